Context: an optimization exercise on an open-source flow, tuned for small area, a short achievable clock period and few clock cycles per item. The choices shown serve that exercise and are no tape-out recipe. RTL that was checked went through simulation tests only; none was proved equivalent to the original. Order is by start time. A run may have started before the one above it ended, and the first run may already hold edits. Some runs may be left out. An edit can pass the tests and still lose a function that they never use. For runs 1, 4 and 5, only the layout was checked, not whether the RTL still works.

$ cat flow/design.v
module fp8_mul (
    input  wire [7:0] ca, cw,
    input  wire       afp, wfp,
    output wire [8:0] x,         
    output wire [5:0] pe,        
    output wire       spc        
);
    wire       za = (ca[6:3] == 4'd0) & ~(afp & ca[2]);
    wire       zw = (cw[6:3] == 4'd0) & ~(wfp & cw[2]);
    wire [3:0] a  = {~afp & (~za | ca[2]), za ? ca[1] : (afp | ca[2]),
                     za ? ca[0] : ca[1], ~za & ca[0]};
    wire [3:0] b  = {~wfp & (~zw | cw[2]), zw ? cw[1] : (wfp | cw[2]),
                     zw ? cw[0] : cw[1], ~zw & cw[0]};
    wire [4:0] fa = afp ? ca[6:2] : {1'b0, ca[6:3]};
    wire [4:0] fw = wfp ? cw[6:2] : {1'b0, cw[6:3]};
    wire [7:0] r0 = {4'd0, a & {4{b[0]}}};
    wire [7:0] r1 = {3'd0, a & {4{b[1]}}, 1'b0};
    wire [7:0] r2 = {2'd0, a & {4{b[2]}}, 2'b0};
    wire [7:0] r3 = {1'd0, a & {4{b[3]}}, 3'b0};
    wire [7:0] s1 = r0 ^ r1 ^ r2;
    wire [7:0] c1 = ((r0 & r1) | (r0 & r2) | (r1 & r2)) << 1;
    wire [7:0] s2 = s1 ^ c1 ^ r3;
    wire [7:0] c2 = ((s1 & c1) | (s1 & r3) | (c1 & r3)) << 1;
    wire [7:0] p  = s2 + c2;
    wire       s  = ca[7] ^ cw[7];
    assign x   = s ? (9'd0 - {1'b0, p}) : {1'b0, p};
    assign pe  = fa + fw;
    assign spc = (afp ? (ca[6:2] == 5'h1F) : (ca[6:0] == 7'h7F))
               | (wfp ? (cw[6:2] == 5'h1F) : (cw[6:0] == 7'h7F));
endmodule
module fp8_row (
    input  wire [8:0]  x,
    input  wire [5:0]  pe,
    output wire [70:0] row,
    output wire [7:0]  oh        
);
    wire [15:0] y  = {{7{x[8]}}, x} << pe[2:0];
    wire [15:0] yf = {~y[15], y[14:0]};
    assign oh = 8'd1 << pe[5:3];
    genvar j;
    generate
        for (j = 0; j < 71; j = j + 1) begin : g_bit
            localparam integer Q = j / 8;
            localparam integer R = j % 8;
            if (Q == 0) begin : g_q0
                assign row[j] = oh[0] & yf[R];
            end else if (Q == 8) begin : g_q8
                assign row[j] = oh[7] & yf[R+8];
            end else begin : g_qn
                assign row[j] = (oh[Q] & yf[R]) | (oh[Q-1] & yf[R+8]);
            end
        end
    endgenerate
endmodule
module csa_tree17 (
    input  wire [1206:0] rows,
    input  wire          cin,
    output wire [70:0]   oa, ob
);
    function [141:0] csa;
        input [70:0] a, b, c;
        input        ci;
        reg   [70:0] s, cy;
        begin
            s   = a ^ b ^ c;
            cy  = (a & b) | (a & c) | (b & c);
            csa = {cy[69:0], ci, s};
        end
    endfunction
    wire [70:0] row [0:16];
    wire [70:0] l1 [0:11];
    wire [70:0] l2 [0:7];
    wire [70:0] l3 [0:5];
    wire [70:0] l4 [0:3];
    wire [70:0] l5 [0:2];
    genvar k;
    generate
        for (k = 0; k < 17; k = k + 1) begin : g_r
            assign row[k] = rows[71*k +: 71];
        end
        for (k = 0; k < 5; k = k + 1) begin : g_l1
            assign {l1[2*k+1], l1[2*k]} = csa(row[3*k], row[3*k+1], row[3*k+2], k == 0 ? cin : 1'b0);
        end
        assign l1[10] = row[15];
        assign l1[11] = row[16];
        for (k = 0; k < 4; k = k + 1) begin : g_l2
            assign {l2[2*k+1], l2[2*k]} = csa(l1[3*k], l1[3*k+1], l1[3*k+2], 1'b0);
        end
        for (k = 0; k < 2; k = k + 1) begin : g_l3
            assign {l3[2*k+1], l3[2*k]} = csa(l2[3*k], l2[3*k+1], l2[3*k+2], 1'b0);
        end
        assign l3[4] = l2[6];
        assign l3[5] = l2[7];
        for (k = 0; k < 2; k = k + 1) begin : g_l4
            assign {l4[2*k+1], l4[2*k]} = csa(l3[3*k], l3[3*k+1], l3[3*k+2], 1'b0);
        end
        assign {l5[1], l5[0]} = csa(l4[0], l4[1], l4[2], 1'b0);
        assign l5[2] = l4[3];
        assign {ob, oa} = csa(l5[0], l5[1], l5[2], 1'b0);
    endgenerate
endmodule
module popcnt16 (
    input  wire [15:0] v,
    output wire [4:0]  n
);
    wire [1:0] a0 = v[0] + v[1] + v[2];
    wire [1:0] a1 = v[3] + v[4] + v[5];
    wire [1:0] a2 = v[6] + v[7] + v[8];
    wire [1:0] a3 = v[9] + v[10] + v[11];
    wire [1:0] a4 = v[12] + v[13] + v[14];
    assign n = a0 + a1 + a2 + a3 + a4 + v[15];
endmodule
module clz70 (
    input  wire [69:0] v,
    output wire [6:0]  n
);
    wire [71:0] w = {v, 2'b11};
    wire [8:0]  nz;
    wire [2:0]  g [0:8];
    genvar q;
    generate
        for (q = 0; q < 9; q = q + 1) begin : g_grp
            wire [7:0] b = w[71 - 8*q -: 8];
            assign nz[q] = |b;
            assign g[q] = b[7] ? 3'd0 : b[6] ? 3'd1 : b[5] ? 3'd2 : b[4] ? 3'd3 :
                          b[3] ? 3'd4 : b[2] ? 3'd5 : b[1] ? 3'd6 : 3'd7;
        end
    endgenerate
    reg [6:0] r;
    integer   i;
    always @* begin
        r = {4'd8, g[8]};
        for (i = 7; i >= 0; i = i - 1)
            if (nz[i]) r = {i[3:0], g[i]};
    end
    assign n = r;
endmodule
module sum_round (
    input  wire [70:0] ca, cb,
    input  wire [1:0]  nfmt,      
    output wire [31:0] t32
);
    wire [70:0] sum = ca + cb;
    wire        neg = sum[70];
    wire [69:0] mag = (sum[69:0] ^ {70{neg}}) + {69'd0, neg};
    wire [6:0]  lz, tz;
    clz70 u_lz (.v(mag), .n(lz));
    wire [69:0] rev;
    genvar i;
    generate
        for (i = 0; i < 70; i = i + 1) begin : g_rev
            assign rev[i] = mag[69 - i];
        end
    endgenerate
    clz70 u_tz (.v(rev), .n(tz));
    wire [69:0] s64 = lz[6] ? {mag[5:0], 64'd0} : mag;
    wire [69:0] s32 = lz[5] ? {s64[37:0], 32'd0} : s64;
    wire [69:0] s16 = lz[4] ? {s32[53:0], 16'd0} : s32;
    wire [69:0] s8  = lz[3] ? {s16[61:0], 8'd0} : s16;
    wire [69:0] s4  = lz[2] ? {s8[65:0], 4'd0} : s8;
    wire [69:0] s2  = lz[1] ? {s4[67:0], 2'd0} : s4;
    wire [69:0] s1  = lz[0] ? {s2[68:0], 1'd0} : s2;
    wire        stk = ({1'b0, tz} + {1'b0, lz}) <= 8'd44;
    wire        rup = s1[45] & (stk | s1[46]);
    wire [7:0]  ex  = 8'd162 + {nfmt, 3'd0} - {6'd0, nfmt} - {1'b0, lz};
    wire [30:0] tpk = {ex, s1[68:46]} + {30'd0, rup};
    assign t32 = (sum == 71'd0) ? 32'd0 : {neg, tpk};
endmodule
module fadd_a (
    input  wire [31:0] av, tv,
    output wire [27:0] r,
    output wire [7:0]  xe,
    output wire        xs
);
    wire        ge  = av[30:0] >= tv[30:0];
    wire [31:0] xv  = ge ? av : tv;
    wire [31:0] yv  = ge ? tv : av;
    wire        xz  = xv[30:23] == 8'd0;
    wire        yz  = yv[30:23] == 8'd0;
    assign      xe  = xz ? 8'd1 : xv[30:23];
    wire [7:0]  ye  = yz ? 8'd1 : yv[30:23];
    wire [7:0]  d   = xe - ye;
    wire [23:0] ym  = {~yz, yv[22:0]};
    wire [26:0] ysh = (d >= 8'd27) ? 27'd0 : ({ym, 3'b000} >> d[4:0]);
    reg  [4:0]  tz;
    integer     i;
    always @* begin
        tz = 5'd24;
        for (i = 23; i >= 0; i = i - 1)
            if (ym[i]) tz = i[4:0];
    end
    wire        yst = (ym != 24'd0) & ({3'd0, tz} + 8'd3 < d);
    wire [27:0] yal = {1'b0, ysh[26:1], ysh[0] | yst};
    wire [27:0] xal = {1'b0, ~xz, xv[22:0], 3'b000};
    assign      r   = (xv[31] ^ yv[31]) ? (xal - yal) : (xal + yal);
    assign      xs  = xv[31];
endmodule
module fadd_b (
    input  wire [27:0] r,
    input  wire [7:0]  xe,
    input  wire        xs, nan, pass,
    output reg  [31:0] res
);
    reg  [4:0]  rlz;
    reg  [7:0]  sh;
    reg  [27:0] rn;
    reg  [8:0]  fld;
    reg         rup;
    reg  [31:0] rpk;
    integer     jj;
    always @* begin
        rlz = 5'd28;
        for (jj = 0; jj < 28; jj = jj + 1)
            if (r[jj]) rlz = 5'd27 - jj[4:0];
        sh  = ({3'd0, rlz} <= xe) ? {3'd0, rlz} : xe;
        rn  = r << sh;
        fld = rn[27] ? ({1'b0, xe} + 9'd1 - {1'b0, sh}) : 9'd0;
        rup = rn[3] & ((|rn[2:0]) | rn[4]);
        rpk = {fld, rn[26:4]} + {31'd0, rup};
        if (nan)                                 res = 32'h7FC00000;
        else if (r == 28'd0)                     res = 32'd0;
        else if (!pass && rpk[31:23] >= 9'd255)  res = {xs, 31'h7F7FFFFF};
        else                                     res = {xs, rpk[30:0]};
    end
endmodule
module fp8_dot16_acc (
    input  wire         clk,
    input  wire         rst,         
    input  wire         in_valid,
    input  wire         in_clr,      
    input  wire         in_afp,      
    input  wire         in_wfp,      
    input  wire [127:0] in_act,      
    input  wire [127:0] in_wgt,      
    input  wire [31:0]  in_acc,      
    output reg          out_valid,
    output reg  [31:0]  out_result,  
    output reg          out_nan      
);
    reg         v0, clr0, afp0, wfp0;
    reg [127:0] act0, wgt0;
    reg [31:0]  acc0;
    always @(posedge clk) begin
        v0   <= rst ? 1'b0 : in_valid;
        clr0 <= in_clr;
        afp0 <= in_afp;
        wfp0 <= in_wfp;
        act0 <= in_act;
        wgt0 <= in_wgt;
        acc0 <= in_acc;
    end
    wire [143:0] xA;
    wire [95:0]  eA;
    wire [15:0]  spc;
    genvar k;
    generate
        for (k = 0; k < 16; k = k + 1) begin : g_a
            fp8_mul u_mul (.ca(act0[8*k +: 8]), .cw(wgt0[8*k +: 8]), .afp(afp0), .wfp(wfp0),
                           .x(xA[9*k +: 9]), .pe(eA[6*k +: 6]), .spc(spc[k]));
        end
    endgenerate
    reg         v1, clr1, nan1;
    reg [1:0]   nf1;
    reg [31:0]  acc1;
    reg [143:0] x1;
    reg [95:0]  e1;
    always @(posedge clk) begin
        v1   <= rst ? 1'b0 : v0;
        clr1 <= clr0;
        nan1 <= |spc;
        nf1  <= {1'b0, ~afp0} + {1'b0, ~wfp0};
        acc1 <= acc0;
        x1   <= xA;
        e1   <= eA;
    end
    wire [1206:0] rows;
    wire [127:0]  oh;
    wire [70:0]   csa_a, csa_b;
    generate
        for (k = 0; k < 16; k = k + 1) begin : g_b
            fp8_row u_row (.x(x1[9*k +: 9]), .pe(e1[6*k +: 6]), .row(rows[71*k +: 71]),
                           .oh(oh[8*k +: 8]));
        end
    endgenerate
    wire [70:0] corr;
    assign corr[14:0] = 15'd0;
    generate
        for (k = 0; k < 7; k = k + 1) begin : g_cnt
            wire [15:0] col;
            genvar t;
            for (t = 0; t < 16; t = t + 1) begin : g_col
                assign col[t] = oh[8*t + k];
            end
            wire [4:0] n;
            popcnt16 u_cnt (.v(col), .n(n));
            if (k < 6) begin : g_full
                assign corr[8*k+15 +: 8] = {3'd0, n};
            end else begin : g_last
                assign corr[70:63] = {3'd0, n};
            end
        end
    endgenerate
    assign rows[71*16 +: 71] = ~corr;        
    csa_tree17 u_tree (.rows(rows), .cin(1'b1), .oa(csa_a), .ob(csa_b));
    reg         v2, clr2, nan2;
    reg [1:0]   nf2;
    reg [31:0]  acc2;
    reg [70:0]  ca2, cb2;
    always @(posedge clk) begin
        v2   <= rst ? 1'b0 : v1;
        clr2 <= clr1;
        nan2 <= nan1;
        nf2  <= nf1;
        acc2 <= acc1;
        ca2  <= csa_a;
        cb2  <= csa_b;
    end
    wire [31:0] t32;
    sum_round u_round (.ca(ca2), .cb(cb2), .nfmt(nf2), .t32(t32));
    wire        pass2 = ~clr2 & (acc2[30:23] == 8'hFF);
    reg         v3, nan3, pass3;
    reg [31:0]  av3, tv3;
    always @(posedge clk) begin
        v3    <= rst ? 1'b0 : v2;
        nan3  <= nan2;
        pass3 <= pass2;
        av3   <= clr2 ? 32'd0 : acc2;
        tv3   <= pass2 ? 32'd0 : t32;
    end
    wire [27:0] r4;
    wire [7:0]  xe;
    wire        xs;
    fadd_a u_fadd_a (.av(av3), .tv(tv3), .r(r4), .xe(xe), .xs(xs));
    reg         v4, nan4, pass4, xs4;
    reg [27:0]  r;
    reg [7:0]   xe4;
    always @(posedge clk) begin
        v4    <= rst ? 1'b0 : v3;
        nan4  <= nan3;
        pass4 <= pass3;
        r     <= r4;
        xe4   <= xe;
        xs4   <= xs;
    end
    wire [31:0] res;
    fadd_b u_fadd_b (.r(r), .xe(xe4), .xs(xs4), .nan(nan4), .pass(pass4), .res(res));
    always @(posedge clk) begin
        out_valid  <= rst ? 1'b0 : v4;
        out_nan    <= nan4;
        out_result <= res;
    end
endmodule
$ cat flow/run.sh
#!/bin/bash
# synth_recipe.tcl (not shown) runs the flow's synth.tcl, then flattens the netlist and writes it again
# the make line also repeats each setting of config.mk as NAME=value (left out here)
make -C /OpenROAD-flow-scripts/flow DESIGN_CONFIG=/design/flow/config.mk WORK_HOME=/design/flow/orfs CLKGATE_MAP_FILE= SYNTH_SCRIPT=/design/flow/synth_recipe.tcl finish
$ cat flow/config.mk
export PLATFORM = sky130hd
export DESIGN_NAME = fp8_dot16_acc
export DESIGN_NICKNAME = fp8_dot16_acc
export VERILOG_FILES = /design/flow/design.v
export SDC_FILE = /design/flow/constraint.sdc
export NUM_CORES = 4
export LEC_CHECK = 0
export CAP_MARGIN = 20
export CELL_PAD_IN_SITES_DETAIL_PLACEMENT = 1
export CELL_PAD_IN_SITES_GLOBAL_PLACEMENT = 2
export CORE_MARGIN = 2
export CORE_UTILIZATION = 30
export PLACE_DENSITY = 0.5
export SLEW_MARGIN = 20
$ cat flow/constraint.sdc
create_clock -name core_clock -period 36.0 [get_ports {clk}]
set_input_delay 7.2000 -clock core_clock [delete_from_list [all_inputs] [get_ports {clk}]]
set_output_delay 7.2000 -clock core_clock [all_outputs]
set_load 0.01 [all_outputs]
==> results of run 1 <==
## per-stage QoR
step	hold slack (ns)	utilization	cell area, µm²	std cells	worst slack, ns
after floorplan	0.3096	-	100100	11510	24.37
after global placement	0.3121	0.3272	108800	15890	22.54
after detailed placement	0.3143	0.3274	108900	15890	22.23
after CTS	0.3290	0.3394	112900	16100	22.20
after global routing	0.3345	0.3396	112900	16110	21.11
final	0.3260	0.3396	113000	16110	22.17
## kinds of logic after synthesis
kind of cell	synth area share
XOR/XNOR	0.04065
adder cells (fa/ha/maj)	0.2987
multiplexers	0.06364
buffers and inverters	0.07915
AO/OA/AOI/OAI	0.1829
other	0.00003747
flip-flops	0.1774
AND/OR/NAND/NOR	0.1575
## flip-flops by register name (all words and copies together), names as in the netlist, 69 cells and up
register  cells
e1           96
wgt0        128
act0        128
x1          144
cb2          69
ca2          71
## layer usage
layer | wire, µm | vias up | share of wire | track usage
met1 | 216700 | 45710 | 0.43 | 0.3811
met2 | 218700 | 3465 | 0.43 | 0.4484
met4 | 37660 | 12 | 0.074 | 0.1787
met5 | 89 | - | 0.00018 | 0
met3 | 34420 | 866 | 0.068 | 0.05416
li1 | - | 40070 | - | -
## worst max-delay path: cells and delay by family, from the launching register on
family / cells / cell delay [ns]
AO/OA/AOI/OAI: 12 / 3.46
XOR/XNOR: 1 / 0.29
adder cells (fa/ha/maj): 3 / 1.08
buffers and inverters: 5 / 1.58
flip-flops: 1 / 0.30
AND/OR/NAND/NOR: 19 / 6.97
## Yosys cell counts, types with 299 or more instances
cell type / n / area share
nand2_1: 704 / 0.026
fa_1: 1191 / 0.24
nor2_1: 813 / 0.030
mux2i_1: 333 / 0.033
a22oi_1: 494 / 0.037
clkbuf_1: 498 / 0.019
ha_1: 483 / 0.060
o22ai_1: 400 / 0.025
inv_1: 1446 / 0.054
o21ai_0: 420 / 0.021
a21oi_1: 515 / 0.026
xnor2_1: 299 / 0.026
dfxtp_1: 887 / 0.18
## worst paths after layout
check,cells past startpoint,endpoint,slack [ns],startpoint
min reg2reg,0,acc1[31]$_DFF_P_,0.33,acc0[31]$_DFF_P_
min,0,acc1[31]$_DFF_P_,0.33,acc0[31]$_DFF_P_
max,40,tv3[26]$_SDFF_PP0_,22.17,ca2[15]$_DFF_P_
max reg2reg,40,tv3[26]$_SDFF_PP0_,22.17,ca2[15]$_DFF_P_
## area by class of cell
cell class / count / area share
sequential: 887 / 0.1573
inverter: 1466 / 0.04883
clock buffer: 138 / 0.02728
tap: 4387 / 0.04860
antenna: 5 / 0.0001108
multi-input combinational: 8565 / 0.6634
timing repair buffer: 592 / 0.04660
clock inverter: 70 / 0.007920
==> impl_metrics.csv, run 1 <==
group,metric,value,unit
sta,final.setup.tns,0,ns
synthesis,synth_cell_types,132,
floorplanning,chip_width,581.6,µm
place,gpl.final_weighted_congestion,1.083,
global_route,antenna_found_initial,28,
finish,syn2layout_area_growth,12.87,%
synthesis,total_nets_after_synthesis,13480,
routing,detail_route.wl_per_cell,31.50,µm
finish,num-nets-final,13590,
floorplanning,dieArea,0.3382,mm²
finish,n_fill_cell,38440,
cts,max-clock-path-buffers,4,
cts,hold_buffer_count_at_cts,0,
synthesis,ys_async_sr_fraction,0,
routing,vias_per_cell,5.594,
synthesis,syn_area_per_cell,8.693,µm²
sta,finalMaxSlewViolations,0,
global_route,grt_pass1_wl,714300,µm
setup_path,path_class,"reg -> reg",
finish,ff_latch_area,0.01776,mm²
sta,final_min_period_over_clock_period,0.3841,
sta,slew-limit-headroom,0.1610,
floorplanning,floorplan.core_area,0.3326,mm²
routing,wl,507500,µm
cts,insertion_delay,0.88,ns
routing,vias,90120,
outcome,status,"timing/DRC/antenna clean",
synthesis,seq_area_frac_synth,0.1774,
sta,setup_viol,0,
sta,timing_hold_violations_final,0,
setup_path,cp-start-kind,"register",
floorplanning,rows,212,
cts,cts_setup_buffers,0,
setup_path,timing.critical_path.required,36.79,ns
synthesis,yosys_warnings,5,
cts,cts_tree,"done",
place,placement.io_buffers,327,
setup_path,cp-end-kind,"register",
finish,multiInputGateArea,0.07493,mm²
sta,fmax,72.32,MHz
floorplanning,die_y,581.6,µm
routing,detail_route.drc_violations,0,
finish,layout.cells.most_common_list,"inv_1 (1,445), fa_1 (1,191), dfxtp_1 (885)",
sta,fin_skew,0.09366,ns
synthesis,synthFlopType,"dfxtp_1",
sta,final_period_minus_worst_setup_slack,13.83,ns
global_route,first_global_vias,93920,
synthesis,seq_cells_post_synth,887,
worst_hold_path,hold_class,"reg -> reg",
floorplanning,io_pins,328,
cts,clkTransAtPathRegs,0.06,ns
place,place_hpwl,425500,µm
finish,ratio_of_cells_with_drive_above_1_in_the_final_layout,0.08423,
setup_path,critical-path-max-stage-delay,0.75,ns
sta,worst_slew_pin_slew,1.259,ns
global_route,grt.overflow.total,0,
finish,layout.cells.most_common,"inv_1",
cts,tritoncts.num_buffers,113,
synthesis,syn-instance-count,11510,
global_route,grtUsageTotal,0.2926,
setup_path,critPathArrivalTime,14.62,ns
global_route,grt_start_max_net_pins,60,
flow_run,maxCapViolCount,0,
floorplanning,start_util,0.3008,
cts,htree_levels,3,
setup_path,worst_path_max_delay_cell,"nor4_1",
cts,cts_root_buffer,"clkbuf_16",
synthesis,syn_area,0.1001,mm²
cts,resize_count_post_cts,0,
routing,detail_route.first_pass.iterations,6,
synthesis,synth-edff-count,0,
routing,drt_first_iter_violations,7549,
setup_path,path_max_fanout,35,
sta,grt_setup_unrepaired,"false",
routing,route.antenna.remaining_nets,0,
cts,numClockSinks,887,
Power of run 1 is not shown: default switching activity piles up to over one toggle a cycle in this logic, so the estimate is an artifact.
==> run 2: changes to the inputs <==
==> flow/design.v (replaced) <==
module fp8_mul (
    input  wire [7:0] ca, cw,
    input  wire       afp, wfp,
    output wire [8:0] x,         
    output wire [5:0] pe,        
    output wire       spc        
);
    wire       za = (ca[6:3] == 4'd0) & ~(afp & ca[2]);
    wire       zw = (cw[6:3] == 4'd0) & ~(wfp & cw[2]);
    wire [3:0] a  = {~afp & (~za | ca[2]), za ? ca[1] : (afp | ca[2]),
                     za ? ca[0] : ca[1], ~za & ca[0]};
    wire [3:0] b  = {~wfp & (~zw | cw[2]), zw ? cw[1] : (wfp | cw[2]),
                     zw ? cw[0] : cw[1], ~zw & cw[0]};
    wire [4:0] fa = afp ? ca[6:2] : {1'b0, ca[6:3]};
    wire [4:0] fw = wfp ? cw[6:2] : {1'b0, cw[6:3]};
    wire [7:0] r0 = {4'd0, a & {4{b[0]}}};
    wire [7:0] r1 = {3'd0, a & {4{b[1]}}, 1'b0};
    wire [7:0] r2 = {2'd0, a & {4{b[2]}}, 2'b0};
    wire [7:0] r3 = {1'd0, a & {4{b[3]}}, 3'b0};
    wire [7:0] s1 = r0 ^ r1 ^ r2;
    wire [7:0] c1 = ((r0 & r1) | (r0 & r2) | (r1 & r2)) << 1;
    wire [7:0] s2 = s1 ^ c1 ^ r3;
    wire [7:0] c2 = ((s1 & c1) | (s1 & r3) | (c1 & r3)) << 1;
    wire [7:0] p  = s2 + c2;
    wire       s  = ca[7] ^ cw[7];
    assign x   = s ? (9'd0 - {1'b0, p}) : {1'b0, p};
    assign pe  = fa + fw;
    assign spc = (afp ? (ca[6:2] == 5'h1F) : (ca[6:0] == 7'h7F))
               | (wfp ? (cw[6:2] == 5'h1F) : (cw[6:0] == 7'h7F));
endmodule
module fp8_row (
    input  wire [8:0]  x,
    input  wire [5:0]  pe,
    output wire [70:0] row,
    output wire [7:0]  oh        
);
    wire [15:0] y  = {{7{x[8]}}, x} << pe[2:0];
    wire [15:0] yf = {~y[15], y[14:0]};
    assign oh = 8'd1 << pe[5:3];
    genvar j;
    generate
        for (j = 0; j < 71; j = j + 1) begin : g_bit
            localparam integer Q = j / 8;
            localparam integer R = j % 8;
            if (Q == 0) begin : g_q0
                assign row[j] = oh[0] & yf[R];
            end else if (Q == 8) begin : g_q8
                assign row[j] = oh[7] & yf[R+8];
            end else begin : g_qn
                assign row[j] = (oh[Q] & yf[R]) | (oh[Q-1] & yf[R+8]);
            end
        end
    endgenerate
endmodule
module csa_tree17 (
    input  wire [1135:0] rows,
    input  wire [70:0]   late,
    output wire [70:0]   oa, ob
);
    function [141:0] csa;
        input [70:0] a, b, c;
        reg   [70:0] s, cy;
        begin
            s   = a ^ b ^ c;
            cy  = (a & b) | (a & c) | (b & c);
            csa = {cy[69:0], 1'b0, s};
        end
    endfunction
    wire [70:0] row [0:15];
    wire [70:0] l1 [0:10];
    wire [70:0] l2 [0:8];
    wire [70:0] l3 [0:5];
    wire [70:0] l4 [0:3];
    wire [70:0] l5 [0:2];
    genvar k;
    generate
        for (k = 0; k < 16; k = k + 1) begin : g_r
            assign row[k] = rows[71*k +: 71];
        end
        for (k = 0; k < 5; k = k + 1) begin : g_l1
            assign {l1[2*k+1], l1[2*k]} = csa(row[3*k], row[3*k+1], row[3*k+2]);
        end
        assign l1[10] = row[15];
        for (k = 0; k < 3; k = k + 1) begin : g_l2
            assign {l2[2*k+1], l2[2*k]} = csa(l1[3*k], l1[3*k+1], l1[3*k+2]);
        end
        assign l2[6] = l1[9];
        assign l2[7] = l1[10];
        assign l2[8] = late;
        for (k = 0; k < 3; k = k + 1) begin : g_l3
            assign {l3[2*k+1], l3[2*k]} = csa(l2[3*k], l2[3*k+1], l2[3*k+2]);
        end
        for (k = 0; k < 2; k = k + 1) begin : g_l4
            assign {l4[2*k+1], l4[2*k]} = csa(l3[3*k], l3[3*k+1], l3[3*k+2]);
        end
        assign {l5[1], l5[0]} = csa(l4[0], l4[1], l4[2]);
        assign l5[2] = l4[3];
        assign {ob, oa} = csa(l5[0], l5[1], l5[2]);
    endgenerate
endmodule
module popcnt16 (
    input  wire [15:0] v,
    output wire [4:0]  n
);
    wire s0 = v[0] ^ v[1] ^ v[2],    c0 = (v[0] & v[1]) | (v[0] & v[2]) | (v[1] & v[2]);
    wire s1 = v[3] ^ v[4] ^ v[5],    c1 = (v[3] & v[4]) | (v[3] & v[5]) | (v[4] & v[5]);
    wire s2 = v[6] ^ v[7] ^ v[8],    c2 = (v[6] & v[7]) | (v[6] & v[8]) | (v[7] & v[8]);
    wire s3 = v[9] ^ v[10] ^ v[11],  c3 = (v[9] & v[10]) | (v[9] & v[11]) | (v[10] & v[11]);
    wire s4 = v[12] ^ v[13] ^ v[14], c4 = (v[12] & v[13]) | (v[12] & v[14]) | (v[13] & v[14]);
    wire a  = s0 ^ s1 ^ s2,  a2 = (s0 & s1) | (s0 & s2) | (s1 & s2);
    wire b  = s3 ^ s4 ^ v[15], b2 = (s3 & s4) | (s3 & v[15]) | (s4 & v[15]);
    wire c  = c0 ^ c1 ^ c2,  c4x = (c0 & c1) | (c0 & c2) | (c1 & c2);
    wire d2 = a & b;
    wire e2 = a2 ^ b2 ^ c,   e4 = (a2 & b2) | (a2 & c) | (b2 & c);
    wire f2 = c3 ^ c4 ^ d2,  f4 = (c3 & c4) | (c3 & d2) | (c4 & d2);
    wire g4 = e2 & f2;
    wire h4 = c4x ^ e4 ^ f4, h8 = (c4x & e4) | (c4x & f4) | (e4 & f4);
    wire i8 = h4 & g4;
    assign n = {h8 & i8, h8 ^ i8, h4 ^ g4, e2 ^ f2, a ^ b};
endmodule
module bk_prefix #(parameter N = 71, parameter L = 7) (
    input  wire [N-1:0] g, p,
    output wire [N-1:0] G, P
);
    wire [N-1:0] gu [0:L];
    wire [N-1:0] pu [0:L];
    assign gu[0] = g;
    assign pu[0] = p;
    genvar l, i;
    generate
        for (l = 0; l < L; l = l + 1) begin : g_up
            for (i = 0; i < N; i = i + 1) begin : g_b
                if (((i + 1) % (2 << l)) == 0) begin : g_op
                    assign gu[l+1][i] = gu[l][i] | (pu[l][i] & gu[l][i - (1 << l)]);
                    assign pu[l+1][i] = pu[l][i] & pu[l][i - (1 << l)];
                end else begin : g_pass
                    assign gu[l+1][i] = gu[l][i];
                    assign pu[l+1][i] = pu[l][i];
                end
            end
        end
    endgenerate
    wire [N-1:0] gd [0:L];
    wire [N-1:0] pd [0:L];
    assign gd[L] = gu[L];
    assign pd[L] = pu[L];
    generate
        for (l = L - 1; l >= 0; l = l - 1) begin : g_dn
            for (i = 0; i < N; i = i + 1) begin : g_b
                if (((i + 1) % (2 << l)) == (1 << l) && i >= (2 << l)) begin : g_op
                    assign gd[l][i] = gd[l+1][i] | (pd[l+1][i] & gd[l+1][i - (1 << l)]);
                    assign pd[l][i] = pd[l+1][i] & pd[l+1][i - (1 << l)];
                end else begin : g_pass
                    assign gd[l][i] = gd[l+1][i];
                    assign pd[l][i] = pd[l+1][i];
                end
            end
        end
    endgenerate
    assign G = gd[0];
    assign P = pd[0];
endmodule
module c_cmp(input [70:0] a, b, output [69:0] mag, output neg);
    wire [70:0] p = a ^ b;
    wire [70:0] G, P;
    bk_prefix #(71, 7) u (.g(a & b), .p(p), .G(G), .P(P));
    wire [70:0] c0 = {G[69:0], 1'b0};
    wire [70:0] c1 = {G[69:0] | P[69:0], 1'b1};
    assign neg = p[70] ^ c1[70];
    assign mag = p[69:0] ^ (neg ? ~c0[69:0] : c1[69:0]);
endmodule
module clz70 (
    input  wire [69:0] v,
    output wire [6:0]  n
);
    wire [71:0] w = {v, 2'b11};
    wire [8:0]  nz;
    wire [2:0]  g [0:8];
    genvar q;
    generate
        for (q = 0; q < 9; q = q + 1) begin : g_grp
            wire [7:0] b = w[71 - 8*q -: 8];
            assign nz[q] = |b;
            assign g[q] = b[7] ? 3'd0 : b[6] ? 3'd1 : b[5] ? 3'd2 : b[4] ? 3'd3 :
                          b[3] ? 3'd4 : b[2] ? 3'd5 : b[1] ? 3'd6 : 3'd7;
        end
    endgenerate
    reg [6:0] r;
    integer   i;
    always @* begin
        r = {4'd8, g[8]};
        for (i = 7; i >= 0; i = i - 1)
            if (nz[i]) r = {i[3:0], g[i]};
    end
    assign n = r;
endmodule
module sum_round (
    input  wire [69:0] mag,
    input  wire [6:0]  lz,
    input  wire        stk,       
    input  wire [1:0]  nfmt,      
    output wire [30:0] tpk
);
    wire [69:0] s64 = lz[6] ? {mag[5:0], 64'd0} : mag;
    wire [69:0] s32 = lz[5] ? {s64[37:0], 32'd0} : s64;
    wire [69:0] s16 = lz[4] ? {s32[53:0], 16'd0} : s32;
    wire [69:0] s8  = lz[3] ? {s16[61:0], 8'd0} : s16;
    wire [69:0] s4  = lz[2] ? {s8[65:0], 4'd0} : s8;
    wire [69:0] s2  = lz[1] ? {s4[67:0], 2'd0} : s4;
    wire [69:0] s1  = lz[0] ? {s2[68:0], 1'd0} : s2;
    wire        rup = s1[45] & (stk | s1[46]);
    wire [7:0]  ex  = 8'd162 + {nfmt, 3'd0} - {6'd0, nfmt} - {1'b0, lz};
    assign tpk = {ex, s1[68:46]} + {30'd0, rup};
endmodule
module ctz24 (
    input  wire [23:0] v,
    output reg  [4:0]  n
);
    function [2:0] ctz8;
        input [7:0] b;
        ctz8 = b[0] ? 3'd0 : b[1] ? 3'd1 : b[2] ? 3'd2 : b[3] ? 3'd3 :
               b[4] ? 3'd4 : b[5] ? 3'd5 : b[6] ? 3'd6 : 3'd7;
    endfunction
    always @* begin
        if (|v[7:0])        n = {2'd0, ctz8(v[7:0])};
        else if (|v[15:8])  n = {2'd1, ctz8(v[15:8])};
        else if (|v[23:16]) n = {2'd2, ctz8(v[23:16])};
        else                n = 5'd24;
    end
endmodule
module clz28 (
    input  wire [27:0] v,
    output reg  [4:0]  n
);
    wire [31:0] w = {v, 4'b1000};
    function [2:0] clz8;
        input [7:0] b;
        clz8 = b[7] ? 3'd0 : b[6] ? 3'd1 : b[5] ? 3'd2 : b[4] ? 3'd3 :
               b[3] ? 3'd4 : b[2] ? 3'd5 : b[1] ? 3'd6 : 3'd7;
    endfunction
    always @* begin
        if (|w[31:24])      n = {2'd0, clz8(w[31:24])};
        else if (|w[23:16]) n = {2'd1, clz8(w[23:16])};
        else if (|w[15:8])  n = {2'd2, clz8(w[15:8])};
        else                n = {2'd3, clz8(w[7:0])};
    end
endmodule
module fadd_order (
    input  wire [31:0] av, tv,
    output wire        xs, sub,
    output wire [7:0]  xe, d,
    output wire [23:0] xm, ym
);
    wire        ge  = av[30:0] >= tv[30:0];
    wire        az  = av[30:23] == 8'd0;
    wire        tz  = tv[30:23] == 8'd0;
    wire [7:0]  ae  = az ? 8'd1 : av[30:23];
    wire [7:0]  te  = tz ? 8'd1 : tv[30:23];
    wire [7:0]  da  = ae - te;
    wire [7:0]  dt  = te - ae;
    assign d   = ge ? da : dt;
    assign xe  = ge ? ae : te;
    assign xs  = ge ? av[31] : tv[31];
    assign sub = av[31] ^ tv[31];
    assign xm  = ge ? {~az, av[22:0]} : {~tz, tv[22:0]};
    assign ym  = ge ? {~tz, tv[22:0]} : {~az, av[22:0]};
endmodule
module fadd_add (
    input  wire [23:0] xm, ym,
    input  wire [7:0]  d,
    input  wire        sub,
    output wire [27:0] r,
    output wire [4:0]  lz
);
    wire [26:0] ysh = (d >= 8'd27) ? 27'd0 : ({ym, 3'b000} >> d[4:0]);
    wire [4:0]  tzn;
    ctz24 u_tz (.v(ym), .n(tzn));
    wire        yst = (ym != 24'd0) & ({3'd0, tzn} + 8'd3 < d);
    wire [27:0] yal = {1'b0, ysh[26:1], ysh[0] | yst};
    wire [27:0] xal = {1'b0, xm, 3'b000};
    wire [28:0] aa  = {xal, 1'b1};
    wire [28:0] bb  = {yal ^ {28{sub}}, sub};
    wire [28:0] G, P;
    bk_prefix #(29, 5) u_add (.g(aa & bb), .p(aa ^ bb), .G(G), .P(P));
    wire [28:0] sm  = (aa ^ bb) ^ {G[27:0], 1'b0};
    assign      r   = sm[28:1];
    clz28 u_lz (.v(r), .n(lz));
endmodule
module fadd_norm (
    input  wire [27:0] r,
    input  wire [4:0]  rlz,
    input  wire [7:0]  xe,
    input  wire        xs, nan, pass,
    output reg  [31:0] res
);
    reg  [7:0]  sh;
    reg  [27:0] rn;
    reg  [8:0]  fld;
    reg         rup;
    reg  [31:0] rpk;
    always @* begin
        sh  = ({3'd0, rlz} <= xe) ? {3'd0, rlz} : xe;
        rn  = r << sh[4:0];
        fld = rn[27] ? ({1'b0, xe} + 9'd1 - {1'b0, sh}) : 9'd0;
        rup = rn[3] & ((|rn[2:0]) | rn[4]);
        rpk = {fld, rn[26:4]} + {31'd0, rup};
        if (nan)                                 res = 32'h7FC00000;
        else if (rlz[4] & rlz[3] & rlz[2])       res = 32'd0;       
        else if (!pass && rpk[31:23] >= 9'd255)  res = {xs, 31'h7F7FFFFF};
        else                                     res = {xs, rpk[30:0]};
    end
endmodule
module fp8_dot16_acc (
    input  wire         clk,
    input  wire         rst,         
    input  wire         in_valid,
    input  wire         in_clr,      
    input  wire         in_afp,      
    input  wire         in_wfp,      
    input  wire [127:0] in_act,      
    input  wire [127:0] in_wgt,      
    input  wire [31:0]  in_acc,      
    output reg          out_valid,
    output reg  [31:0]  out_result,  
    output reg          out_nan      
);
    reg         v0, clr0, afp0, wfp0;
    reg [127:0] act0, wgt0;
    reg [31:0]  acc0;
    always @(posedge clk) begin
        v0   <= rst ? 1'b0 : in_valid;
        clr0 <= in_clr;
        afp0 <= in_afp;
        wfp0 <= in_wfp;
        act0 <= in_act;
        wgt0 <= in_wgt;
        acc0 <= in_acc;
    end
    wire [143:0] xA;
    wire [95:0]  eA;
    wire [15:0]  spc;
    genvar k;
    generate
        for (k = 0; k < 16; k = k + 1) begin : g_a
            fp8_mul u_mul (.ca(act0[8*k +: 8]), .cw(wgt0[8*k +: 8]), .afp(afp0), .wfp(wfp0),
                           .x(xA[9*k +: 9]), .pe(eA[6*k +: 6]), .spc(spc[k]));
        end
    endgenerate
    wire [34:0] cnt;
    generate
        for (k = 0; k < 7; k = k + 1) begin : g_cnt
            wire [15:0] col;
            genvar t;
            for (t = 0; t < 16; t = t + 1) begin : g_col
                assign col[t] = (eA[6*t+3 +: 3] == k);
            end
            popcnt16 u_cnt (.v(col), .n(cnt[5*k +: 5]));
        end
    endgenerate
    reg         v1, clr1, nan1;
    reg [1:0]   nf1;
    reg [34:0]  corr1;
    reg [31:0]  acc1;
    reg [143:0] x1;
    reg [95:0]  e1;
    always @(posedge clk) begin
        v1   <= rst ? 1'b0 : v0;
        clr1 <= clr0;
        nan1 <= |spc;
        nf1  <= {1'b0, ~afp0} + {1'b0, ~wfp0};
        acc1 <= acc0;
        x1   <= xA;
        e1   <= eA;
        corr1 <= cnt;
    end
    wire [1135:0] rows;
    wire [127:0]  oh;
    wire [70:0]   corr = {corr1[34:30], 3'd0, corr1[29:25], 3'd0, corr1[24:20], 3'd0,
                          corr1[19:15], 3'd0, corr1[14:10], 3'd0, corr1[9:5], 3'd0,
                          corr1[4:0], 15'd0};
    wire [70:0]   csa_a, csa_b;
    generate
        for (k = 0; k < 16; k = k + 1) begin : g_b
            fp8_row u_row (.x(x1[9*k +: 9]), .pe(e1[6*k +: 6]), .row(rows[71*k +: 71]),
                           .oh(oh[8*k +: 8]));
        end
    endgenerate
    csa_tree17 u_tree (.rows(rows), .late(~corr), .oa(csa_a), .ob(csa_b));
    reg         v2, clr2, nan2;
    reg [1:0]   nf2;
    reg [31:0]  acc2;
    reg [70:0]  ca2, cb2;
    always @(posedge clk) begin
        v2   <= rst ? 1'b0 : v1;
        clr2 <= clr1;
        nan2 <= nan1;
        nf2  <= nf1;
        acc2 <= acc1;
        ca2  <= csa_a;
        cb2  <= csa_b;
    end
    wire [69:0] mag;
    wire        neg;
    c_cmp u_add (.a(ca2), .b(cb2), .mag(mag), .neg(neg));
    wire [6:0]  lz, tz;
    clz70 u_lz (.v(mag), .n(lz));
    wire [69:0] rev;
    generate
        for (k = 0; k < 70; k = k + 1) begin : g_rev
            assign rev[k] = mag[69 - k];
        end
    endgenerate
    clz70 u_tz (.v(rev), .n(tz));
    reg         v3, clr3, nan3, neg3, stk3;
    reg [1:0]   nf3;
    reg [31:0]  acc3;
    reg [69:0]  mag3;
    reg [6:0]   lz3;
    always @(posedge clk) begin
        v3   <= rst ? 1'b0 : v2;
        clr3 <= clr2;
        nan3 <= nan2;
        nf3  <= nf2;
        acc3 <= acc2;
        neg3 <= neg;
        mag3 <= mag;
        lz3  <= lz;
        stk3 <= ({1'b0, tz} + {1'b0, lz}) <= 8'd44;
    end
    wire [30:0] tpk;
    sum_round u_round (.mag(mag3), .lz(lz3), .stk(stk3), .nfmt(nf3), .tpk(tpk));
    wire        tzero = lz3[6] & lz3[2] & lz3[1];          
    wire        pass  = ~clr3 & (acc3[30:23] == 8'hFF);
    wire [31:0] av    = clr3 ? 32'd0 : acc3;
    wire [31:0] tv    = (pass | tzero) ? 32'd0 : {neg3, tpk};
    wire        xs, sub;
    wire [7:0]  xe, d;
    wire [23:0] xm, ym;
    fadd_order u_ord (.av(av), .tv(tv), .xs(xs), .sub(sub), .xe(xe), .d(d), .xm(xm), .ym(ym));
    reg         v4, nan4, pass4, xs4, sub4;
    reg [7:0]   xe4, d4;
    reg [23:0]  xm4, ym4;
    always @(posedge clk) begin
        v4    <= rst ? 1'b0 : v3;
        nan4  <= nan3;
        pass4 <= pass;
        xs4   <= xs;
        sub4  <= sub;
        xe4   <= xe;
        d4    <= d;
        xm4   <= xm;
        ym4   <= ym;
    end
    wire [27:0] r;
    wire [4:0]  rlz;
    fadd_add u_fadd (.xm(xm4), .ym(ym4), .d(d4), .sub(sub4), .r(r), .lz(rlz));
    reg         v5, nan5, pass5, xs5;
    reg [27:0]  r5;
    reg [4:0]   rlz5;
    reg [7:0]   xe5;
    always @(posedge clk) begin
        v5    <= rst ? 1'b0 : v4;
        nan5  <= nan4;
        pass5 <= pass4;
        xs5   <= xs4;
        r5    <= r;
        rlz5  <= rlz;
        xe5   <= xe4;
    end
    wire [31:0] res;
    fadd_norm u_norm (.r(r5), .rlz(rlz5), .xe(xe5), .xs(xs5), .nan(nan5), .pass(pass5),
                      .res(res));
    always @(posedge clk) begin
        out_valid  <= rst ? 1'b0 : v5;
        out_nan    <= nan5;
        out_result <= res;
    end
endmodule
==> run 2 against run 1 <==
Against the previous run: still clean on timing, DRC and antenna; first-iteration DRC count is 28% lower; clock skew is 0.047 ns lower; area after synthesis fell by 2.6%; count of clock-buffer cells in the layout rose by 47; sequential share of layout area rose by 3.3 points; critical path depth decreased by 12; largest cell class unchanged.
==> impl_metrics.csv, run 2 <==
group,metric,value,unit
outcome,status,"timing/DRC/antenna clean",
finish,layout.cells.most_common_list,"inv_1 (1,380), fa_1 (1,209), nor2_1 (1,109)",
synthesis,synth_top_area_share,0.2483,
sta,setup_viol,0,
routing,detail_route.first_pass.iterations,8,
sta,final.setup.tns,0,ns
cts,resize_count_post_cts,0,
routing,wl,473200,µm
cts,cts_setup_buffers,0,
setup_path,cp-start-kind,"register",
finish,num-nets-final,13070,
global_route,grt_start_max_net_pins,54,
global_route,grt.overflow.total,0,
floorplanning,floorplan.core_area,0.3237,mm²
sta,final_period_minus_worst_setup_slack,9.172,ns
synthesis,total_nets_after_synthesis,12920,
routing,vias,80130,
cts,insertion_delay,0.86,ns
routing,drt_first_iter_violations,5412,
flow_run,maxCapViolCount,0,
finish,largestRegisters,"x1 x144, act0 x128, wgt0 x128",
sta,fin_skew,0.04620,ns
cts,hold_buffer_count_at_cts,0,
setup_path,critPathArrivalTime,9.91,ns
floorplanning,die_y,574.0,µm
sta,grt_setup_unrepaired,"false",
sta,fmax,109.0,MHz
sta,final_min_period_over_clock_period,0.2548,
global_route,grtUsageTotal,0.2812,
routing,vias_per_cell,5.148,
setup_path,path_delay_family,"compound AO/OA/AOI/OAI gates",
sta,worst_slew_pin_slew,1.197,ns
setup_path,crit_start,"ca2[49]$_DFF_P_",
sta,timing_hold_violations_final,0,
cts,htree_levels,4,
place,gpl.final_weighted_congestion,1.003,
routing,detail_route.drc_violations,0,
cts,cts_tree,"done",
synthesis,ys_async_sr_fraction,0,
finish,ff_latch_area,0.02091,mm²
synthesis,synth-edff-count,0,
worst_hold_path,timing.hold.worst.start,"acc1[21]$_DFF_P_",
routing,route.antenna.remaining_nets,0,
setup_path,path_class,"reg -> reg",
cts,tritoncts.num_buffers,142,
cts,numClockSinks,1044,
setup_path,worst_path_max_delay_cell,"and3_1",
synthesis,seq_area_frac_synth,0.2144,
setup_path,critical-path-max-stage-delay,0.78,ns
synthesis,synthFlopType,"dfxtp_1",
finish,final_design_area_no_fill,0.1102,mm²
global_route,first_global_vias,85310,
synthesis,seq_cells_post_synth,1044,
setup_path,crit-reg2reg-launch,"ca2[49]$_DFF_P_",
worst_hold_path,hold_class,"reg -> reg",
finish,ratio_of_cells_with_drive_above_1_in_the_final_layout,0.07293,
global_route,grt_pass1_wl,658200,µm
synthesis,yosys_warnings,8,
synthesis,syn_area_per_cell,8.895,µm²
synthesis,syn_area,0.09748,mm²
floorplanning,dieArea,0.3295,mm²
finish,reg_with_most_ffs,"x1",
place,place_hpwl,411600,µm
synthesis,most_frequent_cell_after_synthesis,"inv_1",
place,placement.io_buffers,327,
setup_path,path_max_fanout,50,
floorplanning,start_util,0.3011,
cts,cts_root_buffer,"clkbuf_16",
synthesis,synth_cell_types,117,
floorplanning,rows,209,
synthesis,syn-instance-count,10960,
finish,multiInputGateArea,0.06956,mm²
place,placement.cell_area,0.1053,mm²
cts,clkTransAtPathRegs,0.06,ns
routing,detail_route.wl_per_cell,30.40,µm
finish,layout.cells.most_common,"inv_1",
synthesis,post_synth_most_frequent_cells,"inv_1 (1,380), fa_1 (1,209), nor2_1 (1,109), nand2_1 (1,093), dfxtp_1 (1,044)",
floorplanning,io_pins,328,
global_route,antenna_found_initial,55,
setup_path,cp-end-kind,"register",
synthesis,synth_area_leaders,"fa_1 (25%), dfxtp_1 (21%), ha_1 (5.9%)",
finish,largest_register_ffs,144,
sta,slew-limit-headroom,0.1966,
finish,syn2layout_area_growth,13.02,%
finish,n_fill_cell,37370,
sta,finalMaxSlewViolations,0,
cts,max-clock-path-buffers,4,
setup_path,timing.critical_path.required,36.74,ns
floorplanning,chip_width,574.0,µm
synthesis,synth_top_cell_by_area,"fa_1",
setup_path,cp_common_cell,"a21oi_1",
setup_path,critical_path_buf_inv_count,4,
==> run 2: area by class of cell <==
type / count / area share
Antenna cell: 24 / 0.0005451
Clock buffer: 185 / 0.03619
Tap cell: 4325 / 0.04912
Sequential cell: 1044 / 0.1898
Timing Repair Buffer: 450 / 0.03814
Clock inverter: 63 / 0.007280
Multi-Input combinational cell: 8082 / 0.6314
Inverter: 1393 / 0.04751
==> run 2: worst paths after layout <==
| kind | slack, ns | cells past startpoint | to |
|---|---|---|---|
| hold reg to reg | 0.31 | 0 | acc2[21]$_DFF_P_ |
| setup reg to reg | 26.83 | 28 | stk3$_DFF_P_ |
| setup / recovery | 26.83 | 28 | stk3$_DFF_P_ |
| hold / removal | 0.31 | 0 | acc2[21]$_DFF_P_ |
==> run 2: worst reg2reg max path, delay by kind of cell, from the launching register on <==
family	cells	cell delay [ns]
buf+inv	4	1.51
xor+xnor	1	0.56
mux	1	0.22
fa+ha+maj	3	1.10
flops	1	0.30
compound gates	10	2.93
simple gates	9	2.45
==> run 2: cell families after synthesis <==
logic type / share of synthesized area
flops: 0.2144
mux: 0.08165
xor+xnor: 0.03774
compound gates: 0.1176
other cells: 0.00003847
fa+ha+maj: 0.3071
buf+inv: 0.07279
simple gates: 0.1687
==> run 2: routing by layer <==
| layer | GRT usage | share of wire |
|---|---|---|
| met1 | 0.3617 | 0.43 |
| met2 | 0.4551 | 0.45 |
| met3 | 0.03245 | 0.041 |
| met4 | 0.1648 | 0.070 |
| met5 | 0 | 0.00018 |
==> run 2: per-stage QoR <==
step	hold WS, ns	worst slack [ns]	util	instances
2_1_floorplan	0.3096	28.47	-	10960
3_3_place_gp	0.3101	26.62	0.3252	15290
3_5_place_dp	0.3135	26.41	0.3253	15290
4_1_cts	0.3131	26.44	0.3400	15540
5_1_grt	0.3207	26.23	0.3402	15560
6_report	0.3132	26.83	0.3403	15570
Testbench counts for the RTL of run 2, summed over its fixed seeds: cycles 16,056, items 16,000.
Power of run 2 is left out for the same reason.
==> run 3: changes to the inputs <==
==> flow/flow/run.sh (new file) <==
#!/bin/bash
# Standard layout, with the port buffers made of buf_4 cells instead of
# the default buffer choice.
set -e
export BUFFER_PORTS_ARGS="-buffer_cell sky130_fd_sc_hd__buf_4"
bash standard.sh > standard_flow.log 2>&1
==> flow/standard.sh (new file) <==
#!/bin/bash
# synth_recipe.tcl (not shown) runs the flow's synth.tcl, then flattens the netlist and writes it again
# the make line also repeats each setting of config.mk as NAME=value (left out here)
make -C /OpenROAD-flow-scripts/flow DESIGN_CONFIG=/design/flow/config.mk WORK_HOME=/design/flow/orfs CLKGATE_MAP_FILE= SYNTH_SCRIPT=/design/flow/synth_recipe.tcl "${@:-finish}"
removed: flow/run.sh
==> run 3 against run 2 <==
Against the previous run: still clean on timing, DRC and antenna; register-to-register slack improved by 0.48 ns; routed wire length rose by 0.54%; critical path depth rose by 1; critical path type unchanged; critical endpoint unchanged.
==> impl_metrics.csv, run 3 <==
group,metric,value,unit
outcome,status,"timing/DRC/antenna clean",
cts,hold_buffer_count_at_cts,0,
routing,drt_first_iter_violations,5165,
sta,worst_slew_pin_slew,1.162,ns
global_route,grtUsageTotal,0.2831,
finish,layout.cells.most_common,"inv_1",
cts,cts_root_buffer,"clkbuf_16",
floorplanning,chip_width,574.0,µm
place,place_hpwl,414900,µm
setup_path,path_max_fanout,45,
sta,grt_setup_unrepaired,"false",
synthesis,post_synth_most_frequent_cells,"inv_1 (1,380), fa_1 (1,209), nor2_1 (1,109), nand2_1 (1,093), dfxtp_1 (1,044)",
synthesis,synthFlopType,"dfxtp_1",
synthesis,synth_cell_types,117,
routing,detail_route.drc_violations,0,
global_route,antenna_found_initial,37,
setup_path,reg2reg_slack,27.31,ns
sta,fin_skew,0.06041,ns
finish,reg_with_most_ffs,"x1",
global_route,grt_pass1_wl,660800,µm
synthesis,syn-instance-count,10960,
routing,vias_per_cell,5.148,
cts,max-clock-path-buffers,4,
finish,largest_register_ffs,144,
setup_path,timing.reg2reg.worst_path_depth,29,
flow_run,maxCapViolCount,0,
setup_path,cp-start-kind,"register",
cts,cts_setup_buffers,0,
routing,detail_route.first_pass.iterations,5,
setup_path,crit-reg2reg-launch,"ca2[3]$_DFF_P_",
place,placement.io_buffers,327,
global_route,grt.overflow.total,0,
setup_path,cp_common_cell,"a21oi_1",
synthesis,seq_area_frac_synth,0.2144,
cts,insertion_delay,0.89,ns
setup_path,worst_path_max_delay_cell,"o21ai_1",
finish,finish.utilization,0.3374,
sta,slew-limit-headroom,0.2174,
floorplanning,dieArea,0.3295,mm²
floorplanning,io_pins,328,
sta,finalMaxSlewViolations,0,
synthesis,synth-edff-count,0,
floorplanning,rows,209,
cts,tritoncts.num_buffers,141,
routing,vias,80050,
routing,route.antenna.remaining_nets,0,
synthesis,syn_area,0.09748,mm²
setup_path,critical-path-max-stage-delay,0.74,ns
setup_path,crit_start,"ca2[3]$_DFF_P_",
floorplanning,start_util,0.3011,
sta,timing_hold_violations_final,0,
floorplanning,die_y,574.0,µm
place,gpl.final_weighted_congestion,1.009,
worst_hold_path,min_path_cells,0,
sta,final_period_minus_worst_setup_slack,8.694,ns
sta,setup_viol,0,
cts,cts_tree,"done",
finish,layout.cells.most_common_list,"inv_1 (1,380), fa_1 (1,209), nor2_1 (1,109)",
setup_path,timing.critical_path.required,36.78,ns
sta,timing.hold.ws,0.3206,ns
worst_hold_path,hold_class,"reg -> reg",
routing,detail_route.wl_per_cell,30.59,µm
cts,htree_levels,4,
synthesis,most_frequent_cell_after_synthesis,"inv_1",
finish,num-nets-final,13070,
cts,clkTransAtPathRegs,0.06,ns
synthesis,total_nets_after_synthesis,12920,
sta,fmax,115.0,MHz
synthesis,synth_area_leaders,"fa_1 (25%), dfxtp_1 (21%), ha_1 (5.9%)",
cts,resize_count_post_cts,0,
finish,syn2layout_area_growth,12.06,%
finish,largestRegisters,"x1 x144, act0 x128, wgt0 x128",
setup_path,rr_endpoint,"stk3$_DFF_P_",
sta,final_min_period_over_clock_period,0.2415,
sta,final.setup.tns,0,ns
setup_path,path_class,"reg -> reg",
synthesis,synth_top_cell_by_area,"fa_1",
routing,wl,475700,µm
setup_path,critPathArrivalTime,9.47,ns
synthesis,seq_cells_post_synth,1044,
setup_path,cp-end-kind,"register",
global_route,grt_start_max_net_pins,52,
cts,numClockSinks,1044,
synthesis,syn_area_per_cell,8.895,µm²
floorplanning,floorplan.core_area,0.3237,mm²
global_route,first_global_vias,84870,
synthesis,yosys_warnings,8,
worst_hold_path,hold_ep,"acc3[1]$_DFF_P_",
worst_hold_path,timing.hold.worst.start,"acc2[1]$_DFF_P_",
finish,ratio_of_cells_with_drive_above_1_in_the_final_layout,0.1011,
synthesis,ys_async_sr_fraction,0,
synthesis,synth_top_area_share,0.2483,
run 3: cell types whose count changed in the layout (fill, tap and decap cells not counted), moves of 3 or more:
cell and delta:
clkdlybuf4s50_1 -327, o21ai_0 +3, clkbuf_1 +6, diode_2 -14
inv_6 +3, buf_4 +326, o21ai_1 -3, clkinv_4 -7
run 3: kinds of logic (layout without fill, tap and decap cells):
group	count (synthesis)	count (layout)	synth area share
buffers and inverters	1833	2090	0.07279
multiplexers	703	703	0.08165
XOR/XNOR	420	420	0.03774
AND/OR/NAND/NOR	3523	3523	0.1687
AO/OA/AOI/OAI	1768	1768	0.1176
flip-flops	1044	1044	0.2144
other	1	11	0.00003847
adder cells (fa/ha/maj)	1667	1667	0.3071
run 3: area by class of cell:
cell class | instances | area, µm²
fillers | 37480 | 214500
multi-input cells | 8082 | 69540
flip-flops and latches | 1044 | 20910
well taps | 4325 | 5411
inverters | 1393 | 5234
clock buffers | 191 | 3999
repair buffers | 449 | 3366
clock inverters | 57 | 750.7
diodes | 10 | 25.02
run 3: worst max-delay path by stage:
stage / end / slack (ns) / cells after the start
floorplan: out_nan / 28.47 / 0
global placement: stk3$_DFF_P_ / 27.56 / 29
detailed placement: stk3$_DFF_P_ / 27.43 / 29
CTS: stk3$_DFF_P_ / 27.36 / 29
global route: stk3$_DFF_P_ / 26.82 / 29
finish: stk3$_DFF_P_ / 27.31 / 29
run 3: per-stage QoR:
step,instances,area (µm²),setup WS [ns]
floorplan,10960,97480,28.47
global placement,15290,104400,27.56
detailed placement,15290,104400,27.43
CTS,15540,109200,27.36
global route,15540,109200,26.82
finish,15550,109200,27.31
run 3: metal layers:
metal	share of wire	global-route usage	vias to the layer above
met5	0.00011	0	-
met3	0.039	0.03043	615
met4	0.068	0.1604	8
met1	0.44	0.3662	41040
li1	-	-	36480
met2	0.46	0.4598	1903
run 3: critical path, delay by kind of cell (launching register included):
kind / cells / cell delay, ns
AO/OA/AOI/OAI: 15 / 4.55
AND/OR/NAND/NOR: 8 / 1.77
buffers and inverters: 3 / 1.13
adder cells (fa/ha/maj): 2 / 0.65
flip-flops: 1 / 0.30
XOR/XNOR: 1 / 0.10
Power of run 3 is left out for the same reason.
==> run 4: changes to the inputs <==
--- a/flow/design.v
+++ b/flow/design.v
@@ -246,17 +246,27 @@
     end
 endmodule
+module fadd_cmp (
+    input  wire [31:0] av, tv,
+    output wire        ge,
+    output wire [7:0]  da, dt
+);
+    wire [7:0] ae = (av[30:23] == 8'd0) ? 8'd1 : av[30:23];
+    wire [7:0] te = (tv[30:23] == 8'd0) ? 8'd1 : tv[30:23];
+    assign ge = av[30:0] >= tv[30:0];
+    assign da = ae - te;
+    assign dt = te - ae;
+endmodule
 module fadd_order (
     input  wire [31:0] av, tv,
+    input  wire        ge,
+    input  wire [7:0]  da, dt,
     output wire        xs, sub,
     output wire [7:0]  xe, d,
     output wire [23:0] xm, ym
 );
-    wire        ge  = av[30:0] >= tv[30:0];
     wire        az  = av[30:23] == 8'd0;
     wire        tz  = tv[30:23] == 8'd0;
     wire [7:0]  ae  = az ? 8'd1 : av[30:23];
     wire [7:0]  te  = tz ? 8'd1 : tv[30:23];
-    wire [7:0]  da  = ae - te;
-    wire [7:0]  dt  = te - ae;
     assign d   = ge ? da : dt;
     assign xe  = ge ? ae : te;
@@ -270,6 +280,5 @@
     input  wire [7:0]  d,
     input  wire        sub,
-    output wire [27:0] r,
-    output wire [4:0]  lz
+    output wire [27:0] r
 );
     wire [26:0] ysh = (d >= 8'd27) ? 27'd0 : ({ym, 3'b000} >> d[4:0]);
@@ -285,13 +294,13 @@
     wire [28:0] sm  = (aa ^ bb) ^ {G[27:0], 1'b0};
     assign      r   = sm[28:1];
-    clz28 u_lz (.v(r), .n(lz));
 endmodule
 module fadd_norm (
     input  wire [27:0] r,
-    input  wire [4:0]  rlz,
     input  wire [7:0]  xe,
     input  wire        xs, nan, pass,
     output reg  [31:0] res
 );
+    wire [4:0]  rlz;
+    clz28 u_lz (.v(r), .n(rlz));
     reg  [7:0]  sh;
     reg  [27:0] rn;
@@ -347,18 +356,6 @@
         end
     endgenerate
-    wire [34:0] cnt;
-    generate
-        for (k = 0; k < 7; k = k + 1) begin : g_cnt
-            wire [15:0] col;
-            genvar t;
-            for (t = 0; t < 16; t = t + 1) begin : g_col
-                assign col[t] = (eA[6*t+3 +: 3] == k);
-            end
-            popcnt16 u_cnt (.v(col), .n(cnt[5*k +: 5]));
-        end
-    endgenerate
     reg         v1, clr1, nan1;
     reg [1:0]   nf1;
-    reg [34:0]  corr1;
     reg [31:0]  acc1;
     reg [143:0] x1;
@@ -372,11 +369,11 @@
         x1   <= xA;
         e1   <= eA;
-        corr1 <= cnt;
     end
     wire [1135:0] rows;
     wire [127:0]  oh;
-    wire [70:0]   corr = {corr1[34:30], 3'd0, corr1[29:25], 3'd0, corr1[24:20], 3'd0,
-                          corr1[19:15], 3'd0, corr1[14:10], 3'd0, corr1[9:5], 3'd0,
-                          corr1[4:0], 15'd0};
+    wire [34:0]   cnt;
+    wire [70:0]   corr = {cnt[34:30], 3'd0, cnt[29:25], 3'd0, cnt[24:20], 3'd0,
+                          cnt[19:15], 3'd0, cnt[14:10], 3'd0, cnt[9:5], 3'd0,
+                          cnt[4:0], 15'd0};
     wire [70:0]   csa_a, csa_b;
     generate
@@ -386,4 +383,14 @@
         end
     endgenerate
+    generate
+        for (k = 0; k < 7; k = k + 1) begin : g_cnt
+            wire [15:0] col;
+            genvar t;
+            for (t = 0; t < 16; t = t + 1) begin : g_col
+                assign col[t] = oh[8*t + k];
+            end
+            popcnt16 u_cnt (.v(col), .n(cnt[5*k +: 5]));
+        end
+    endgenerate
     csa_tree17 u_tree (.rows(rows), .late(~corr), .oa(csa_a), .ob(csa_b));
     reg         v2, clr2, nan2;
@@ -434,28 +441,29 @@
     wire [31:0] av    = clr3 ? 32'd0 : acc3;
     wire [31:0] tv    = (pass | tzero) ? 32'd0 : {neg3, tpk};
-    wire        xs, sub;
-    wire [7:0]  xe, d;
-    wire [23:0] xm, ym;
-    fadd_order u_ord (.av(av), .tv(tv), .xs(xs), .sub(sub), .xe(xe), .d(d), .xm(xm), .ym(ym));
-    reg         v4, nan4, pass4, xs4, sub4;
-    reg [7:0]   xe4, d4;
-    reg [23:0]  xm4, ym4;
+    wire        ge;
+    wire [7:0]  da, dt;
+    fadd_cmp u_cmp (.av(av), .tv(tv), .ge(ge), .da(da), .dt(dt));
+    reg         v4, nan4, pass4, ge4;
+    reg [31:0]  av4, tv4;
+    reg [7:0]   da4, dt4;
     always @(posedge clk) begin
         v4    <= rst ? 1'b0 : v3;
         nan4  <= nan3;
         pass4 <= pass;
-        xs4   <= xs;
-        sub4  <= sub;
-        xe4   <= xe;
-        d4    <= d;
-        xm4   <= xm;
-        ym4   <= ym;
+        ge4   <= ge;
+        av4   <= av;
+        tv4   <= tv;
+        da4   <= da;
+        dt4   <= dt;
     end
+    wire        xs, sub;
+    wire [7:0]  xe, d;
+    wire [23:0] xm, ym;
+    fadd_order u_ord (.av(av4), .tv(tv4), .ge(ge4), .da(da4), .dt(dt4), .xs(xs), .sub(sub),
+                      .xe(xe), .d(d), .xm(xm), .ym(ym));
     wire [27:0] r;
-    wire [4:0]  rlz;
-    fadd_add u_fadd (.xm(xm4), .ym(ym4), .d(d4), .sub(sub4), .r(r), .lz(rlz));
+    fadd_add u_fadd (.xm(xm), .ym(ym), .d(d), .sub(sub), .r(r));
     reg         v5, nan5, pass5, xs5;
     reg [27:0]  r5;
-    reg [4:0]   rlz5;
     reg [7:0]   xe5;
     always @(posedge clk) begin
@@ -463,12 +471,10 @@
         nan5  <= nan4;
         pass5 <= pass4;
-        xs5   <= xs4;
+        xs5   <= xs;
         r5    <= r;
-        rlz5  <= rlz;
-        xe5   <= xe4;
+        xe5   <= xe;
     end
     wire [31:0] res;
-    fadd_norm u_norm (.r(r5), .rlz(rlz5), .xe(xe5), .xs(xs5), .nan(nan5), .pass(pass5),
-                      .res(res));
+    fadd_norm u_norm (.r(r5), .xe(xe5), .xs(xs5), .nan(nan5), .pass(pass5), .res(res));
     always @(posedge clk) begin
         out_valid  <= rst ? 1'b0 : v5;
==> run 4 against run 3 <==
Against the previous run: still clean; non-clock buffer count is 119 higher; die area increased by 0.68%; register-to-register slack got worse by 0.50 ns; setup slack got worse by 0.50 ns; clock skew grew 0.0015 ns; global-route usage rose by 0.57 points; maximum frequency down 5.4%; routed wire length increased by 3.1%; sequential share of layout area down 0.70 points.
==> impl_metrics.csv, run 4 <==
group,metric,value,unit
synthesis,seq_area_frac_synth,0.2076,
setup_path,cp-start-kind,"register",
cts,htree_levels,4,
floorplanning,die_y,576.0,µm
sta,fmax,108.8,MHz
synthesis,synthFlopType,"dfxtp_1",
place,place_hpwl,415400,µm
finish,largest_register_ffs,144,
place,gpl.final_weighted_congestion,0.9812,
sta,slew-limit-headroom,0.1753,
place,placement.io_buffers,327,
synthesis,synth_area_leaders,"fa_1 (25%), dfxtp_1 (21%), ha_1 (5.9%)",
setup_path,timing.critical_path.required,36.73,ns
sta,grt_setup_unrepaired,"false",
sta,fin_skew,0.06187,ns
finish,num-nets-final,12890,
cts,cts_root_buffer,"clkbuf_16",
setup_path,worst_path_max_delay_cell,"a221oi_1",
cts,cts_tree,"done",
global_route,first_global_vias,87640,
finish,layout.cells.most_common,"inv_1",
cts,numClockSinks,1018,
cts,max-clock-path-buffers,4,
outcome,status,"timing/DRC/antenna clean",
place,dp_cells,15130,
synthesis,most_frequent_cell_after_synthesis,"inv_1",
setup_path,reg2reg_slack,26.81,ns
floorplanning,dieArea,0.3317,mm²
synthesis,synth_top_area_share,0.2466,
sta,worst_slew_pin_slew,1.237,ns
global_route,grt_pass1_wl,684100,µm
routing,detail_route.wl_per_cell,31.87,µm
setup_path,rr_endpoint,"stk3$_DFF_P_",
synthesis,syn_area_per_cell,9.076,µm²
setup_path,critical-path-max-stage-delay,0.78,ns
routing,drt_first_iter_violations,6995,
cts,tritoncts.num_buffers,136,
floorplanning,chip_width,576.0,µm
finish,syn2layout_area_growth,12.65,%
sta,final_period_minus_worst_setup_slack,9.191,ns
worst_hold_path,hold_ep,"acc1[18]$_DFF_P_",
cts,insertion_delay,0.86,ns
global_route,grt.overflow.total,0,
synthesis,syn_area,0.09814,mm²
routing,vias,83920,
synthesis,synth_top_cell_by_area,"fa_1",
finish,final_design_area_no_fill,0.1106,mm²
cts,clkTransAtPathRegs,0.06,ns
setup_path,critPathArrivalTime,9.92,ns
synthesis,total_nets_after_synthesis,12780,
setup_path,path_max_fanout,69,
place,placement.cell_area,0.1057,mm²
routing,route.antenna.remaining_nets,0,
synthesis,syn-instance-count,10810,
worst_hold_path,hold_class,"reg -> reg",
finish,layout.cells.most_common_list,"inv_1 (1,439), fa_1 (1,209), dfxtp_1 (1,013)",
setup_path,cp-end-kind,"register",
global_route,grt_start_max_net_pins,70,
sta,final.setup.tns,0,ns
global_route,grtUsageTotal,0.2888,
setup_path,cp_common_cell,"a21oi_1",
floorplanning,start_util,0.3007,
setup_path,timing.reg2reg.worst_path_depth,29,
sta,final_min_period_over_clock_period,0.2553,
worst_hold_path,min_path_cells,0,
synthesis,yosys_warnings,8,
routing,wl,490400,µm
floorplanning,rows,210,
floorplanning,floorplan.core_area,0.3263,mm²
routing,detail_route.drc_violations,0,
synthesis,synth-edff-count,0,
cts,hold_buffer_count_at_cts,0,
sta,finalMaxSlewViolations,0,
synthesis,ys_async_sr_fraction,0,
finish,ratio_of_cells_with_drive_above_1_in_the_final_layout,0.1172,
cts,cts_setup_buffers,0,
routing,vias_per_cell,5.454,
global_route,antenna_found_initial,44,
flow_run,maxCapViolCount,0,
finish,largestRegisters,"x1 x144, act0 x128, wgt0 x128",
sta,setup_viol,0,
finish,instances_no_fill,15390,
finish,reg_with_most_ffs,"x1",
setup_path,path_class,"reg -> reg",
synthesis,synth_cell_types,114,
floorplanning,io_pins,328,
synthesis,post_synth_most_frequent_cells,"inv_1 (1,441), fa_1 (1,209), dfxtp_1 (1,018), nor2_1 (750), nand2_1 (634)",
worst_hold_path,timing.hold.worst.start,"acc0[18]$_DFF_P_",
routing,detail_route.first_pass.iterations,8,
setup_path,crit-reg2reg-launch,"ca2[9]$_DFF_P_",
cts,resize_count_post_cts,0,
sta,timing_hold_violations_final,0,
synthesis,seq_cells_post_synth,1018,
==> run 4: worst max-delay path by stage <==
| stage | to | slack, ns | from |
|---|---|---|---|
| final | stk3$_DFF_P_ | 26.81 | ca2[9]$_DFF_P_ |
| after global routing | stk3$_DFF_P_ | 26.08 | ca2[9]$_DFF_P_ |
| after CTS | stk3$_DFF_P_ | 26.78 | ca2[11]$_DFF_P_ |
| after detailed placement | stk3$_DFF_P_ | 26.79 | ca2[11]$_DFF_P_ |
| after global placement | stk3$_DFF_P_ | 26.89 | ca2[11]$_DFF_P_ |
| after floorplan | out_nan | 28.47 | out_nan$_DFF_P_ |
==> run 4: stage by stage <==
stage	setup WS, ns	hold WS, ns	util
after floorplan	28.47	0.3096	-
after global placement	26.89	0.3102	0.3240
after detailed placement	26.79	0.3132	0.3240
after CTS	26.78	0.3209	0.3387
after global routing	26.08	0.3279	0.3388
final	26.81	0.3191	0.3388
==> run 4: critical path, delay by kind of cell (launching register included) <==
family                     cells  cell delay, ns
xor gates and xnor gates       2            0.82
and+or+nand+nor                5            1.14
buffers and inverters          3            1.22
DFF                            1            0.31
adders and majority gates      2            0.70
AOI/OAI and AO/OA             17            4.77
==> run 4: cell type report <==
type,instances,area [µm²]
Inverter,1454,5460
Sequential cell,1018,20390
Clock inverter,66,929.6
Timing Repair Buffer,568,4264
Clock buffer,179,3860
Multi-Input combinational cell,7746,70190
Fill cell,37380,215800
Antenna cell,9,22.52
Tap cell,4346,5438
==> run 4: cells by family (layout without fill, tap and decap cells) <==
kind of cell | after synthesis | in the layout | share of synthesized area
simple gates | 2553 | 2553 | 0.1285
compound gates | 2475 | 2475 | 0.1672
buf+inv | 2050 | 2267 | 0.07998
fa+ha+maj | 1668 | 1668 | 0.3051
flops | 1018 | 1018 | 0.2076
mux | 614 | 614 | 0.07273
xor+xnor | 435 | 435 | 0.03882
other cells | 1 | 10 | 0.00003821
==> run 4: metal layers <==
| metal | part of all wire | global-route usage | up-vias | wire (µm) |
|---|---|---|---|---|
| met5 | 0.000067 | 0 | - | 33 |
| met4 | 0.056 | 0.1338 | 4 | 27450 |
| met3 | 0.057 | 0.03758 | 670 | 28150 |
| met2 | 0.44 | 0.4503 | 2986 | 215600 |
| met1 | 0.45 | 0.3961 | 43090 | 219100 |
| li1 | - | - | 37170 | - |
Power of run 4 is left out for the same reason.
==> run 5: changes to the inputs <==
==> flow/config.mk (replaced) <==
export PLATFORM = sky130hd
export DESIGN_NAME = fp8_dot16_acc
export DESIGN_NICKNAME = fp8_dot16_acc
export VERILOG_FILES = /design/flow/design.v
export SDC_FILE = /design/flow/constraint.sdc
export NUM_CORES = 4
export LEC_CHECK = 0
export CAP_MARGIN = 20
export CELL_PAD_IN_SITES_DETAIL_PLACEMENT = 0
export CELL_PAD_IN_SITES_GLOBAL_PLACEMENT = 1
export CORE_MARGIN = 2
export CORE_UTILIZATION = 50
export PLACE_DENSITY = 0.65
export SLEW_MARGIN = 20
==> run 5 against run 4 <==
Against the previous run: area after synthesis is the same; register-to-register slack gained 0.68 ns; highest routed layer unchanged; worst hold slack gained 0.0033 ns; critical endpoint unchanged; critical path type unchanged; clock skew grew 0.017 ns.
==> impl_metrics.csv, run 5 <==
group,metric,value,unit
outcome,status,"timing/DRC/antenna clean",
setup_path,timing.critical_path.required,36.69,ns
synthesis,synth-edff-count,0,
sta,setup_viol,0,
cts,cts_setup_buffers,0,
finish,reg_with_most_ffs,"x1",
sta,finalMaxSlewViolations,0,
routing,wl,409500,µm
sta,worst_slew_pin_slew,1.257,ns
cts,htree_levels,3,
floorplanning,die_y,447.0,µm
global_route,first_global_vias,82660,
setup_path,cp_common_cell,"a21oi_1",
place,placement.io_buffers,327,
synthesis,syn_area_per_cell,9.076,µm²
routing,drt_first_iter_violations,10570,
routing,vias_per_cell,6.281,
setup_path,critPathArrivalTime,9.20,ns
synthesis,seq_area_frac_synth,0.2076,
routing,detail_route.first_pass.iterations,8,
sta,final.setup.tns,0,ns
cts,cts_tree,"done",
finish,largestRegisters,"x1 x144, act0 x128, wgt0 x128",
place,place_hpwl,339000,µm
floorplanning,dieArea,0.1998,mm²
cts,tritoncts.num_buffers,107,
worst_hold_path,min_path_cells,0,
cts,cts_root_buffer,"clkbuf_16",
sta,fin_skew,0.07868,ns
sta,final_min_period_over_clock_period,0.2364,
floorplanning,start_util,0.5033,
floorplanning,floorplan.core_area,0.1950,mm²
synthesis,synthFlopType,"dfxtp_1",
sta,final_period_minus_worst_setup_slack,8.510,ns
setup_path,path_max_fanout,69,
sta,slew-limit-headroom,0.1383,
routing,route.antenna.remaining_nets,0,
cts,max-clock-path-buffers,3,
finish,finish.utilization,0.5467,
finish,layout.cells.most_common,"inv_1",
setup_path,worst_path_max_delay_cell,"inv_4",
sta,grt_setup_unrepaired,"false",
synthesis,total_nets_after_synthesis,12780,
setup_path,cp-end-kind,"register",
worst_hold_path,hold_class,"reg -> reg",
finish,syn2layout_area_growth,8.622,%
setup_path,critical-path-max-stage-delay,0.65,ns
floorplanning,chip_width,447.0,µm
cts,insertion_delay,0.81,ns
cts,hold_buffer_count_at_cts,0,
synthesis,yosys_warnings,8,
synthesis,synth_top_cell_by_area,"fa_1",
cts,resize_count_post_cts,0,
floorplanning,io_pins,328,
finish,largest_register_ffs,144,
global_route,grtUsageTotal,0.4017,
cts,numClockSinks,1018,
synthesis,post_synth_most_frequent_cells,"inv_1 (1,441), fa_1 (1,209), dfxtp_1 (1,018), nor2_1 (750), nand2_1 (634)",
finish,num-nets-final,12790,
place,gpl.final_weighted_congestion,1.132,
routing,vias,85070,
floorplanning,rows,162,
synthesis,most_frequent_cell_after_synthesis,"inv_1",
synthesis,syn-instance-count,10810,
routing,detail_route.drc_violations,0,
global_route,grt_pass1_wl,579600,µm
routing,detail_route.wl_per_cell,30.23,µm
finish,layout.cells.most_common_list,"inv_1 (1,441), fa_1 (1,209), dfxtp_1 (1,013)",
sta,timing_hold_violations_final,0,
setup_path,timing.reg2reg.worst_path_depth,28,
setup_path,path_class,"reg -> reg",
flow_run,maxCapViolCount,0,
global_route,antenna_found_initial,23,
synthesis,synth_top_area_share,0.2466,
setup_path,cp-start-kind,"register",
synthesis,syn_area,0.09814,mm²
synthesis,synth_area_leaders,"fa_1 (25%), dfxtp_1 (21%), ha_1 (5.9%)",
global_route,grt.overflow.total,0,
synthesis,synth_cell_types,114,
cts,clkTransAtPathRegs,0.06,ns
synthesis,ys_async_sr_fraction,0,
global_route,grt_start_max_net_pins,74,
sta,fmax,117.5,MHz
synthesis,seq_cells_post_synth,1018,
finish,ratio_of_cells_with_drive_above_1_in_the_final_layout,0.1058,
## run 5: layer usage
layer  wire (µm)  GRT usage
met5         317   0.002198
met4       30530     0.2447
met3       44420     0.1171
met2      172700     0.5912
met1      161500     0.5198
## run 5: layout make-up
class	instances	area, µm²
fill	17810	88390
clock inverter	56	693.2
sequential	1018	20390
tap	2624	3283
inverter	1454	5460
multi-input combinational	7746	70040
antenna	5	12.51
timing repair buffer	498	3734
clock buffer	143	2994
## run 5: path summary, 6_finish.rpt
| path | from | endpoint | slack (ns) |
|---|---|---|---|
| worst max-delay path | ca2[11]$_DFF_P_ | stk3$_DFF_P_ | 27.49 |
| worst min-delay path | nf1[1]$_DFF_P_ | nf2[1]$_DFF_P_ | 0.32 |
| worst max register to register | ca2[11]$_DFF_P_ | stk3$_DFF_P_ | 27.49 |
| worst min register to register | nf1[1]$_DFF_P_ | nf2[1]$_DFF_P_ | 0.32 |
## run 5: worst max-delay path, delay by kind of cell, from the launching register on
kind | cells | cell delay [ns]
AOI/OAI and AO/OA | 13 | 3.95
adders and majority gates | 3 | 1.06
buffers and inverters | 3 | 0.93
DFF | 1 | 0.31
and+or+nand+nor | 9 | 2.06
## run 5: cells by family (layout without fill, tap and decap cells)
logic type	Yosys count	in the layout	synth area share
compound gates	2475	2475	0.1672
xor+xnor	435	435	0.03882
fa+ha+maj	1668	1668	0.3051
buf+inv	2050	2151	0.07998
flops	1018	1018	0.2076
mux	614	614	0.07273
other cells	1	6	0.00003821
simple gates	2553	2553	0.1285
## run 5: per-stage QoR
| stage | hold slack [ns] | std cells | cell area, µm² | setup slack [ns] |
|---|---|---|---|---|
| 2_1_floorplan | 0.3096 | 10810 | 98140 | 28.47 |
| 3_3_place_gp | 0.3110 | 13340 | 102900 | 27.93 |
| 3_5_place_dp | 0.3121 | 13340 | 102900 | 27.83 |
| 4_1_cts | 0.3235 | 13540 | 106600 | 27.52 |
| 6_report | 0.3225 | 13540 | 106600 | 27.49 |
| 5_1_grt | 0.3298 | 13540 | 106600 | 26.99 |
Power of run 5 is left out for the same reason.
==> run 6: changes to the inputs <==
--- a/flow/design.v
+++ b/flow/design.v
@@ -161,5 +161,5 @@
     assign P = pd[0];
 endmodule
-module c_cmp(input [70:0] a, b, output [69:0] mag, output neg);
+module c_cmp(input [70:0] a, b, output [69:0] mag, output [69:0] s1, output neg);
     wire [70:0] p = a ^ b;
     wire [70:0] G, P;
@@ -169,4 +169,5 @@
     assign neg = p[70] ^ c1[70];
     assign mag = p[69:0] ^ (neg ? ~c0[69:0] : c1[69:0]);
+    assign s1  = p[69:0] ^ c1[69:0];
 endmodule
 module clz70 (
@@ -301,6 +302,8 @@
     output reg  [31:0] res
 );
-    wire [4:0]  rlz;
-    clz28 u_lz (.v(r), .n(rlz));
+    wire [27:0] mark = (xe < 8'd28) ? (28'h8000000 >> xe[4:0]) : 28'd0;
+    wire [4:0]  slz;
+    clz28 u_lz (.v(r | mark), .n(slz));
+    wire        rz = (r == 28'd0);
     reg  [7:0]  sh;
     reg  [27:0] rn;
@@ -309,5 +312,5 @@
     reg  [31:0] rpk;
     always @* begin
-        sh  = ({3'd0, rlz} <= xe) ? {3'd0, rlz} : xe;
+        sh  = {3'd0, slz};
         rn  = r << sh[4:0];
         fld = rn[27] ? ({1'b0, xe} + 9'd1 - {1'b0, sh}) : 9'd0;
@@ -315,5 +318,5 @@
         rpk = {fld, rn[26:4]} + {31'd0, rup};
         if (nan)                                 res = 32'h7FC00000;
-        else if (rlz[4] & rlz[3] & rlz[2])       res = 32'd0;       
+        else if (rz)                             res = 32'd0;
         else if (!pass && rpk[31:23] >= 9'd255)  res = {xs, 31'h7F7FFFFF};
         else                                     res = {xs, rpk[30:0]};
@@ -407,7 +410,7 @@
         cb2  <= csa_b;
     end
-    wire [69:0] mag;
+    wire [69:0] mag, s1;
     wire        neg;
-    c_cmp u_add (.a(ca2), .b(cb2), .mag(mag), .neg(neg));
+    c_cmp u_add (.a(ca2), .b(cb2), .mag(mag), .s1(s1), .neg(neg));
     wire [6:0]  lz, tz;
     clz70 u_lz (.v(mag), .n(lz));
@@ -415,9 +418,10 @@
     generate
         for (k = 0; k < 70; k = k + 1) begin : g_rev
-            assign rev[k] = mag[69 - k];
+            assign rev[k] = s1[69 - k];
         end
     endgenerate
     clz70 u_tz (.v(rev), .n(tz));
-    reg         v3, clr3, nan3, neg3, stk3;
+    reg         v3, clr3, nan3, neg3;
+    reg [6:0]   tz3;
     reg [1:0]   nf3;
     reg [31:0]  acc3;
@@ -433,6 +437,7 @@
         mag3 <= mag;
         lz3  <= lz;
-        stk3 <= ({1'b0, tz} + {1'b0, lz}) <= 8'd44;
+        tz3  <= tz;
     end
+    wire        stk3 = ({1'b0, tz3} + {1'b0, lz3}) <= 8'd44;
     wire [30:0] tpk;
     sum_round u_round (.mag(mag3), .lz(lz3), .stk(stk3), .nfmt(nf3), .tpk(tpk));
==> flow/config.mk (replaced) <==
export PLATFORM = sky130hd
export DESIGN_NAME = fp8_dot16_acc
export DESIGN_NICKNAME = fp8_dot16_acc
export VERILOG_FILES = /design/flow/design.v
export SDC_FILE = /design/flow/constraint.sdc
export NUM_CORES = 4
export LEC_CHECK = 0
export ABC_AREA = 1
export CAP_MARGIN = 20
export CELL_PAD_IN_SITES_DETAIL_PLACEMENT = 1
export CELL_PAD_IN_SITES_GLOBAL_PLACEMENT = 2
export CORE_MARGIN = 2
export CORE_UTILIZATION = 30
export PLACE_DENSITY = 0.5
export SLEW_MARGIN = 20
==> run 6 against run 5 <==
Against the previous run: worst hold slack got worse by 0.046 ns; sequential share of layout area down 0.24 points; utilization decreased by 21 points; critical path depth decreased by 27; first-iteration DRC count is 40% lower; sequential cell count is 6 higher; clock skew increased by 0.012 ns; maximum frequency is 0.74% lower; global-route usage decreased by 12 points; register-to-register slack improved by 1.1 ns; via count grew 3.3%; critical path type is now reg -> out; critical endpoint is now out_result[12]; largest cell class unchanged.
==> impl_metrics.csv, run 6 <==
group,metric,value,unit
cts,clkTransAtPathRegs,0.06,ns
setup_path,path_delay_family,"flip-flops",
finish,syn2layout_area_growth,12.25,%
finish,multiInputGateArea,0.06435,mm²
finish,reg_with_most_ffs,"x1",
finish,largest_register_ffs,144,
sta,grt_setup_unrepaired,"false",
sta,final.setup.tns,0,ns
sta,fin_skew,0.09032,ns
setup_path,critical-path-max-stage-delay,0.33,ns
routing,vias,87850,
setup_path,worst_path_max_delay_cell,"dfxtp_1",
routing,vias_per_cell,5.089,
floorplanning,io_pins,328,
synthesis,syn_area_per_cell,7.655,µm²
synthesis,synthFlopType,"dfxtp_1",
global_route,grtUsageTotal,0.2845,
place,gpl.final_weighted_congestion,1.025,
synthesis,synth_cell_types,69,
synthesis,total_nets_after_synthesis,14590,
sta,final_period_minus_worst_setup_slack,8.573,ns
sta,slew-limit-headroom,0.1658,
flow_run,maxCapViolCount,0,
floorplanning,floorplan.core_area,0.3209,mm²
cts,cts_tree,"done",
finish,layout.cells.most_common_list,"inv_1 (2,720), nand2_1 (2,103), fa_1 (1,210)",
setup_path,critPathArrivalTime,1.37,ns
finish,n_fill_cell,38700,
synthesis,most_frequent_cell_after_synthesis,"inv_1",
cts,tritoncts.num_buffers,125,
synthesis,syn-instance-count,12630,
synthesis,seq_area_frac_synth,0.2120,
floorplanning,rows,208,
floorplanning,chip_width,571.7,µm
routing,route.antenna.remaining_nets,0,
synthesis,synth_top_cell_by_area,"fa_1",
outcome,status,"timing/DRC/antenna clean",
place,dp_cells,17030,
routing,detail_route.drc_violations,0,
floorplanning,start_util,0.3013,
cts,resize_count_post_cts,0,
sta,timing_hold_violations_final,0,
place,placement.io_buffers,327,
finish,ff_latch_area,0.02051,mm²
finish,num-nets-final,14810,
synthesis,ys_async_sr_fraction,0,
routing,detail_route.first_pass.iterations,8,
finish,largestRegisters,"x1 x144, act0 x128, wgt0 x128",
synthesis,synth-edff-count,0,
floorplanning,die_y,571.7,µm
setup_path,path_class,"reg -> out",
synthesis,syn_area,0.09670,mm²
finish,layout.cells.most_common,"inv_1",
cts,max-clock-path-buffers,4,
cts,hold_buffer_count_at_cts,0,
setup_path,path_max_fanout,1,
sta,final_min_period_over_clock_period,0.2381,
finish,finish.utilization,0.3383,
setup_path,timing.critical_path.required,28.80,ns
synthesis,seq_cells_post_synth,1024,
routing,detail_route.wl_per_cell,27.55,µm
synthesis,yosys_warnings,8,
cts,cts_setup_buffers,0,
global_route,grt.overflow.total,0,
setup_path,critical_path_buf_inv_count,1,
sta,worst_slew_pin_slew,1.243,ns
worst_hold_path,hold_class,"reg -> reg",
synthesis,synth_top_area_share,0.2505,
cts,insertion_delay,0.92,ns
setup_path,cp-start-kind,"register",
synthesis,synth_area_leaders,"fa_1 (25%), dfxtp_1 (21%), inv_1 (11%)",
setup_path,cp-end-kind,"output pin",
finish,ratio_of_cells_with_drive_above_1_in_the_final_layout,0.06371,
global_route,grt_start_max_net_pins,67,
global_route,grt_pass1_wl,667400,µm
synthesis,post_synth_most_frequent_cells,"inv_1 (2,721), nand2_1 (2,103), fa_1 (1,210), dfxtp_1 (1,024), nor2_1 (1,003)",
place,place_hpwl,409600,µm
sta,setup_viol,0,
global_route,antenna_found_initial,19,
floorplanning,dieArea,0.3269,mm²
cts,numClockSinks,1024,
sta,fmax,116.6,MHz
cts,cts_root_buffer,"clkbuf_16",
routing,wl,475600,µm
sta,finalMaxSlewViolations,0,
global_route,first_global_vias,90900,
cts,htree_levels,3,
setup_path,crit_chain,"buf_4",
finish,instances_no_fill,17260,
routing,drt_first_iter_violations,6337,
-- run 6: cell count changes after synthesis, moves of 253 or more --
cell	previous run	this run
inv_1	1441	2721
a22oi_1	481	199
nand2_1	634	2103
nand3_1	145	493
nor2_1	750	1003
o22ai_1	424	704
o21ai_0	326	776
mux2i_1	316	49
-- run 6: cell families (layout without fill, tap and decap cells) --
| group | count (synthesis) | count (layout) | synth area share |
|---|---|---|---|
| simple gates | 4039 | 4039 | 0.1730 |
| mux | 49 | 49 | 0.005072 |
| compound gates | 2293 | 2293 | 0.1397 |
| other cells | 1 | 9 | 0.00003878 |
| fa+ha+maj | 1665 | 1665 | 0.3094 |
| xor+xnor | 412 | 412 | 0.03732 |
| buf+inv | 3148 | 3467 | 0.1234 |
| flops | 1024 | 1024 | 0.2120 |
-- run 6: layer usage --
metal	up-vias	GRT usage	wire length (µm)
li1	40360	-	-
met1	44100	0.3871	214400
met2	2790	0.4470	209500
met3	598	0.04080	27180
met4	2	0.1254	24470
met5	-	0	13
-- run 6: final timing paths --
| path | from | end | slack, ns | cells after the start |
|---|---|---|---|---|
| worst max-delay path | out_result[12]$_SDFF_PP0_ | out_result[12] | 27.43 | 1 |
| worst min-delay path | acc2[15]$_DFF_P_ | acc3[15]$_DFF_P_ | 0.28 | 0 |
| worst max register to register | e1[47]$_DFF_P_ | ca2[50]$_DFF_P_ | 28.57 | 20 |
| worst min register to register | acc2[15]$_DFF_P_ | acc3[15]$_DFF_P_ | 0.28 | 0 |
-- run 6: final cells by class --
| type | instances | share of cell area |
|---|---|---|
| Multi-Input combinational cell | 8459 | 0.5929 |
| Sequential cell | 1024 | 0.1889 |
| Inverter | 2770 | 0.09584 |
| Tap cell | 4305 | 0.04962 |
| Timing Repair Buffer | 472 | 0.03264 |
| Clock buffer | 161 | 0.03173 |
| Clock inverter | 64 | 0.008184 |
| Antenna cell | 8 | 0.0001844 |
-- run 6: stage by stage --
stage | cell area, µm² | setup WS, ns | hold slack [ns]
after floorplan | 96700 | 28.47 | 0.3096
after global placement | 104100 | 28.39 | 0.3121
after detailed placement | 104200 | 28.37 | 0.3132
after CTS | 108500 | 27.34 | 0.2721
after global routing | 108500 | 27.34 | 0.2876
final | 108500 | 27.43 | 0.2763
Testbench counts for the RTL of run 6, summed over its fixed seeds: cycles 16,056, items 16,000.
Power of run 6 is left out for the same reason.
==> run 7: changes to the inputs <==
==> flow/flow/run.sh (replaced) <==
#!/bin/bash
# Standard layout, with the port buffers made of buf_2 cells instead of
# the default buffer choice, and without the generic abc pass inside
# yosys's coarse synthesis (the full adders are then extracted from the
# plain XOR/majority logic; registers are unchanged).
set -e
export BUFFER_PORTS_ARGS="-buffer_cell sky130_fd_sc_hd__buf_2"
export SYNTH_ARGS="-noabc"
bash standard.sh > standard_flow.log 2>&1
--- a/flow/config.mk
+++ b/flow/config.mk
@@ -8,8 +8,10 @@
 export ABC_AREA = 1
 export CAP_MARGIN = 20
-export CELL_PAD_IN_SITES_DETAIL_PLACEMENT = 1
-export CELL_PAD_IN_SITES_GLOBAL_PLACEMENT = 2
+export CELL_PAD_IN_SITES_DETAIL_PLACEMENT = 0
+export CELL_PAD_IN_SITES_GLOBAL_PLACEMENT = 1
 export CORE_MARGIN = 2
-export CORE_UTILIZATION = 30
-export PLACE_DENSITY = 0.5
+export CORE_UTILIZATION = 60
+export CTS_CLUSTER_DIAMETER = 100
+export CTS_CLUSTER_SIZE = 30
+export PLACE_DENSITY = 0.72
 export SLEW_MARGIN = 20
==> run 7 against run 6 <==
Against the previous run: critical path type unchanged; critical endpoint is now out_result[0]; sequential share of layout area is 2.3 points higher; non-clock buffer count fell by 115; critical path depth unchanged; sequential cell count up 1; register-to-register slack got worse by 0.11 ns; still clean; area after synthesis fell by 4.3%; routed wire length shrank 24%.
==> impl_metrics.csv, run 7 <==
group,metric,value,unit
finish,largestRegisters,"x1 x144, act0 x128, wgt0 x128",
floorplanning,start_util,0.6021,
sta,grt_setup_unrepaired,"false",
worst_hold_path,hold_class,"reg -> reg",
finish,ratio_of_cells_with_drive_above_1_in_the_final_layout,0.05293,
synthesis,synth-edff-count,0,
global_route,grtUsageTotal,0.4448,
synthesis,syn_area_per_cell,8.094,µm²
sta,fmax,119.0,MHz
sta,timing_hold_violations_final,0,
global_route,grt_pass1_wl,516200,µm
global_route,grt_start_max_net_pins,99,
cts,hold_buffer_count_at_cts,0,
place,placement.io_buffers,327,
synthesis,syn_area,0.09254,mm²
cts,numClockSinks,1025,
routing,detail_route.wl_per_cell,26.56,µm
setup_path,critical_path_buf_inv_count,1,
global_route,antenna_found_initial,18,
synthesis,post_synth_most_frequent_cells,"nand2_1 (1,897), inv_1 (1,480), fa_1 (1,210), nor2_1 (1,125), dfxtp_1 (1,025)",
synthesis,seq_area_frac_synth,0.2217,
setup_path,path_max_fanout,1,
routing,vias,86000,
worst_hold_path,min_path_cells,0,
setup_path,worst_path_max_delay_cell,"dfxtp_1",
finish,layout.cells.most_common_list,"nand2_1 (1,897), inv_1 (1,479), fa_1 (1,210)",
sta,slew-limit-headroom,0.1615,
synthesis,muxShareOfSynthArea,0.005192,
setup_path,timing.reg2reg.worst_path_depth,40,
setup_path,worst-path-stages,1,
routing,vias_per_cell,6.359,
synthesis,synth_top_area_share,0.2618,
setup_path,endpoint,"out_result[0]",
cts,max-clock-path-buffers,3,
global_route,grt.overflow.total,0,
setup_path,critPathArrivalTime,1.20,ns
synthesis,synthFlopType,"dfxtp_1",
setup_path,crit-reg2reg-launch,"lz3[6]$_SDFF_PP0_",
place,place_hpwl,287000,µm
cts,resize_count_post_cts,0,
finish,finish.utilization,0.6307,
routing,route.antenna.remaining_nets,0,
setup_path,crit_chain,"buf_2",
setup_path,rr_endpoint,"da4[6]$_DFF_P_",
synthesis,synth_cell_types,71,
setup_path,reg2reg_slack,28.46,ns
synthesis,combinational_family_with_the_most_area_after_synthesis,"adder cells",
synthesis,synth_area_leaders,"fa_1 (26%), dfxtp_1 (22%), nand2_1 (7.7%)",
synthesis,most_frequent_cell_after_synthesis,"nand2_1",
synthesis,syn-instance-count,11430,
finish,layout.cells.most_common,"nand2_1",
synthesis,synth_simple_gate_area_share,0.1857,
cts,cts_root_buffer,"clkbuf_16",
finish,largest_register_ffs,144,
synthesis,total_nets_after_synthesis,13400,
cts,htree_levels,2,
sta,setup_viol,0,
sta,final.setup.tns,0,ns
cts,tritoncts.num_buffers,46,
sta,fin_skew,0.04326,ns
global_route,first_global_vias,80740,
finish,n_fill_cell,13520,
flow_run,maxCapViolCount,0,
setup_path,path_class,"reg -> out",
finish,syn2layout_area_growth,4.747,%
sta,worst_slew_pin_slew,1.249,ns
routing,wl,359200,µm
cts,cts_setup_buffers,0,
synthesis,seq_cells_post_synth,1025,
floorplanning,floorplan.core_area,0.1537,mm²
synthesis,synth_top_cell_by_area,"fa_1",
routing,drt_first_iter_violations,11970,
synthesis,yosys_warnings,8,
synthesis,synth_compound_gate_area_share,0.1438,
synthesis,fraction_of_the_mapped_netlist_area_in_adder_cells,0.3249,
cts,cts_tree,"done",
floorplanning,io_pins,328,
synthesis,ys_async_sr_fraction,0,
cts,clkTransAtPathRegs,0.12,ns
floorplanning,chip_width,396.7,µm
setup_path,path_delay_family,"flip-flops",
floorplanning,rows,144,
floorplanning,dieArea,0.1574,mm²
sta,finalMaxSlewViolations,0,
cts,insertion_delay,0.73,ns
setup_path,cp-start-kind,"register",
finish,reg_with_most_ffs,"x1",
floorplanning,die_y,396.7,µm
routing,detail_route.first_pass.iterations,14,
sta,final_min_period_over_clock_period,0.2335,
routing,detail_route.drc_violations,0,
setup_path,timing.critical_path.required,28.80,ns
setup_path,cp-end-kind,"output pin",
sta,final_period_minus_worst_setup_slack,8.405,ns
place,gpl.final_weighted_congestion,1.226,
setup_path,crit_start,"out_result[0]$_SDFF_PP0_",
synthesis,yosys.area_share.xor_xnor,0.03937,
setup_path,critical-path-max-stage-delay,0.34,ns
finish,num-nets-final,13420,
outcome,status,"timing/DRC/antenna clean",
-- run 7: through the flow --
step	std cells	hold WS, ns	area [µm²]	setup slack, ns
finish	13520	0.3271	96930	27.60
global route	13520	0.3352	96920	27.56
CTS	13510	0.3213	96880	27.58
detailed placement	13440	0.3121	95360	28.36
global placement	13440	0.3111	95360	28.38
floorplan	11430	0.3096	92540	28.47
-- run 7: worst min path at each step --
stage                startpoint          endpoint  slack (ns)
2_1_floorplan   acc0[0]$_DFF_P_   acc1[0]$_DFF_P_        0.31
3_3_place_gp   acc2[26]$_DFF_P_  acc3[26]$_DFF_P_        0.31
3_5_place_dp   acc0[12]$_DFF_P_  acc1[12]$_DFF_P_        0.31
4_1_cts         acc2[5]$_DFF_P_   acc3[5]$_DFF_P_        0.32
5_1_grt        acc2[29]$_DFF_P_  acc3[29]$_DFF_P_        0.34
6_report        acc2[5]$_DFF_P_   acc3[5]$_DFF_P_        0.33
-- run 7: logic make-up after synthesis --
kind of cell    after synthesis
mux                          48
other cells                   1
fa+ha+maj                  1677
xor+xnor                    416
simple gates               4078
buf+inv                    1903
compound gates             2285
flops                      1025
-- run 7: final cells by class --
| class | instances | area, µm² | share of cell area |
|---|---|---|---|
| Clock inverter | 17 | 295.3 | 0.003046 |
| Timing Repair Buffer | 357 | 1862 | 0.01921 |
| Sequential cell | 1025 | 20530 | 0.2118 |
| Tap cell | 2044 | 2557 | 0.02638 |
| Clock buffer | 52 | 1225 | 0.01264 |
| Antenna cell | 11 | 27.53 | 0.0002840 |
| Inverter | 1513 | 5682 | 0.05861 |
| Multi-Input combinational cell | 8505 | 64760 | 0.6680 |
-- run 7: metal layers --
metal	part of all wire	up-vias	routed length (µm)	GRT usage
met5	0.0045	-	1602	0.07081
met4	0.092	58	32970	0.2977
met3	0.15	1646	53950	0.2168
met2	0.40	6018	142800	0.6260
met1	0.36	40570	127800	0.5292
li1	-	37710	-	-
Power of run 7 is left out for the same reason.
==> run 8: changes to the inputs <==
==> flow/flow/run.sh (replaced) <==
#!/bin/bash
# Standard layout, with the port buffers made of buf_2 cells instead of
# the default buffer choice, without the generic abc pass inside yosys's
# coarse synthesis (the full adders are then extracted from the plain
# XOR/majority logic; registers are unchanged), and with the resizer's
# setup repair aimed at an 8.2 ns cycle instead of only the 36 ns clock.
set -e
export BUFFER_PORTS_ARGS="-buffer_cell sky130_fd_sc_hd__buf_2"
export SYNTH_ARGS="-noabc"
export SETUP_SLACK_MARGIN=27.8
bash standard.sh > standard_flow.log 2>&1
--- a/flow/config.mk
+++ b/flow/config.mk
@@ -11,7 +11,5 @@
 export CELL_PAD_IN_SITES_GLOBAL_PLACEMENT = 1
 export CORE_MARGIN = 2
-export CORE_UTILIZATION = 60
-export CTS_CLUSTER_DIAMETER = 100
-export CTS_CLUSTER_SIZE = 30
-export PLACE_DENSITY = 0.72
+export CORE_UTILIZATION = 50
+export PLACE_DENSITY = 0.65
 export SLEW_MARGIN = 20
==> run 8 against run 7 <==
Against the previous run: still clean on timing, DRC and antenna; die area increased by 20%; design area is 3.3% higher; maximum frequency is 0.51% lower; non-clock buffer count increased by 21; area after synthesis unchanged; critical path type unchanged; critical endpoint is now out_result[6]; largest cell class unchanged.
==> impl_metrics.csv, run 8 <==
group,metric,value,unit
outcome,status,"timing/DRC/antenna clean",
setup_path,path_delay_family,"flip-flops",
setup_path,crit_chain,"buf_6",
synthesis,synth_cell_types,71,
routing,vias,85080,
setup_path,reg2reg_slack,28.52,ns
synthesis,synth_top_cell_by_area,"fa_1",
finish,layout.cells.most_common_list,"nand2_1 (1,897), inv_1 (1,479), fa_1 (1,210)",
sta,grt_setup_unrepaired,"true",
synthesis,muxShareOfSynthArea,0.005192,
cts,cts_tree,"done",
global_route,grt.overflow.total,0,
synthesis,synth_simple_gate_area_share,0.1857,
worst_hold_path,hold_class,"reg -> reg",
setup_path,timing.critical_path.required,28.80,ns
synthesis,syn_area_per_cell,8.094,µm²
sta,setup_viol,0,
cts,tritoncts.num_buffers,109,
synthesis,combinational_family_with_the_most_area_after_synthesis,"adder cells",
synthesis,yosys.area_share.xor_xnor,0.03937,
synthesis,syn_area,0.09254,mm²
setup_path,critical-path-max-stage-delay,0.34,ns
setup_path,worst_path_max_delay_cell,"dfxtp_2",
global_route,first_global_vias,81150,
setup_path,critPathArrivalTime,1.25,ns
cts,cts_root_buffer,"clkbuf_16",
synthesis,syn-instance-count,11430,
cts,numClockSinks,1025,
cts,hold_buffer_count_at_cts,0,
finish,layout.cells.most_common,"nand2_1",
finish,syn2layout_area_growth,8.209,%
global_route,grt_start_max_net_pins,99,
sta,final_min_period_over_clock_period,0.2347,
synthesis,seq_area_frac_synth,0.2217,
routing,detail_route.first_pass.iterations,12,
flow_run,maxCapViolCount,0,
routing,wl,383300,µm
place,gpl.final_weighted_congestion,1.119,
routing,vias_per_cell,6.033,
sta,finalMaxSlewViolations,0,
setup_path,path_class,"reg -> out",
synthesis,synth_area_leaders,"fa_1 (26%), dfxtp_1 (22%), nand2_1 (7.7%)",
setup_path,critical_path_buf_inv_count,1,
synthesis,ys_async_sr_fraction,0,
cts,insertion_delay,0.81,ns
synthesis,synth_top_area_share,0.2618,
routing,detail_route.drc_violations,0,
place,place_hpwl,315800,µm
synthesis,yosys_warnings,8,
floorplanning,dieArea,0.1885,mm²
sta,final.setup.tns,0,ns
floorplanning,chip_width,434.2,µm
cts,htree_levels,3,
sta,worst_slew_pin_slew,1.316,ns
sta,fin_skew,0.05136,ns
finish,largestRegisters,"x1 x144, act0 x128, wgt0 x128",
sta,final_period_minus_worst_setup_slack,8.448,ns
sta,timing.hold.ws,0.3143,ns
synthesis,post_synth_most_frequent_cells,"nand2_1 (1,897), inv_1 (1,480), fa_1 (1,210), nor2_1 (1,125), dfxtp_1 (1,025)",
sta,fmax,118.4,MHz
global_route,grt_pass1_wl,544500,µm
floorplanning,rows,157,
synthesis,synthFlopType,"dfxtp_1",
setup_path,crit-reg2reg-launch,"lz3[6]$_SDFF_PP0_",
sta,timing_hold_violations_final,0,
global_route,antenna_found_initial,14,
setup_path,cp-start-kind,"register",
worst_hold_path,timing.hold.worst.start,"nan4$_DFF_P_",
floorplanning,die_y,434.2,µm
floorplanning,start_util,0.5044,
finish,largest_register_ffs,144,
setup_path,cp-end-kind,"output pin",
floorplanning,io_pins,328,
synthesis,total_nets_after_synthesis,13400,
global_route,grtUsageTotal,0.3988,
synthesis,most_frequent_cell_after_synthesis,"nand2_1",
finish,ratio_of_cells_with_drive_above_1_in_the_final_layout,0.06717,
routing,drt_first_iter_violations,9647,
synthesis,synth-edff-count,0,
setup_path,path_max_fanout,1,
synthesis,seq_cells_post_synth,1025,
synthesis,synth_compound_gate_area_share,0.1438,
routing,route.antenna.remaining_nets,0,
floorplanning,floorplan.core_area,0.1835,mm²
place,placement.io_buffers,327,
synthesis,fraction_of_the_mapped_netlist_area_in_adder_cells,0.3249,
finish,n_fill_cell,17110,
cts,max-clock-path-buffers,3,
routing,detail_route.wl_per_cell,27.18,µm
sta,slew-limit-headroom,0.1229,
setup_path,crit_start,"out_result[6]$_SDFF_PP0_",
cts,clkTransAtPathRegs,0.06,ns
finish,num-nets-final,13500,
finish,reg_with_most_ffs,"x1",
## run 8: changes by cell type in the layout (fill, tap and decap cells not counted), moves of 10 or more
| cell | previous run | this run |
|---|---|---|
| clkbuf_8 | 3 | 17 |
| buf_6 | 0 | 19 |
| dfxtp_1 | 1022 | 1004 |
| buf_2 | 327 | 309 |
| clkinvlp_4 | 2 | 12 |
| clkbuf_1 | 2 | 14 |
| buf_4 | 30 | 50 |
| clkinv_2 | 0 | 15 |
| clkbuf_16 | 47 | 112 |
| dfxtp_2 | 1 | 19 |
## run 8: repair_timing
action                                 in CTS  in global routing
setup buffers                               0                  0
endpoints found under the hold margin       0                  0
setup endpoints to repair                  34                 34
resized for setup                          16                 20
## run 8: final cells by class
class / count / area, µm² / area share
Inverter: 1513 / 5682 / 0.05674
Tap cell: 2464 / 3083 / 0.03079
Sequential cell: 1025 / 20550 / 0.2052
Multi-Input combinational cell: 8505 / 64810 / 0.6472
Timing Repair Buffer: 378 / 2136 / 0.02133
Clock inverter: 63 / 750.7 / 0.007497
Antenna cell: 13 / 32.53 / 0.0003249
Clock buffer: 143 / 3089 / 0.03085
## run 8: final timing paths
kind | endpoint | depth (start not counted)
setup / recovery | out_result[6] | 1
hold / removal | nan5$_DFF_P_ | 0
setup reg to reg | da4[6]$_DFF_P_ | 34
hold reg to reg | nan5$_DFF_P_ | 0
## run 8: kinds of logic (layout without fill, tap and decap cells)
| family | count (synthesis) | after routing |
|---|---|---|
| buffers and inverters | 1903 | 2097 |
| AND/OR/NAND/NOR | 4078 | 4078 |
| AO/OA/AOI/OAI | 2285 | 2285 |
| adder cells (fa/ha/maj) | 1677 | 1677 |
| other | 1 | 14 |
| multiplexers | 48 | 48 |
| XOR/XNOR | 416 | 416 |
| flip-flops | 1025 | 1025 |
## run 8: per-stage QoR
step / utilization / setup WS, ns / cells / area (µm²)
after floorplan: - / 28.47 / 11430 / 92540
after global placement: 0.5234 / 28.39 / 13880 / 96020
after detailed placement: 0.5235 / 28.34 / 13890 / 96050
after CTS: 0.5448 / 27.50 / 14090 / 99950
after global routing: 0.5457 / 27.51 / 14090 / 100100
final: 0.5458 / 27.55 / 14100 / 100100
## run 8: layer usage
metal | routed length [µm] | share of wire | track usage | vias to the layer above
met5 | 20 | 0.000052 | 0.002862 | -
met4 | 27680 | 0.072 | 0.2298 | 2
met3 | 45310 | 0.12 | 0.1375 | 1034
met2 | 162500 | 0.42 | 0.5952 | 5060
met1 | 147800 | 0.39 | 0.5006 | 41040
li1 | - | - | - | 37950
## run 8: worst register-to-register path, delay by kind of cell, from the launching register on
| kind | cells | cell delay, ns |
|---|---|---|
| compound gates | 13 | 2.95 |
| fa+ha+maj | 4 | 1.05 |
| xor+xnor | 1 | 0.16 |
| flops | 1 | 0.44 |
| buf+inv | 8 | 1.42 |
| simple gates | 8 | 1.38 |
Power of run 8 is left out for the same reason.
==> run 9: changes to the inputs <==
--- a/flow/design.v
+++ b/flow/design.v
@@ -451,5 +451,6 @@
     reg         v4, nan4, pass4, ge4;
     reg [31:0]  av4, tv4;
-    reg [7:0]   da4, dt4;
+    reg [7:0]   da4;
+    reg [7:1]   dt4;       
     always @(posedge clk) begin
         v4    <= rst ? 1'b0 : v3;
@@ -460,10 +461,10 @@
         tv4   <= tv;
         da4   <= da;
-        dt4   <= dt;
+        dt4   <= dt[7:1];
     end
     wire        xs, sub;
     wire [7:0]  xe, d;
     wire [23:0] xm, ym;
-    fadd_order u_ord (.av(av4), .tv(tv4), .ge(ge4), .da(da4), .dt(dt4), .xs(xs), .sub(sub),
+    fadd_order u_ord (.av(av4), .tv(tv4), .ge(ge4), .da(da4), .dt({dt4, da4[0]}), .xs(xs), .sub(sub),
                       .xe(xe), .d(d), .xm(xm), .ym(ym));
     wire [27:0] r;
==> flow/flow/run.sh (replaced) <==
#!/bin/bash
# Standard layout with three changes:
#  - the port buffers are buf_2 cells instead of the default buffer choice;
#  - synthesis skips the generic abc pass inside yosys's coarse synthesis
#    (SYNTH_ARGS=-noabc), so the full adders are extracted from the plain
#    XOR/majority logic; the final abc mapping is unchanged;
#  - the flip-flops then keep the instance names of the standard synthesis
#    (run separately in refsyn/), whose kind suffix can differ.
# Each tool's output goes to a log file in this folder.
set -euo pipefail
export BUFFER_PORTS_ARGS="-buffer_cell sky130_fd_sc_hd__buf_2"
here=$PWD
res=orfs/results/sky130hd/fp8_dot16_acc/base

# reference: the standard synthesis, in its own work folder
mkline=$(grep '^make ' standard.sh | head -1)
mkline=$(echo "$mkline" | sed "s|WORK_HOME=[^ ]*|WORK_HOME=$here/refsyn|; s|\"\${@:-finish}\"|synth|")
eval "$mkline" > ref_synth.log 2>&1

# synthesis without the early abc pass
SYNTH_ARGS=-noabc bash standard.sh synth > synth.log 2>&1
python3 flow/rename_regs.py refsyn/results/sky130hd/fp8_dot16_acc/base/1_2_yosys.v $res/1_2_yosys.v > rename.log 2>&1
rm -f $res/1_synth.odb $res/1_synth.sdc
bash standard.sh synth > synth_odb.log 2>&1

# the rest of the standard flow
bash standard.sh > standard_flow.log 2>&1
==> flow/flow/rename_regs.py (new file) <==
#!/usr/bin/env python3
"""Give each flip-flop of a netlist the instance name the standard synthesis
gave the same register.  Yosys names a flip-flop <register>$_<kind>_, and the
kind suffix (for example SDFF_PP0 or SDFF_PN0) can differ between syntheses
of the same RTL; the register part does not.

usage: rename_regs.py reference.v netlist.v   (netlist.v is rewritten)"""
import re
import sys

FF = re.compile(r'^(\s*sky130_fd_sc_hd__df\w+\s+)(\\\S+)(\s*\()', re.M)


def base(name):
    i = name.rfind('$_')
    return name[:i] if i > 0 else name


ref = {}
for m in FF.finditer(open(sys.argv[1]).read()):
    ref.setdefault(base(m.group(2)), []).append(m.group(2))
for b, names in ref.items():
    if len(names) != 1:
        sys.exit('register %s is not unique in the reference' % b)

text = open(sys.argv[2]).read()
count = [0, 0]


def sub(m):
    name = m.group(2)
    new = ref.get(base(name), [name])[0]
    count[0] += 1
    if new != name:
        count[1] += 1
    return m.group(1) + new + m.group(3)


text = FF.sub(sub, text)
open(sys.argv[2], 'w').write(text)
print('flip-flops: %d, renamed: %d, reference: %d' % (count[0], count[1], len(ref)))
if count[0] != len(ref):
    sys.exit('flip-flop count differs from the reference')
==> run 9 against run 8 <==
Against the previous run: die area fell by 0.52%; synthesized cell count fell by 0.54%; non-clock buffer count rose by 15; sequential share of layout area barely moved; clock skew rose by 0.028 ns; cell count fell by 0.35%; count of clock-buffer cells in the layout fell by 4; area after synthesis fell by 0.53%; register-to-register slack got worse by 0.13 ns; critical path depth did not move; maximum frequency barely moved; design area fell by 0.27%; critical path type unchanged.
==> impl_metrics.csv, run 9 <==
group,metric,value,unit
synthesis,synth_area_leaders,"fa_1 (26%), dfxtp_1 (22%), nand2_1 (8.1%)",
synthesis,syn_area_per_cell,8.095,µm²
setup_path,path_delay_family,"flip-flops",
routing,vias,84510,
sta,final.setup.tns,0,ns
sta,grt_setup_unrepaired,"false",
cts,numClockSinks,1024,
setup_path,worst-path-stages,1,
routing,wl,381400,µm
floorplanning,start_util,0.5028,
place,gpl.final_weighted_congestion,1.122,
cts,hold_buffer_count_at_cts,0,
setup_path,crit-reg2reg-launch,"lz3[6]$_SDFF_PP0_",
finish,largestRegisters,"x1 x144, act0 x128, wgt0 x128",
synthesis,synth_top_area_share,0.2632,
sta,finalMaxSlewViolations,0,
finish,ratio_of_cells_with_drive_above_1_in_the_final_layout,0.06587,
global_route,first_global_vias,80970,
finish,layout.cells.most_common,"nand2_1",
floorplanning,floorplan.core_area,0.1831,mm²
cts,tritoncts.num_buffers,107,
floorplanning,rows,157,
global_route,grt_pass1_wl,541300,µm
finish,reg_with_most_ffs,"x1",
cts,cts_setup_buffers,0,
setup_path,cp-end-kind,"output pin",
setup_path,critical_path_buf_inv_count,1,
synthesis,most_frequent_cell_after_synthesis,"nand2_1",
setup_path,cp-start-kind,"register",
sta,slew-limit-headroom,0.1504,
sta,fin_skew,0.07895,ns
worst_hold_path,hold_class,"reg -> reg",
synthesis,seq_cells_post_synth,1024,
setup_path,reg2reg_slack,28.39,ns
outcome,status,"timing/DRC/antenna clean",
global_route,grt.overflow.total,0,
routing,vias_per_cell,6.013,
setup_path,critical-path-max-stage-delay,0.31,ns
routing,route.antenna.remaining_nets,0,
setup_path,path_class,"reg -> out",
finish,instances_no_fill,14060,
synthesis,synthFlopType,"dfxtp_1",
setup_path,endpoint,"out_valid",
finish,multiInputGateArea,0.06458,mm²
cts,htree_levels,3,
cts,resize_count_post_cts,0,
global_route,grt_start_max_net_pins,84,
floorplanning,dieArea,0.1876,mm²
routing,detail_route.drc_violations,0,
synthesis,yosys_warnings,8,
synthesis,total_nets_after_synthesis,13340,
global_route,grtUsageTotal,0.3979,
cts,max-clock-path-buffers,3,
floorplanning,io_pins,328,
sta,final_min_period_over_clock_period,0.2345,
finish,layout.cells.most_common_list,"nand2_1 (1,988), inv_1 (1,428), fa_1 (1,210)",
setup_path,crit_chain,"buf_2",
finish,ff_latch_area,0.02051,mm²
cts,cts_root_buffer,"clkbuf_16",
synthesis,synth_top_cell_by_area,"fa_1",
global_route,antenna_found_initial,10,
finish,syn2layout_area_growth,8.490,%
setup_path,crit_start,"out_valid$_SDFF_PP0_",
finish,num-nets-final,13460,
place,placement.io_buffers,327,
synthesis,syn_area,0.09205,mm²
routing,detail_route.wl_per_cell,27.14,µm
floorplanning,chip_width,433.1,µm
cts,insertion_delay,0.81,ns
routing,detail_route.first_pass.iterations,6,
setup_path,timing.critical_path.required,28.80,ns
setup_path,rr_endpoint,"dt4[6]$_DFF_P_",
setup_path,critPathArrivalTime,1.24,ns
setup_path,path_max_fanout,1,
finish,n_fill_cell,16990,
flow_run,maxCapViolCount,0,
cts,cts_tree,"done",
sta,final_period_minus_worst_setup_slack,8.441,ns
floorplanning,die_y,433.1,µm
place,place_hpwl,315900,µm
synthesis,syn-instance-count,11370,
sta,setup_viol,0,
sta,timing_hold_violations_final,0,
synthesis,synth-edff-count,0,
sta,fmax,118.5,MHz
synthesis,ys_async_sr_fraction,0,
finish,largest_register_ffs,144,
place,dp_cells,13840,
synthesis,synth_cell_types,67,
sta,worst_slew_pin_slew,1.268,ns
synthesis,seq_area_frac_synth,0.2227,
setup_path,worst_path_max_delay_cell,"dfxtp_1",
setup_path,timing.reg2reg.worst_path_depth,37,
routing,drt_first_iter_violations,9935,
synthesis,post_synth_most_frequent_cells,"nand2_1 (1,990), inv_1 (1,429), fa_1 (1,210), nor2_1 (1,079), dfxtp_1 (1,024)",
cts,clkTransAtPathRegs,0.07,ns
run 9: changes by cell type in the layout (fill, tap and decap cells not counted), sizes merged, moves of 7 or more:
cell    change
inv        -47
a21oi       +9
nand2      +77
bufinv      +9
a22o       -11
o21ai      -47
nand4       -7
buf        +15
xor2       -17
xnor2       +7
mux2i       +7
nor3       +16
nor2       -45
run 9: how the worst min path moves through the flow:
| stage | end | start | cells past startpoint |
|---|---|---|---|
| floorplan | acc1[0]$_DFF_P_ | acc0[0]$_DFF_P_ | 0 |
| global placement | nf2[0]$_DFF_P_ | nf1[0]$_DFF_P_ | 0 |
| detailed placement | acc2[26]$_DFF_P_ | acc1[26]$_DFF_P_ | 0 |
| CTS | acc2[2]$_DFF_P_ | acc1[2]$_DFF_P_ | 0 |
| global route | acc2[2]$_DFF_P_ | acc1[2]$_DFF_P_ | 0 |
| finish | acc2[2]$_DFF_P_ | acc1[2]$_DFF_P_ | 0 |
run 9: cell type report:
| class | instances | area share |
|---|---|---|
| Antenna cell | 8 | 0.0002005 |
| Clock buffer | 139 | 0.02993 |
| Clock inverter | 65 | 0.01037 |
| Inverter | 1469 | 0.05525 |
| Multi-Input combinational cell | 8493 | 0.6467 |
| Sequential cell | 1024 | 0.2054 |
| Tap cell | 2464 | 0.03087 |
| Timing Repair Buffer | 393 | 0.02135 |
run 9: cells by family (layout without fill, tap and decap cells):
family          after synthesis  after routing  share of synthesized area
simple gates               4120           4120                     0.1875
fa+ha+maj                  1677           1677                     0.3266
compound gates             2234           2234                     0.1414
buf+inv                    1854           2066                    0.07718
xor+xnor                    406            406                    0.03863
flops                      1024           1024                     0.2227
other cells                   1              9                 0.00004074
mux                          55             55                   0.005981
run 9: layer usage:
metal | vias to the layer above | routed length, µm | global-route usage
met1 | 41120 | 149000 | 0.5061
met3 | 923 | 41000 | 0.1128
met5 | - | 39 | 0
li1 | 37790 | - | -
met2 | 4670 | 163300 | 0.6001
met4 | 6 | 28110 | 0.2411
run 9: stage by stage:
| step | cell area [µm²] | setup slack (ns) | hold WS [ns] | utilization |
|---|---|---|---|---|
| after floorplan | 92050 | 28.47 | 0.3096 | - |
| after global placement | 95720 | 28.39 | 0.3114 | 0.5228 |
| after detailed placement | 95770 | 28.37 | 0.3121 | 0.5231 |
| after CTS | 99790 | 27.50 | 0.2966 | 0.5451 |
| after global routing | 99850 | 27.52 | 0.3057 | 0.5454 |
| final | 99870 | 27.56 | 0.3019 | 0.5455 |
Testbench counts for the RTL of run 9, summed over its fixed seeds: cycles 16,056, items 16,000.
Power of run 9 is left out for the same reason.
==> run 10: changes to the inputs <==
--- a/flow/config.mk
+++ b/flow/config.mk
@@ -11,5 +11,7 @@
 export CELL_PAD_IN_SITES_GLOBAL_PLACEMENT = 1
 export CORE_MARGIN = 2
-export CORE_UTILIZATION = 50
-export PLACE_DENSITY = 0.65
+export CORE_UTILIZATION = 60
+export CTS_CLUSTER_DIAMETER = 80
+export CTS_CLUSTER_SIZE = 20
+export PLACE_DENSITY = 0.72
 export SLEW_MARGIN = 20
==> run 10 against run 9 <==
Against the previous run: worst hold slack improved by 0.0084 ns; highest routed layer unchanged; critical endpoint is now out_result[28]; count of clock-buffer cells in the layout fell by 60; area after synthesis did not move; die area fell by 17%; cell count fell by 4.0%; routed wire length fell by 7.4%; sequential share of layout area rose by 0.56 points; design area fell by 2.7%.
==> impl_metrics.csv, run 10 <==
group,metric,value,unit
global_route,grt.overflow.total,0,
sta,grt_setup_unrepaired,"false",
floorplanning,rows,143,
cts,cts_root_buffer,"clkbuf_16",
global_route,grt_start_max_net_pins,84,
place,place_hpwl,283300,µm
cts,max-clock-path-buffers,3,
setup_path,cp-start-kind,"register",
synthesis,ys_async_sr_fraction,0,
global_route,grtUsageTotal,0.4419,
floorplanning,floorplan.core_area,0.1521,mm²
synthesis,synth_cell_types,67,
synthesis,syn-instance-count,11370,
cts,cts_tree,"done",
cts,htree_levels,3,
global_route,antenna_found_initial,24,
sta,final.setup.tns,0,ns
sta,final_period_minus_worst_setup_slack,8.353,ns
sta,fmax,119.7,MHz
cts,numClockSinks,1024,
routing,drt_first_iter_violations,11630,
cts,hold_buffer_count_at_cts,0,
synthesis,syn_area_per_cell,8.095,µm²
synthesis,synth_top_cell_by_area,"fa_1",
synthesis,syn_area,0.09205,mm²
setup_path,worst_path_max_delay_cell,"dfxtp_1",
setup_path,timing.reg2reg.worst_path_depth,37,
routing,wl,353000,µm
worst_hold_path,min_path_cells,0,
cts,insertion_delay,0.72,ns
finish,reg_with_most_ffs,"x1",
routing,vias_per_cell,6.343,
finish,ratio_of_cells_with_drive_above_1_in_the_final_layout,0.05509,
synthesis,post_synth_most_frequent_cells,"nand2_1 (1,990), inv_1 (1,429), fa_1 (1,210), nor2_1 (1,079), dfxtp_1 (1,024)",
setup_path,path_max_fanout,1,
cts,tritoncts.num_buffers,71,
setup_path,cp-end-kind,"output pin",
floorplanning,dieArea,0.1566,mm²
routing,detail_route.wl_per_cell,26.15,µm
floorplanning,io_pins,328,
sta,setup_viol,0,
setup_path,critical-path-max-stage-delay,0.33,ns
routing,route.antenna.remaining_nets,0,
synthesis,seq_area_frac_synth,0.2227,
setup_path,critPathArrivalTime,1.15,ns
setup_path,crit_chain,"buf_2",
synthesis,synth-edff-count,0,
synthesis,most_frequent_cell_after_synthesis,"nand2_1",
finish,layout.cells.most_common,"nand2_1",
finish,largestRegisters,"x1 x144, act0 x128, wgt0 x128",
setup_path,timing.critical_path.required,28.80,ns
flow_run,maxCapViolCount,0,
floorplanning,die_y,395.7,µm
routing,detail_route.drc_violations,0,
finish,layout.cells.most_common_list,"nand2_1 (1,988), inv_1 (1,428), fa_1 (1,210)",
synthesis,total_nets_after_synthesis,13340,
cts,cts_setup_buffers,0,
sta,final_min_period_over_clock_period,0.2320,
synthesis,synth_area_leaders,"fa_1 (26%), dfxtp_1 (22%), nand2_1 (8.1%)",
setup_path,worst-path-stages,1,
setup_path,path_class,"reg -> out",
outcome,status,"timing/DRC/antenna clean",
setup_path,path_delay_family,"flip-flops",
routing,detail_route.first_pass.iterations,17,
sta,finalMaxSlewViolations,0,
sta,timing_hold_violations_final,0,
synthesis,synth_top_area_share,0.2632,
worst_hold_path,hold_class,"reg -> reg",
sta,slew-limit-headroom,0.1445,
finish,num-nets-final,13390,
global_route,grt_pass1_wl,512700,µm
place,placement.io_buffers,327,
sta,worst_slew_pin_slew,1.275,ns
finish,syn2layout_area_growth,5.585,%
synthesis,seq_cells_post_synth,1024,
cts,resize_count_post_cts,0,
routing,vias,85620,
place,gpl.final_weighted_congestion,1.232,
floorplanning,start_util,0.6053,
setup_path,reg2reg_slack,28.59,ns
synthesis,synthFlopType,"dfxtp_1",
synthesis,yosys_warnings,8,
finish,n_fill_cell,13370,
sta,timing.hold.ws,0.3104,ns
cts,clkTransAtPathRegs,0.08,ns
global_route,first_global_vias,81370,
setup_path,critical_path_buf_inv_count,1,
floorplanning,chip_width,395.7,µm
finish,largest_register_ffs,144,
sta,fin_skew,0.03495,ns
[run 10: cells by family after synthesis]
kind of cell,synth area share
AND/OR/NAND/NOR,0.1875
AO/OA/AOI/OAI,0.1414
buffers and inverters,0.07718
adder cells (fa/ha/maj),0.3266
flip-flops,0.2227
XOR/XNOR,0.03863
multiplexers,0.005981
other,0.00004074
[run 10: worst reg2reg max path, delay by kind of cell (launching register included)]
kind / cells / cell delay [ns]
AOI/OAI and AO/OA: 7 / 1.32
xor gates and xnor gates: 2 / 0.38
adders and majority gates: 4 / 1.10
buffers and inverters: 9 / 1.52
DFF: 1 / 0.45
muxes: 1 / 0.23
and+or+nand+nor: 14 / 2.35
[run 10: cell type report]
class | instances | area, µm² | area share
antenna | 16 | 40.04 | 0.0004120
clock buffer | 79 | 1848 | 0.01901
tap | 2030 | 2540 | 0.02613
sequential | 1024 | 20510 | 0.2110
inverter | 1469 | 5518 | 0.05677
multi-input combinational | 8493 | 64510 | 0.6638
timing repair buffer | 361 | 1892 | 0.01946
clock inverter | 27 | 334.1 | 0.003437
[run 10: metrics by stage]
| step | cell area (µm²) | cells | utilization | setup WS [ns] |
|---|---|---|---|---|
| after floorplan | 92050 | 11370 | - | 28.47 |
| after global placement | 94940 | 13380 | 0.6243 | 28.38 |
| after detailed placement | 94950 | 13380 | 0.6244 | 28.37 |
| after CTS | 97140 | 13480 | 0.6387 | 27.61 |
| after global routing | 97160 | 13490 | 0.6389 | 27.62 |
| final | 97190 | 13500 | 0.6391 | 27.65 |
[run 10: worst paths after layout]
check                                 start          endpoint
setup reg to reg          lz3[6]$_SDFF_PP0_    dt4[6]$_DFF_P_
hold reg to reg            acc2[24]$_DFF_P_  acc3[24]$_DFF_P_
hold / removal             acc2[24]$_DFF_P_  acc3[24]$_DFF_P_
setup / recovery  out_result[28]$_SDFF_PP1_    out_result[28]
[run 10: per-layer routing]
metal  up-vias  GRT usage  part of all wire  routed length [µm]
li1      37610          -                 -                   -
met1     40350     0.5100              0.35              123600
met2      5921     0.6307              0.40              142900
met3      1691     0.2239              0.15               52360
met4        50     0.3012             0.093               32660
met5         -    0.07851            0.0044                1551
Power of run 10 is left out for the same reason.

[port drivers added, routing unchanged]
No port has a modelled driver above. Below, the same layouts with a new extraction and two added sets of constraints.
Step 1: set_driving_cell puts a clkbuf_16 on clk and a buf_2 on each other input, an assumption about the parent block.
Step 2 times the ports against the registers' clock, not the clock port: input delays grow and output delays shrink by t, the midpoint of the rising clock arrivals with the driver on.
Slacks: no drivers / after step 1 / after step 2; pairs: no drivers / after step 1.
run | shift t [ns] | setup slack, ns | hold WS [ns] | clock arrival spread, ns | cell pins on the clock port's net
run 1 | 0.943 | 22.172 / 22.172 / 22.172 | 0.326 / 0.326 / 0.326 | 0.094 / 0.093 | 1
run 2 | 0.939 | 26.828 / 26.828 / 26.828 | 0.313 / 0.313 / 0.313 | 0.048 / 0.048 | 1
run 3 | 0.969 | 27.306 / 27.306 / 27.306 | 0.321 / 0.321 / 0.321 | 0.062 / 0.063 | 1
run 4 | 0.940 | 26.809 / 26.809 / 26.809 | 0.319 / 0.319 / 0.319 | 0.064 / 0.064 | 1
run 5 | 0.869 | 27.490 / 27.480 / 27.490 | 0.322 / 0.322 / 0.322 | 0.079 / 0.079 | 1
run 6 | 0.986 | 27.427 / 27.315 / 28.301 | 0.276 / 0.276 / 0.276 | 0.092 / 0.092 | 1
run 7 | 0.801 | 27.595 / 27.511 / 28.312 | 0.327 / 0.327 / 0.327 | 0.053 / 0.053 | 1
run 8 | 0.892 | 27.552 / 27.448 / 28.340 | 0.314 / 0.314 / 0.314 | 0.051 / 0.052 | 1
run 9 | 0.861 | 27.560 / 27.472 / 28.334 | 0.302 / 0.302 / 0.302 | 0.082 / 0.081 | 1
run 10 | 0.782 | 27.647 / 27.563 / 28.345 | 0.310 / 0.310 / 0.310 | 0.045 / 0.044 | 1
After both steps every run listed still meets setup and hold.
